This design comes from an exercise in tuning for small area on the open sky130 flow, not from production work.
Function was checked by simulation only, so behaviour that the tests miss may differ from the original.
The runs stand in the order in which they began. Some may have run side by side, so a run need not build on the results above it, and the first need not be the original design.
Not every run is shown, and edits may drop behaviour that the tests do not exercise.
Power is estimated from default activity; no workload was simulated.

### flow/design.v
module sinc3_dec #(
    parameter integer LOG2M = 4      
) (
    input  wire        clk,
    input  wire        rst,          
    input  wire        flush,        
    input  wire        stb,          
    input  wire        bit_in,       
    output reg         o_stb,        
    output reg         o_settled,    
    output reg  [23:0] o_data        
);
    localparam integer M3LOG = 3 * LOG2M;
    reg [31:0]      int1, int2, int3;
    reg [31:0]      dly1, dly2, dly3;
    reg [LOG2M-1:0] phase;           
    reg [1:0]       nout;            
    wire [31:0] int1_n = int1 + {31'd0, bit_in};
    wire [31:0] int2_n = int2 + int1_n;
    wire [31:0] int3_n = int3 + int2_n;
    wire [31:0] comb1 = int3_n - dly1;
    wire [31:0] comb2 = comb1 - dly2;
    wire [31:0] comb3 = comb2 - dly3;
    wire last = (phase == {LOG2M{1'b1}});
    wire signed [33:0] y = $signed({1'b0, comb3, 1'b0}) - $signed(34'd1 << M3LOG);
    reg  signed [33:0] scaled;
    always @(*) begin
        case (LOG2M)
            4:       scaled = y <<< 11;
            5:       scaled = y <<< 8;
            7:       scaled = y <<< 2;
            default: scaled = (y + 34'sd8) >>> 4;
        endcase
    end
    wire [23:0] sat = (scaled > 34'sd8388607)  ? 24'h7F_FFFF :
                      (scaled < -34'sd8388608) ? 24'h80_0000 : scaled[23:0];
    always @(posedge clk) begin
        if (rst) begin
            int1 <= 32'd0; int2 <= 32'd0; int3 <= 32'd0;
            dly1 <= 32'd0; dly2 <= 32'd0; dly3 <= 32'd0;
            phase     <= {LOG2M{1'b0}};
            nout      <= 2'd0;
            o_stb     <= 1'b0;
            o_settled <= 1'b0;
            o_data    <= 24'd0;
        end else begin
            o_stb <= 1'b0;
            if (flush) begin
                int1 <= 32'd0; int2 <= 32'd0; int3 <= 32'd0;
                dly1 <= 32'd0; dly2 <= 32'd0; dly3 <= 32'd0;
                phase <= {LOG2M{1'b0}};
                nout  <= 2'd0;
            end else if (stb) begin
                int1  <= int1_n;
                int2  <= int2_n;
                int3  <= int3_n;
                phase <= phase + 1'b1;
                if (last) begin
                    dly1      <= int3_n;
                    dly2      <= comb1;
                    dly3      <= comb2;
                    o_stb     <= 1'b1;
                    o_settled <= (nout == 2'd2) || (nout == 2'd3);
                    o_data    <= sat;
                    if (nout != 2'd3)
                        nout <= nout + 1'b1;
                end
            end
        end
    end
endmodule
module bs_channel (
    input  wire        clk,
    input  wire        rst,
    input  wire        flush,
    input  wire        stb,
    input  wire        bit_in,
    output wire [3:0]  o_stb,
    output wire [3:0]  o_settled,
    output wire [95:0] o_data
);
    sinc3_dec #(.LOG2M(4)) u_snap (
        .clk(clk), .rst(rst), .flush(flush), .stb(stb), .bit_in(bit_in),
        .o_stb(o_stb[0]), .o_settled(o_settled[0]), .o_data(o_data[23:0]));
    sinc3_dec #(.LOG2M(5)) u_std (
        .clk(clk), .rst(rst), .flush(flush), .stb(stb), .bit_in(bit_in),
        .o_stb(o_stb[1]), .o_settled(o_settled[1]), .o_data(o_data[47:24]));
    sinc3_dec #(.LOG2M(7)) u_port (
        .clk(clk), .rst(rst), .flush(flush), .stb(stb), .bit_in(bit_in),
        .o_stb(o_stb[2]), .o_settled(o_settled[2]), .o_data(o_data[71:48]));
    sinc3_dec #(.LOG2M(9)) u_long (
        .clk(clk), .rst(rst), .flush(flush), .stb(stb), .bit_in(bit_in),
        .o_stb(o_stb[3]), .o_settled(o_settled[3]), .o_data(o_data[95:72]));
endmodule
module bs_filt #(
    parameter integer NCH = 4
) (
    input  wire                clk,
    input  wire                rst,
    input  wire [NCH-1:0]      flush,
    input  wire [NCH-1:0]      mod_stb,
    input  wire [NCH-1:0]      mod_bit,
    output wire [4*NCH-1:0]    out_stb,
    output wire [4*NCH-1:0]    out_settled,
    output wire [96*NCH-1:0]   out_data
);
    genvar c;
    generate
        for (c = 0; c < NCH; c = c + 1) begin : g_ch
            bs_channel u_ch (
                .clk      (clk),
                .rst      (rst),
                .flush    (flush[c]),
                .stb      (mod_stb[c]),
                .bit_in   (mod_bit[c]),
                .o_stb    (out_stb[4*c +: 4]),
                .o_settled(out_settled[4*c +: 4]),
                .o_data   (out_data[96*c +: 96]));
        end
    endgenerate
endmodule
### flow/config.mk
export PLATFORM = sky130hd
export DESIGN_NAME = bs_filt
export DESIGN_NICKNAME = bs_filt
export VERILOG_FILES = /design/flow/design.v
export SDC_FILE = /design/flow/constraint.sdc
export NUM_CORES = 4
export LEC_CHECK = 0
export CAP_MARGIN = 20
export CORE_MARGIN = 2
export CORE_UTILIZATION = 40
export SLEW_MARGIN = 20
### flow/constraint.sdc
create_clock -name core_clock -period 16.0 [get_ports {clk}]
set_input_delay 3.2000 -clock core_clock [delete_from_list [all_inputs] [get_ports {clk}]]
set_output_delay 3.2000 -clock core_clock [all_outputs]
set_load 0.01 [all_outputs]
### flow/run.sh
#!/bin/bash
# synth_recipe.tcl (not shown) runs the flow's synth.tcl, then flattens the netlist and writes it again
# the make line also repeats each setting of config.mk as NAME=value (left out here)
make -C /OpenROAD-flow-scripts/flow DESIGN_CONFIG=/design/flow/config.mk WORK_HOME=/design/flow/orfs CLKGATE_MAP_FILE= SYNTH_SCRIPT=/design/flow/synth_recipe.tcl finish
==> impl_results.md, run 1 <==
* CTS Buf Count at 390
* Final hold vios at 0
* Syn Nets at 30,571
* RSZ-0062 raised after global routing: no
* Clk sink count at slightly above 3,000
* Bufs on Longest Clock Path at 4
* Core Area at 548,000 um2
* Starting density of the core at 40.1%
* Switching Fraction at 37.3%
* Total Power at just under 0.03 W
* CP max stage cell: clkdlybuf4s50_1
* Worst Path Required at 16,860 ps
* Most common cell after layout, fill and taps aside: nand2_1
* Asr flop ratio synth at 0%
* Upper clock frequency limit at 68.7 MHz
* Library cells used by synthesis at around 110
* Commonest non-fill, non-tap cells in the layout: 3,608 x nand2_1, 3,104 x dfxtp_1, 3,055 x nor2_1, 2,741 x a21oi_1, 2,229 x ha_1
* Seq pwr share at 26.9%
* Pleak at 99.8 nW
* Synth Flop Type: dfxtp_1
* Crit. End Element: flop
* Post-synth top area share at 28.3%
* Top cell by count, worst path: ha_1
* Syn Area/Cell at 7.78 um2
* Critical path fanouts, max at 19
* Internal power at 0.0181 W
* Worst Skew at 63.7 ps
* Max-slew violation count at 0
* Hold_buf cts at 0
* EDFF count, synth at 0
* Final setup viols at 0
* Placed cell areas at 230,000 um2
* Status: complete, no violations
* Vias at 184,432
* Largest net degree at the start of global routing at 212
* Synthesis-stage register bit count at 3,104
* Clock power frac at 31.9%
* Iter 0 DRT Violations at 9,296
* Worst setup path class: input pin to flop
* Synthesized cell area at between 200,000 and 250,000 um2
* GP Congestion at 0.836
* H-tree levels at 5
* Ys Warns at 4
* Crit-path max cell delay at 820 ps
* Die ar. at 556,000 um2
* Combinational share of power at 41.2%
* Dpl hpwl at 367 mm
* Die Y at approximately 750 um
* Worst-Margin Slew at 1170 ps
* FP Rows at 272
* Initial antenna violation count at 18
* CTS tree: built
* Die X at 745 um
* Worst rel slew slack at just over 20%
* Top cells by area, synth: dfxtp_1 28%, ha_1 13%, xnor2_1 6.5%
* Pwr dens at 119 nW/um2
* Register area share after synthesis at between 20% and 30%
* GR Overflow Total at 0
* Area grow syn2layout at 10.7%
* PnR worst setup slack at 1450 ps
* Fin Setup TNS at 0 ps
* First-pass GRT wire length at 859 mm
* Sw power at 0.0108 W
* Final Core Density at 44.4%
* CTS Root Cell: clkbuf_16
* Post-route ant nets at 0
* Number of global-route vias before repair at 175,047
* Post-CTS Setup Inserts at 0
* Post-route cell area at 243,000 um2
* Part of the cycle the worst path needs at 90.9%
* Clk slew on worst S/H paths at 60 ps
* Peak VDD IR at 0.168 mV
* Fin crit period at 14,550 ps
* PortBufs at 429
* Hold Crit Class: flop to flop
* Final wirelength at 511 mm
* Pre-CTS WS at 329 ps
* GRT Total Usage at around 18%
* Synth Instances at 28,252
* DR WL/cell at 14.3 um
* DR vias/cell at between 5 and 6
* # nets final at 30,439
* Top Ports at 430
* Arr. time, crit path at 15,410 ps
* Crit start category: input pin
* DRC at 0
* Share of cells above drive strength 1 at 3.59%
* Clock Latency Late Sink at 1000 ps
* Post-synth top area cell: dfxtp_1
* CTS resizes at 0
* TritonRoute pass-1 iters at 5
* Max Cap Viol at 0
## worst paths after layout
kind	start	to	slack (ps)	cells after the start
worst max register to register	g_ch[1].u_ch.u_port.int1[0]$_SDFFE_PP0P_	g_ch[1].u_ch.u_port.o_data[3]$_SDFFE_PP0P_	4490	52
worst max-delay path	mod_bit[1]	g_ch[1].u_ch.u_port.o_data[3]$_SDFFE_PP0P_	1450	53
worst min-delay path	g_ch[3].u_ch.u_snap.dly1[18]$_SDFFE_PP0P_	g_ch[3].u_ch.u_snap.dly1[18]$_SDFFE_PP0P_	450	2
worst min register to register	g_ch[3].u_ch.u_snap.dly1[18]$_SDFFE_PP0P_	g_ch[3].u_ch.u_snap.dly1[18]$_SDFFE_PP0P_	450	2
## cell families (layout without fill, tap and decap cells)
group / Yosys count / in the layout / synth area share, %
DFF: 3104 / 3104 / 28.3
adders and majority gates: 2310 / 2310 / 13.4
xor gates and xnor gates: 2856 / 2856 / 11.6
muxes: 848 / 848 / 3.86
and+or+nand+nor: 9371 / 9371 / 18.8
buffers and inverters: 3140 / 3339 / 5.59
AOI/OAI and AO/OA: 6623 / 6623 / 18.5
other: 0 / 5 / 0
## worst max-delay path: cells and delay by family
kind,cells,cell delay [ps]
compound gates,26,5600
xor+xnor,6,1140
fa+ha+maj,7,2380
buf+inv,2,880
simple gates,12,2150
## synthesized netlist by cell type, types with 309 or more instances
library cell  count
clkbuf_1        800
nor2_1         3063
nand2_1        3620
mux2i_1         845
and3_1          364
dfxtp_1        3104
o21ai_0        1151
xnor2_1        1628
a211oi_1        427
ha_1           2229
a21oi_1        2743
nor3_1          419
nand3_1         484
xor2_1         1195
inv_1          2061
o21a_1          309
a21o_1          589
## layer usage
metal / track usage, % / vias up / wire length [um]
met5: 0 / - / 0
met4: 3.86 / 0 / 11000
met3: 2.00 / 618 / 17600
met2: 30.0 / 2030 / 230000
met1: 23.9 / 85062 / 253000
li1: - / 96722 / -
## power groups by stage
stage	logic (W)	clock network [W]	registers (W)
finish	0.0119	0.00922	0.00776
global route	0.0134	0.00985	0.00776
CTS	0.0119	0.00956	0.00776
detailed placement	0.0118	0	0.00793
global placement	0.0117	0	0.00793
floorplan	0.00947	0	0.00793
## registers in the layout, summed over array words and instances (netlist names), 124 cells and up
signal / cells
g_ch.u_ch.u_long.dly1: 128
g_ch.u_ch.u_long.dly2: 128
g_ch.u_ch.u_long.dly3: 128
g_ch.u_ch.u_long.int1: 128
g_ch.u_ch.u_long.int2: 128
g_ch.u_ch.u_long.int3: 128
g_ch.u_ch.u_port.dly1: 124
g_ch.u_ch.u_port.dly2: 124
g_ch.u_ch.u_port.dly3: 124
g_ch.u_ch.u_port.int1: 124
g_ch.u_ch.u_port.int2: 124
g_ch.u_ch.u_port.int3: 124
## stage by stage
step                std cells  hold WS, ps
floorplan               28252          426
global route            35713          462
finish                  35717          451
CTS                     35710          451
detailed placement      34987          443
global placement        34987          437
## cell type report
cell class	count	area, um2
clock inverter	151	1890
multi-input combinational	22008	146000
sequential	3104	62100
timing repair buffer	554	5400
clock buffer	572	11600
tap	7261	9080
antenna	5	12.5
fill	54862	305000
inverter	2062	7750
==> run 2, diff against run 1 <==
==> flow/design.v (replaced) <==
module bs_channel (
    input  wire        clk,
    input  wire        rst,
    input  wire [1:0]  rot,
    input  wire        flush,
    input  wire        stb,
    input  wire        bit_in,
    output wire [3:0]  o_stb,
    output wire [3:0]  o_settled,
    output wire [95:0] o_data
);
    localparam [2:0] P_IDLE = 3'd0, P_BIT = 3'd1, P_PC1 = 3'd2, P_PC2 = 3'd3, P_PC3 = 3'd4;
    reg  [8:0] cnt;      
    reg  [1:0] hi;       
    reg        clrp;     
    reg        clr;      
    reg        xb;       
    reg        pend;     
    reg        done;     
    reg  [2:0] pt;       
    wire fend = (rot == 2'd3);
    wire bitp = (pt == P_BIT);
    wire pc1  = (pt == P_PC1);
    wire pc2  = (pt == P_PC2);
    wire pc3  = (pt == P_PC3);
    wire last16  = (cnt[3:0] == 4'hf);
    wire last32  = (cnt[4:0] == 5'h1f);
    wire last128 = (cnt[6:0] == 7'h7f);
    wire last512 = (cnt == 9'h1ff);
    reg [2:0] npt;
    always @(*) begin
        if (pend | stb)                          npt = P_BIT;
        else if (bitp && cnt[3:0] == 4'd14)      npt = P_PC1;
        else if (pc1  && cnt[4:0] == 5'd30)      npt = P_PC2;
        else if (pc2  && cnt[6:0] == 7'd126)     npt = P_PC3;
        else                                     npt = P_IDLE;
    end
    always @(posedge clk) begin
        if (rst) begin
            pt   <= P_IDLE;
            pend <= 1'b0;
            done <= 1'b0;
            clrp <= 1'b1;
        end else begin
            if (stb) begin
                cnt  <= clrp ? 9'd0 : cnt + 9'd1;
                hi   <= clrp ? 2'd0 : (cnt == 9'h1ff && !hi[1]) ? hi + 2'd1 : hi;
                clr  <= clrp;
                clrp <= 1'b0;
                xb   <= bit_in;
            end else if (flush) begin
                clrp <= 1'b1;
            end
            if (fend) begin
                pt   <= npt;
                done <= bitp;
                pend <= 1'b0;
            end else begin
                done <= 1'b0;
                if (stb) pend <= 1'b1;
            end
        end
    end
    reg  [6:0] gcur, gprev;
    always @(*) begin
        gcur = 7'd0; gprev = 7'd0;
        if (pc1) begin
            gcur  = rot[1] ? 7'd0 : A0[6:0];
            gprev = (rot == 2'd1 || rot == 2'd2) ? A0[13:7] : 7'd0;
        end else if (pc2) begin
            gcur  = B0[6:0];
            gprev = (rot == 2'd0) ? 7'd0 : B0[27:21];
        end else if (pc3) begin
            gcur  = C0[6:0];
            gprev = (rot == 2'd0) ? 7'd0 : C0[27:21];
        end
    end
    reg        c3, c5, d5p;
    reg  [1:0] d3p;
    wire [7:0] t3 = gcur + {gcur[5:0], gprev[6]}   + {7'd0, c3};
    wire [7:0] t5 = gcur + {gcur[4:0], gprev[6:5]} + {7'd0, c5};
    wire [6:0] m1  = gcur;
    wire [6:0] m3  = t3[6:0];
    wire [6:0] m6  = {t3[5:0], d3p[1]};
    wire [6:0] m12 = {t3[4:0], d3p};
    wire [6:0] m10 = {t5[5:0], d5p};
    always @(posedge clk) begin
        c3  <= fend ? 1'b0 : t3[7];
        c5  <= fend ? 1'b0 : t5[7];
        d3p <= fend ? 2'd0 : t3[6:5];
        d5p <= fend ? 1'b0 : t5[6];
    end
    function [6:0] gsel(input [3:0] k);
        case (k)
            4'd1:    gsel = m1;
            4'd3:    gsel = m3;
            4'd6:    gsel = m6;
            4'd10:   gsel = m10;
            4'd12:   gsel = m12;
            default: gsel = 7'd0;
        endcase
    endfunction
    function [6:0] kx(input [3:0] k, input en);
        kx = (en && xb && rot == 2'd0) ? {3'd0, k} : 7'd0;
    endfunction
    reg  [13:0] A0, A1, A2;
    reg         cA0, cA1, cA2;
    reg  [7:0]  ka, kb, kc;
    always @(*) begin
        case (cnt[3:0])
            4'd0:  begin ka = 8'd0;   kb = 8'd120; kc = 8'd136; end
            4'd1:  begin ka = 8'd0;   kb = 8'd136; kc = 8'd120; end
            4'd2:  begin ka = 8'd1;   kb = 8'd150; kc = 8'd105; end
            4'd3:  begin ka = 8'd3;   kb = 8'd162; kc = 8'd91;  end
            4'd4:  begin ka = 8'd6;   kb = 8'd172; kc = 8'd78;  end
            4'd5:  begin ka = 8'd10;  kb = 8'd180; kc = 8'd66;  end
            4'd6:  begin ka = 8'd15;  kb = 8'd186; kc = 8'd55;  end
            4'd7:  begin ka = 8'd21;  kb = 8'd190; kc = 8'd45;  end
            4'd8:  begin ka = 8'd28;  kb = 8'd192; kc = 8'd36;  end
            4'd9:  begin ka = 8'd36;  kb = 8'd192; kc = 8'd28;  end
            4'd10: begin ka = 8'd45;  kb = 8'd190; kc = 8'd21;  end
            4'd11: begin ka = 8'd55;  kb = 8'd186; kc = 8'd15;  end
            4'd12: begin ka = 8'd66;  kb = 8'd180; kc = 8'd10;  end
            4'd13: begin ka = 8'd78;  kb = 8'd172; kc = 8'd6;   end
            4'd14: begin ka = 8'd91;  kb = 8'd162; kc = 8'd3;   end
            default: begin ka = 8'd105; kb = 8'd150; kc = 8'd1; end
        endcase
    end
    wire act16 = bitp & ~rot[1];
    wire sh16  = act16 & (cnt[3:0] == 4'd0);
    wire cl16  = act16 & clr;
    wire en16  = act16 & xb;
    wire [6:0] sA0 = cl16 ? 7'd0 : sh16 ? A1[6:0] : A0[6:0];
    wire [6:0] sA1 = cl16 ? 7'd0 : sh16 ? A2[6:0] : A1[6:0];
    wire [6:0] sA2 = (cl16 | sh16) ? 7'd0 : A2[6:0];
    wire [6:0] aA0 = !en16 ? 7'd0 : rot[0] ? {6'd0, kc[7]} : kc[6:0];
    wire [6:0] aA1 = !en16 ? 7'd0 : rot[0] ? {6'd0, kb[7]} : kb[6:0];
    wire [6:0] aA2 = !en16 ? 7'd0 : rot[0] ? {6'd0, ka[7]} : ka[6:0];
    wire [7:0] nA0 = sA0 + aA0 + {7'd0, cA0};
    wire [7:0] nA1 = sA1 + aA1 + {7'd0, cA1};
    wire [7:0] nA2 = sA2 + aA2 + {7'd0, cA2};
    always @(posedge clk) begin
        A0 <= {nA0[6:0], A0[13:7]};
        A1 <= {nA1[6:0], A1[13:7]};
        A2 <= {nA2[6:0], A2[13:7]};
        cA0 <= (act16 & ~rot[0]) ? nA0[7] : 1'b0;
        cA1 <= (act16 & ~rot[0]) ? nA1[7] : 1'b0;
        cA2 <= (act16 & ~rot[0]) ? nA2[7] : 1'b0;
    end
    reg  [27:0] B0, B1;
    reg         cB0, cB1;
    wire shB = bitp & (cnt[4:0] == 5'd0);
    wire clB = bitp & clr;
    wire [3:0] kB0 = cnt[4] ? 4'd1 : 4'd3;
    wire [3:0] kB1 = cnt[4] ? 4'd3 : 4'd1;
    wire [6:0] sB0 = clB ? 7'd0 : shB ? B1[6:0] : B0[6:0];
    wire [6:0] sB1 = (clB | shB) ? 7'd0 : B1[6:0];
    wire [6:0] aB0 = pc1 ? gsel(kB0) : kx(kB0, bitp & last16);
    wire [6:0] aB1 = pc1 ? gsel(kB1) : kx(kB1, bitp & last16);
    wire [7:0] nB0 = sB0 + aB0 + {7'd0, cB0};
    wire [7:0] nB1 = sB1 + aB1 + {7'd0, cB1};
    always @(posedge clk) begin
        B0 <= {nB0[6:0], B0[27:7]};
        B1 <= {nB1[6:0], B1[27:7]};
        cB0 <= fend ? 1'b0 : nB0[7];
        cB1 <= fend ? 1'b0 : nB1[7];
    end
    function [3:0] k0(input [1:0] s);
        case (s) 2'd0: k0 = 4'd10; 2'd1: k0 = 4'd6; 2'd2: k0 = 4'd3; default: k0 = 4'd1; endcase
    endfunction
    function [3:0] k1(input [1:0] s);
        case (s) 2'd0: k1 = 4'd6; 2'd1: k1 = 4'd10; default: k1 = 4'd12; endcase
    endfunction
    function [3:0] k2(input [1:0] s);
        case (s) 2'd2: k2 = 4'd1; 2'd3: k2 = 4'd3; default: k2 = 4'd0; endcase
    endfunction
    reg  [27:0] C0, C1, C2;
    reg         cC0, cC1, cC2;
    wire shC = bitp & (cnt[6:0] == 7'd0);
    wire clC = bitp & clr;
    wire [1:0] sc = cnt[6:5];
    wire [6:0] sC0 = clC ? 7'd0 : shC ? C1[6:0] : C0[6:0];
    wire [6:0] sC1 = clC ? 7'd0 : shC ? C2[6:0] : C1[6:0];
    wire [6:0] sC2 = (clC | shC) ? 7'd0 : C2[6:0];
    wire [6:0] aC0 = pc2 ? gsel(k0(sc)) : kx(k0(sc), bitp & last32);
    wire [6:0] aC1 = pc2 ? gsel(k1(sc)) : kx(k1(sc), bitp & last32);
    wire [6:0] aC2 = pc2 ? gsel(k2(sc)) : kx(k2(sc), bitp & last32);
    wire [7:0] nC0 = sC0 + aC0 + {7'd0, cC0};
    wire [7:0] nC1 = sC1 + aC1 + {7'd0, cC1};
    wire [7:0] nC2 = sC2 + aC2 + {7'd0, cC2};
    always @(posedge clk) begin
        C0 <= {nC0[6:0], C0[27:7]};
        C1 <= {nC1[6:0], C1[27:7]};
        C2 <= {nC2[6:0], C2[27:7]};
        cC0 <= fend ? 1'b0 : nC0[7];
        cC1 <= fend ? 1'b0 : nC1[7];
        cC2 <= fend ? 1'b0 : nC2[7];
    end
    reg  [27:0] D0, D1, D2;
    reg         cD0, cD1, cD2;
    wire shD = bitp & (cnt == 9'd0);
    wire clD = bitp & clr;
    wire [1:0] sd = cnt[8:7];
    wire [6:0] four = (rot == 2'd0) ? 7'd4 : 7'd0;
    wire [6:0] sD0 = clD ? four : shD ? D1[6:0] : D0[6:0];
    wire [6:0] sD1 = clD ? four : shD ? D2[6:0] : D1[6:0];
    wire [6:0] sD2 = (clD | shD) ? four : D2[6:0];
    wire [6:0] aD0 = pc3 ? gsel(k0(sd)) : kx(k0(sd), bitp & last128);
    wire [6:0] aD1 = pc3 ? gsel(k1(sd)) : kx(k1(sd), bitp & last128);
    wire [6:0] aD2 = pc3 ? gsel(k2(sd)) : kx(k2(sd), bitp & last128);
    wire [7:0] nD0 = sD0 + aD0 + {7'd0, cD0};
    wire [7:0] nD1 = sD1 + aD1 + {7'd0, cD1};
    wire [7:0] nD2 = sD2 + aD2 + {7'd0, cD2};
    always @(posedge clk) begin
        D0 <= {nD0[6:0], D0[27:7]};
        D1 <= {nD1[6:0], D1[27:7]};
        D2 <= {nD2[6:0], D2[27:7]};
        cD0 <= fend ? 1'b0 : nD0[7];
        cD1 <= fend ? 1'b0 : nD1[7];
        cD2 <= fend ? 1'b0 : nD2[7];
    end
    wire [23:0] o16  = A0[12] ? 24'h7f_ffff : {~A0[11], A0[10:0], 12'd0};
    wire [23:0] o32  = B0[15] ? 24'h7f_ffff : {~B0[14], B0[13:0], 9'd0};
    wire [23:0] o128 = C0[21] ? 24'h7f_ffff : {~C0[20], C0[19:0], 3'd0};
    wire [23:0] o512 = D0[27] ? 24'h7f_ffff : {~D0[26], D0[25:3]};
    assign o_data = {o512, o128, o32, o16};
    assign o_stb  = {done & last512, done & last128, done & last32, done & last16};
    wire hi0 = (hi != 2'd0);
    assign o_settled = {hi[1],
                        hi0 | (cnt[8:7] >= 2'd2),
                        hi0 | (cnt[8:5] >= 4'd2),
                        hi0 | (cnt[8:4] >= 5'd2)};
endmodule
module bs_filt #(
    parameter integer NCH = 4
) (
    input  wire                clk,
    input  wire                rst,
    input  wire [NCH-1:0]      flush,
    input  wire [NCH-1:0]      mod_stb,
    input  wire [NCH-1:0]      mod_bit,
    output wire [4*NCH-1:0]    out_stb,
    output wire [4*NCH-1:0]    out_settled,
    output wire [96*NCH-1:0]   out_data
);
    reg [1:0] rot;
    always @(posedge clk) begin
        if (rst) rot <= 2'd0;
        else     rot <= rot + 2'd1;
    end
    genvar c;
    generate
        for (c = 0; c < NCH; c = c + 1) begin : g_ch
            bs_channel u_ch (
                .clk      (clk),
                .rst      (rst),
                .rot      (rot),
                .flush    (flush[c]),
                .stb      (mod_stb[c]),
                .bit_in   (mod_bit[c]),
                .o_stb    (out_stb[4*c +: 4]),
                .o_settled(out_settled[4*c +: 4]),
                .o_data   (out_data[96*c +: 96]));
        end
    endgenerate
endmodule
==> run 2 against run 1 <==
- still clean
- power fell by 72%
- via count is 77% lower
- cell count shrank 77%
- utilization rose by 3.2 points
- area after synthesis decreased by 74%
- highest routed layer unchanged
==> impl_results.md, run 2 <==
* Die Y at 379 um (was 745 um)
* Post-synth top cells: 1,226 x dfxtp_1, 663 x nand2_1, 559 x nor2_1, 431 x a21oi_1, 358 x ha_1 (was 3,620 x nand2_1, 3,104 x dfxtp_1, 3,063 x nor2_1, 2,743 x a21oi_1, 2,229 x ha_1)
* Die X at 379 um (was 745 um)
* Sequential Area at 26,100 um2 (was 62,100 um2)
* Critical path fanouts, max at 31 (was 19)
* Final setup viols at 0 (unchanged)
* Fraction of met3 tracks used by global routing at 3.44% (was 2.00%)
* Crit-path max cell delay at 970 ps (was 820 ps)
* Total Power at 0.00816 W (was 0.0289 W)
* EDFF count, synth at 52 (was 0)
* GRT Total Usage at 20.6% (was 17.6%)
* Worst path top cell family by delay: flip-flops (was compound AO/OA/AOI/OAI gates)
* GP Congestion at 0.911 (was 0.836)
* DR vias/cell at 5.02 (was 5.16)
* CP bufs+invs at 1 (was 2)
* Top Ports at 430 (unchanged)
* Post-synth top area share at 43.6% (was 28.3%)
* Post-CTS Setup Inserts at 0 (unchanged)
* CTS Root Cell: clkbuf_16 (unchanged)
* Arr. time, crit path at 3450 ps (was 15,410 ps)
* Top cell by count, worst path: and2_1 (was ha_1)
* Hold Crit Class: flop to flop (unchanged)
* Upper clock frequency limit at 150 MHz (was 68.7 MHz)
* Starting density of the core at 40.4% (was 40.1%)
* Worst-Margin Slew at 1120 ps (was 1170 ps)
* Crit start category: flop (was input pin)
* Worst setup path class: flop to output port (was input pin to flop)
* First-pass GRT wire length at 230 mm (was 859 mm)
* Count leader, synth: dfxtp_1 (was nand2_1)
* Synthesis-stage register bit count at 1,278 (was 3,104)
* Placed cell areas at 61,600 um2 (was 230,000 um2)
* Hold path start: g_ch[0].u_ch.B1[26]$_DFF_P_ (was g_ch[3].u_ch.u_snap.dly1[18]$_SDFFE_PP0P_)
* Asr flop ratio synth at 0% (unchanged)
* Fin Setup TNS at 0 ps (unchanged)
* CTS resizes at 0 (unchanged)
* Status: complete, no violations (unchanged)
* Most common cell after layout, fill and taps aside: dfxtp_1 (was nand2_1)
* Reg-to-Reg Start: rot[1]$_SDFF_PP0_ (was g_ch[1].u_ch.u_port.int1[0]$_SDFFE_PP0P_)
* Die ar. at 144,000 um2 (was 556,000 um2)
* Pwr dens at 123 nW/um2 (was 119 nW/um2)
* Share of cells above drive strength 1 at 10.2% (was 3.59%)
* Area of the multi-input gates at 27,100 um2 (was 146,000 um2)
* Post-route cell area at 66,500 um2 (was 243,000 um2)
* Part of the cycle the worst path needs at 41.6% (was 90.9%)
* Fin crit period at 6650 ps (was 14,550 ps)
* Worst Path Required at 12,800 ps (was 16,860 ps)
* Area grow syn2layout at 18.1% (was 10.7%)
* FP Rows at 137 (was 272)
* Crit. End Element: output port (was flop)
* Largest net degree at the start of global routing at 48 (was 212)
* M2 GR Usage at 31.9% (was 30.0%)
* Syn Area/Cell at 9.27 um2 (was 7.78 um2)
* TritonRoute pass-1 iters at 6 (was 5)
* H-tree levels at 4 (was 5)
* DR WL/cell at 18.0 um (was 14.3 um)
* Library cells used by synthesis at 79 (was 112)
* DRC at 0 (unchanged)
* Hold_buf cts at 0 (unchanged)
* PortBufs at 429 (unchanged)
* Pleak at 29.4 nW (was 99.8 nW)
* Worst Skew at 28.8 ps (was 63.7 ps)
* Syn Nets at 6,548 (was 30,571)
* Met1 Track Usage GR at 29.0% (was 23.9%)
* CTS Buf Count at 140 (was 390)
* Clk slew on worst S/H paths at 60 ps (about the same)
* GR Overflow Total at 0 (unchanged)
* Register area share after synthesis at 46.4% (was 28.3%)
* Worst hold slack at 310 ps (was 451 ps)
* Final hold vios at 0 (unchanged)
* Crit path cell chain: and3_1 > and4_1 > and2_1 > ha_1 > and2_1 > clkdlybuf4s50_1
* Synth Flop Type: dfxtp_1 (unchanged)
* Worst rel slew slack at 25.2% (was 20.1%)
* Commonest non-fill, non-tap cells in the layout: 1,224 x dfxtp_1, 663 x nand2_1, 558 x nor2_1, 429 x clkdlybuf4s50_1, 428 x a21oi_1 (was 3,608 x nand2_1, 3,104 x dfxtp_1, 3,055 x nor2_1, 2,741 x a21oi_1, 2,229 x ha_1)
* Core Area at 140,000 um2 (was 548,000 um2)
* Vias at 41,802 (was 184,432)
* Initial antenna violation count at 7 (was 18)
* # nets final at 6,803 (was 30,439)
* Top cells by area, synth: dfxtp_1 44%, ha_1 8.0%, nand2_1 4.4% (was dfxtp_1 28%, ha_1 13%, xnor2_1 6.5%)
* Max Cap Viol at 0 (unchanged)
* Clock Latency Late Sink at 770 ps (was 1000 ps)
* Critical path origin: g_ch[1].u_ch.cnt[4]$_SDFFCE_PP0P_ (was mod_bit[1])
* GRT busiest layer: met2 (unchanged)
* Ys Warns at 2 (was 4)
* Clk sink count at 1,278 (was 3,104)
* Synth Instances at 6,076 (was 28,252)
* Synthesized cell area at 56,300 um2 (was 220,000 um2)
* CTS tree: built (unchanged)
* Post-route ant nets at 0 (unchanged)
* Dpl hpwl at 108 mm (was 367 mm)
* Fillers at 13,198 (was 54,862)
* Post-synth top area cell: dfxtp_1 (unchanged)
* Final Core Density at 47.6% (was 44.4%)
* Number of global-route vias before repair at 40,460 (was 175,047)
* Bufs on Longest Clock Path at 3 (was 4)
* CP max stage cell: edfxtp_1 (was clkdlybuf4s50_1)
* Max-slew violation count at 0 (unchanged)
* Final wirelength at 150 mm (was 511 mm)
* RSZ-0062 raised after global routing: no (unchanged)
* Iter 0 DRT Violations at 2,725 (was 9,296)
* Peak VDD IR at 0.112 mV (was 0.168 mV)
==> run 2: cell types whose count changed in the layout (fill, tap and decap cells not counted), sizes merged, moves of 389 or more <==
cell,before,now
ha,2229,358
nor3,423,34
a21o,589,66
xor2,1196,71
nand3,490,71
xnor2,1634,193
nor2,3063,562
inv,2071,344
o21ai,1158,245
a21oi,2744,433
nand2,3622,663
mux2i,845,69
dfxtp,3104,1226
==> run 2: power breakdown <==
group,leakage (nW),switching [W],internal [W]
Clock,2.37,0.00133,0.00200
Sequential,10.5,0.000214,0.00349
Combinational,16.5,0.000513,0.000609
==> run 2: worst paths after layout <==
path	endpoint	slack, ps	cells after the start
max reg2reg	g_ch[2].u_ch.cC0$_SDFF_PP0_	10240	23
min	g_ch[0].u_ch.B1[19]$_DFF_P_	310	0
min reg2reg	g_ch[0].u_ch.B1[19]$_DFF_P_	310	0
max	out_stb[7]	9350	6
==> run 2: per-stage QoR <==
| step | instances | setup slack [ps] |
|---|---|---|
| 2_1_floorplan | 6076 | 10700 |
| 3_3_place_gp | 8065 | 9690 |
| 3_5_place_dp | 8065 | 9610 |
| 4_1_cts | 8317 | 9360 |
| 5_1_grt | 8318 | 9200 |
| 6_report | 8321 | 9350 |
==> run 2: layer usage <==
metal | wire length (um) | share of wire, %
met4 | 3850 | 2.6
met2 | 65700 | 44
met3 | 9420 | 6.3
met5 | 0 | 0
met1 | 70700 | 47
==> run 2: cell type report <==
| class | instances | share of cell area (%) |
|---|---|---|
| clock buffers | 186 | 6.04 |
| well taps | 1876 | 3.53 |
| multi-input cells | 4080 | 40.8 |
| flip-flops and latches | 1278 | 39.3 |
| inverters | 338 | 1.91 |
| clock inverters | 66 | 1.22 |
| diodes | 4 | 0.0151 |
| repair buffers | 493 | 7.18 |
==> run 2: cells by family after synthesis <==
family / after synthesis / share of synthesized area [%]
AO/OA/AOI/OAI: 1168 / 12.7
adder cells (fa/ha/maj): 461 / 11.6
multiplexers: 90 / 1.85
AND/OR/NAND/NOR: 2097 / 17.9
buffers and inverters: 718 / 5.50
flip-flops: 1278 / 46.4
XOR/XNOR: 264 / 4.12
==> run 3, diff against run 2 <==
==> flow/design.v (replaced) <==
module bs_channel (
    input  wire        clk,
    input  wire        rst,
    input  wire [1:0]  rot,
    input  wire        flush,
    input  wire        stb,
    input  wire        bit_in,
    output wire [3:0]  o_stb,
    output wire [3:0]  o_settled,
    output wire [95:0] o_data
);
    localparam [2:0] P_IDLE = 3'd0, P_BIT = 3'd1, P_PCB = 3'd2, P_PCC = 3'd3,
                     P_PCD = 3'd4, P_POSTB = 3'd5, P_POSTC = 3'd6, P_POSTD = 3'd7;
    reg  [8:0] cnt;      
    reg  [1:0] hi;       
    reg        clrp;     
    reg        clr;      
    reg        clrb;     
    reg        xb;       
    reg        pend;     
    reg        done;     
    reg  [2:0] pt;       
    reg  [1:0] sub;      
    wire fend  = (rot == 2'd3);
    wire bitp  = (pt == P_BIT);
    wire pcb   = (pt == P_PCB);
    wire pcc   = (pt == P_PCC);
    wire pcd   = (pt == P_PCD);
    wire postb = (pt == P_POSTB);
    wire postc = (pt == P_POSTC);
    wire postd = (pt == P_POSTD);
    wire last16  = (cnt[3:0] == 4'hf);
    wire last32  = (cnt[4:0] == 5'h1f);
    wire last128 = (cnt[6:0] == 7'h7f);
    wire last512 = (cnt == 9'h1ff);
    wire [1:0] sc = cnt[6:5];    
    wire [1:0] sd = cnt[8:7];    
    wire [1:0] slv = postd ? sd : sc;
    wire [1:0] nlast = (slv == 2'd2) ? 2'd2 : 2'd1;    
    reg [2:0] npt;
    reg [1:0] nsub;
    always @(*) begin
        npt = P_IDLE; nsub = 2'd0;
        if (pend | stb) npt = P_BIT;
        else case (pt)
            P_BIT: begin
                if (cnt[4:0] == 5'd30)      npt = P_PCB;
                else if (cnt[4:0] == 5'd15) npt = P_POSTB;
                else if (last32)            npt = P_POSTC;
            end
            P_PCB: if (cnt[6:0] == 7'd126) npt = P_PCC;
            P_PCC: if (cnt == 9'd510)      npt = P_PCD;
            P_POSTC: begin
                if (sub != nlast)     begin npt = P_POSTC; nsub = sub + 2'd1; end
                else if (last128)     npt = P_POSTD;
            end
            P_POSTD: if (sub != nlast) begin npt = P_POSTD; nsub = sub + 2'd1; end
            default: npt = P_IDLE;
        endcase
    end
    wire clrb_now = stb ? clrp : clrb;
    always @(posedge clk) begin
        if (rst) begin
            pt   <= P_IDLE;
            sub  <= 2'd0;
            pend <= 1'b0;
            done <= 1'b0;
            clrp <= 1'b1;
        end else begin
            if (stb) begin
                xb   <= bit_in;
                clrb <= clrp;
                clrp <= 1'b0;
            end else if (flush) begin
                clrp <= 1'b1;
            end
            if (fend) begin
                pt   <= npt;
                sub  <= nsub;
                done <= bitp;
                pend <= 1'b0;
                if (npt == P_BIT) begin
                    cnt <= clrb_now ? 9'd0 : cnt + 9'd1;
                    hi  <= clrb_now ? 2'd0 : (cnt == 9'h1ff && !hi[1]) ? hi + 2'd1 : hi;
                    clr <= clrb_now;
                end
            end else begin
                done <= 1'b0;
                if (stb) pend <= 1'b1;
            end
        end
    end
    wire srcA = bitp | pcb | postb;
    wire srcB = pcc | postc;
    wire [6:0] gcur = srcA ? (rot[1] ? 7'd0 : A0[6:0]) :
                      srcB ? B0[6:0] : C0[6:0];
    reg        c3;
    reg  [1:0] d3p, gp;
    wire [7:0] t3 = add7(gcur, {gcur[5:0], gp[1]}, c3);
    wire [6:0] m1  = gcur;
    wire [6:0] m4  = {gcur[4:0], gp};
    wire [6:0] m3  = t3[6:0];
    wire [6:0] m6  = {t3[5:0], d3p[1]};
    wire [6:0] m12 = {t3[4:0], d3p};
    always @(posedge clk) begin
        gp  <= fend ? 2'd0 : gcur[6:5];
        c3  <= fend ? 1'b0 : t3[7];
        d3p <= fend ? 2'd0 : t3[6:5];
    end
    reg  [4:0] xsel;     
    reg  [2:0] en;
    always @(*) begin
        xsel = 5'b00001; en = 3'b000;
        if (pcc | pcd) begin
            xsel = 5'b00001; en = 3'b001;
        end else if (postc | postd) begin
            case ({slv, sub})
                4'b00_00: begin xsel = 5'b01000; en = 3'b011; end    
                4'b00_01: begin xsel = 5'b00100; en = 3'b001; end    
                4'b01_00: begin xsel = 5'b01000; en = 3'b011; end    
                4'b01_01: begin xsel = 5'b00100; en = 3'b010; end    
                4'b10_00: begin xsel = 5'b00010; en = 3'b001; end    
                4'b10_01: begin xsel = 5'b10000; en = 3'b010; end    
                4'b10_10: begin xsel = 5'b00001; en = 3'b100; end    
                4'b11_00: begin xsel = 5'b10000; en = 3'b010; end    
                4'b11_01: begin xsel = 5'b00010; en = 3'b100; end    
                default:  begin xsel = 5'b00001; en = 3'b000; end
            endcase
        end
    end
    wire [6:0] xt = ({7{xsel[0]}} & m1) | ({7{xsel[1]}} & m3) | ({7{xsel[2]}} & m4) |
                    ({7{xsel[3]}} & m6) | ({7{xsel[4]}} & m12);
    function [7:0] add7(input [6:0] a, input [6:0] b, input ci);
        integer i;
        reg c;
        begin
            c = ci;
            for (i = 0; i < 7; i = i + 1) begin
                add7[i] = a[i] ^ b[i] ^ c;
                c = (a[i] & b[i]) | (a[i] & c) | (b[i] & c);
            end
            add7[7] = c;
        end
    endfunction
    wire xin = bitp & xb & (rot == 2'd0);
    reg  [13:0] A0, A1, A2;
    reg         cA0, cA1, cA2;
    wire [4:0]  i16 = {rot[0], cnt[3:0]};
    wire [20:0] kd;
    genvar gi;
    generate for (gi = 0; gi < 21; gi = gi + 1) begin : g_lut
        localparam [671:0] TT = {32'h0000f000, 32'h00008e00, 32'h00004980, 32'h0000e560, 32'h00002fd0, 32'h00007878, 32'h0000cccc, 32'h00000301, 32'h00007cf9, 32'h00009ce5, 32'h00002cd3, 32'h0000b4b4, 32'h0000cccc, 32'hfffe0000, 32'h0000003e, 32'h000001c6, 32'h0000064a, 32'h00001a9f, 32'h00002fd0, 32'h00007878, 32'h0001cccc};
        assign kd[gi] = TT[32*gi + i16];
    end endgenerate
    wire act16 = bitp & ~rot[1];
    wire sh16  = act16 & (cnt[3:0] == 4'd0);
    wire cl16  = act16 & clr;
    wire en16  = act16 & xb;
    wire [6:0] sA0 = cl16 ? 7'd0 : sh16 ? A1[6:0] : A0[6:0];
    wire [6:0] sA1 = cl16 ? 7'd0 : sh16 ? A2[6:0] : A1[6:0];
    wire [6:0] sA2 = (cl16 | sh16) ? 7'd0 : A2[6:0];
    wire [6:0] aA0 = {7{en16}} & kd[6:0];
    wire [6:0] aA1 = {7{en16}} & kd[13:7];
    wire [6:0] aA2 = {7{en16}} & kd[20:14];
    wire [7:0] nA0 = add7(sA0, aA0, cA0);
    wire [7:0] nA1 = add7(sA1, aA1, cA1);
    wire [7:0] nA2 = add7(sA2, aA2, cA2);
    always @(posedge clk) begin
        A0 <= {nA0[6:0], A0[13:7]};
        A1 <= {nA1[6:0], A1[13:7]};
        A2 <= {nA2[6:0], A2[13:7]};
        cA0 <= (act16 & ~rot[0]) ? nA0[7] : 1'b0;
        cA1 <= (act16 & ~rot[0]) ? nA1[7] : 1'b0;
        cA2 <= (act16 & ~rot[0]) ? nA2[7] : 1'b0;
    end
    reg  [27:0] B0;
    reg  [13:0] B1;
    reg         cB0, cB1;
    wire shB   = bitp & (cnt[4:0] == 5'd0);
    wire clB   = bitp & clr;
    wire actB1 = (bitp | postb) & ~rot[1];
    wire [6:0] vB1 = rot[1] ? 7'd0 : B1[6:0];
    wire [6:0] sB0 = clB ? 7'd0 : shB ? vB1 : B0[6:0];
    wire [6:0] sB1 = (clB | shB) ? 7'd0 : B1[6:0];
    wire [6:0] aB0 = ({7{pcb}} & m1) | ({7{postb | (shB & ~clr)}} & m3) |
                     {6'd0, xin & last32};
    wire [6:0] aB1 = {7{postb}} & m1;
    wire [7:0] nB0 = add7(sB0, aB0, cB0);
    wire [7:0] nB1 = add7(sB1, aB1, cB1);
    always @(posedge clk) begin
        B0 <= {nB0[6:0], B0[27:7]};
        B1 <= {nB1[6:0], B1[13:7]};
        cB0 <= fend ? 1'b0 : nB0[7];
        cB1 <= (actB1 & ~rot[0]) ? nB1[7] : 1'b0;
    end
    reg  [27:0] C0, C1, C2;
    reg         cC0, cC1, cC2;
    wire shC = bitp & (cnt[6:0] == 7'd0);
    wire clC = bitp & clr;
    wire onC = pcc | postc;
    wire [6:0] sC0 = clC ? 7'd0 : shC ? C1[6:0] : C0[6:0];
    wire [6:0] sC1 = clC ? 7'd0 : shC ? C2[6:0] : C1[6:0];
    wire [6:0] sC2 = (clC | shC) ? 7'd0 : C2[6:0];
    wire [6:0] aC0 = ({7{onC & en[0]}} & xt) | {6'd0, xin & last128};
    wire [6:0] aC1 = {7{onC & en[1]}} & xt;
    wire [6:0] aC2 = {7{onC & en[2]}} & xt;
    wire [7:0] nC0 = add7(sC0, aC0, cC0);
    wire [7:0] nC1 = add7(sC1, aC1, cC1);
    wire [7:0] nC2 = add7(sC2, aC2, cC2);
    always @(posedge clk) begin
        C0 <= {nC0[6:0], C0[27:7]};
        C1 <= {nC1[6:0], C1[27:7]};
        C2 <= {nC2[6:0], C2[27:7]};
        cC0 <= fend ? 1'b0 : nC0[7];
        cC1 <= fend ? 1'b0 : nC1[7];
        cC2 <= fend ? 1'b0 : nC2[7];
    end
    reg  [27:0] D0, D1, D2;
    reg         cD0, cD1, cD2;
    wire shD = bitp & (cnt == 9'd0);
    wire clD = bitp & clr;
    wire onD = pcd | postd;
    wire [6:0] four = (rot == 2'd0) ? 7'd4 : 7'd0;
    wire [6:0] sD0 = clD ? four : shD ? D1[6:0] : D0[6:0];
    wire [6:0] sD1 = clD ? four : shD ? D2[6:0] : D1[6:0];
    wire [6:0] sD2 = (clD | shD) ? four : D2[6:0];
    wire [6:0] aD0 = ({7{onD & en[0]}} & xt) | {6'd0, xin & last512};
    wire [6:0] aD1 = {7{onD & en[1]}} & xt;
    wire [6:0] aD2 = {7{onD & en[2]}} & xt;
    wire [7:0] nD0 = add7(sD0, aD0, cD0);
    wire [7:0] nD1 = add7(sD1, aD1, cD1);
    wire [7:0] nD2 = add7(sD2, aD2, cD2);
    always @(posedge clk) begin
        D0 <= {nD0[6:0], D0[27:7]};
        D1 <= {nD1[6:0], D1[27:7]};
        D2 <= {nD2[6:0], D2[27:7]};
        cD0 <= fend ? 1'b0 : nD0[7];
        cD1 <= fend ? 1'b0 : nD1[7];
        cD2 <= fend ? 1'b0 : nD2[7];
    end
    wire [23:0] o16  = A0[12] ? 24'h7f_ffff : {~A0[11], A0[10:0], 12'd0};
    wire [23:0] o32  = B0[15] ? 24'h7f_ffff : {~B0[14], B0[13:0], 9'd0};
    wire [23:0] o128 = C0[21] ? 24'h7f_ffff : {~C0[20], C0[19:0], 3'd0};
    wire [23:0] o512 = D0[27] ? 24'h7f_ffff : {~D0[26], D0[25:3]};
    assign o_data = {o512, o128, o32, o16};
    assign o_stb  = {done & last512, done & last128, done & last32, done & last16};
    wire hi0 = (hi != 2'd0);
    assign o_settled = {hi[1],
                        hi0 | (cnt[8:7] >= 2'd2),
                        hi0 | (cnt[8:5] >= 4'd2),
                        hi0 | (cnt[8:4] >= 5'd2)};
endmodule
module bs_filt #(
    parameter integer NCH = 4
) (
    input  wire                clk,
    input  wire                rst,
    input  wire [NCH-1:0]      flush,
    input  wire [NCH-1:0]      mod_stb,
    input  wire [NCH-1:0]      mod_bit,
    output wire [4*NCH-1:0]    out_stb,
    output wire [4*NCH-1:0]    out_settled,
    output wire [96*NCH-1:0]   out_data
);
    reg [1:0] rot;
    always @(posedge clk) begin
        if (rst) rot <= 2'd0;
        else     rot <= rot + 2'd1;
    end
    genvar c;
    generate
        for (c = 0; c < NCH; c = c + 1) begin : g_ch
            bs_channel u_ch (
                .clk      (clk),
                .rst      (rst),
                .rot      (rot),
                .flush    (flush[c]),
                .stb      (mod_stb[c]),
                .bit_in   (mod_bit[c]),
                .o_stb    (out_stb[4*c +: 4]),
                .o_settled(out_settled[4*c +: 4]),
                .o_data   (out_data[96*c +: 96]));
        end
    endgenerate
endmodule
==> flow/flow/run.sh (new file) <==
#!/bin/bash
# The standard layout (standard.sh, unchanged scripts and settings) with two
# tool options set through ORFS's own variables:
#  - ports are buffered with sky130_fd_sc_hd__buf_1 cells;
#  - clock tree synthesis leaves out dummy loads and clusters the flip-flops
#    under clkbuf_8 leaf buffers (at most 20 sinks within 50 um).
# make's full output goes to standard.log.
set -euo pipefail
export BUFFER_PORTS_ARGS="-buffer_cell sky130_fd_sc_hd__buf_1"
export CTS_ARGS="-sink_clustering_enable -repair_clock_nets -dont_use_dummy_load -buf_list sky130_fd_sc_hd__clkbuf_8 -sink_clustering_size 20 -sink_clustering_max_diameter 50"
bash standard.sh > standard.log 2>&1
==> flow/standard.sh (new file) <==
#!/bin/bash
# synth_recipe.tcl (not shown) runs the flow's synth.tcl, then flattens the netlist and writes it again
# the make line also repeats each setting of config.mk as NAME=value (left out here)
make -C /OpenROAD-flow-scripts/flow DESIGN_CONFIG=/design/flow/config.mk WORK_HOME=/design/flow/orfs CLKGATE_MAP_FILE= SYNTH_SCRIPT=/design/flow/synth_recipe.tcl "${@:-finish}"
--- a/flow/config.mk
+++ b/flow/config.mk
@@ -6,6 +6,7 @@
 export NUM_CORES = 4
 export LEC_CHECK = 0
+export ABC_AREA = 1
 export CAP_MARGIN = 20
 export CORE_MARGIN = 2
-export CORE_UTILIZATION = 40
+export CORE_UTILIZATION = 45
 export SLEW_MARGIN = 20
removed: flow/run.sh
==> run 3 against run 2 <==
- still clean on timing, DRC and antenna
- area after synthesis down 17%
- count of clock-buffer cells in the layout down 75
- worst setup slack better by 530 ps
- clock power down 54%
- sequential power down 2%
- clock skew up 81 ps
- sequential share of layout area up 8.2 points
- critical endpoint is now out_stb[15]
- highest routed layer is now met5
==> impl_results.md, run 3 <==
* Status: complete, no violations (unchanged)
* Final hold vios at 0 (unchanged)
* Synthesis-stage register bit count at 1,162 (was 1,278)
* Count leader, synth: dfxtp_1 (unchanged)
* Largest net degree at the start of global routing at 50 (was 48)
* Library cells used by synthesis at 51 (was 79)
* Arr. time, crit path at 2920 ps (was 3450 ps)
* Asr flop ratio synth at 0% (unchanged)
* Final setup viols at 0 (unchanged)
* GRT Total Usage at 21.3% (was 20.6%)
* Part of the cycle the worst path needs at 38.3% (was 41.6%)
* Post-route ant nets at 0 (unchanged)
* Max-slew violation count at 0 (unchanged)
* Post-synth top area share at 47.7% (was 43.6%)
* Starting density of the core at 45.5% (was 40.4%)
* DR WL/cell at 17.3 um (was 18.0 um)
* Clock Latency Late Sink at 800 ps (was 770 ps)
* Crit-path max cell delay at 550 ps (was 970 ps)
* Pwr dens at 125 nW/um2 (was 123 nW/um2)
* Die Y at 325 um (was 379 um)
* Worst Skew at 109 ps (was 28.8 ps)
* # nets final at 5,575 (was 6,803)
* FP Rows at 117 (was 137)
* Synth Instances at 4,809 (was 6,076)
* CTS resizes at 0 (unchanged)
* Final wirelength at 113 mm (was 150 mm)
* Die ar. at 106,000 um2 (was 144,000 um2)
* Dpl hpwl at 86.3 mm (was 108 mm)
* PortBufs at 429 (unchanged)
* Final Core Density at 49.2% (was 47.6%)
* Worst rel slew slack at 35.6% (was 25.2%)
* Initial antenna violation count at 3 (was 7)
* Worst-Margin Slew at 967 ps (was 1120 ps)
* Post-synth top area cell: dfxtp_1 (unchanged)
* Worst setup path class: flop to output port (unchanged)
* Crit start category: flop (unchanged)
* Pleak at 22.8 nW (was 29.4 nW)
* Ys Warns at 2 (unchanged)
* Clk slew on worst S/H paths at 110 ps (was 60 ps)
* Fin Setup TNS at 0 ps (unchanged)
* Max Cap Viol at 0 (unchanged)
* CP bufs+invs at 2 (was 1)
* Vias at 31,525 (was 41,802)
* TritonRoute pass-1 iters at 5 (was 6)
* Iter 0 DRT Violations at 2,239 (was 2,725)
* GP Congestion at 0.907 (was 0.911)
* DRC at 0 (unchanged)
* PnR worst setup slack at 9880 ps (was 9350 ps)
* CTS tree: built (unchanged)
* Fillers at 9,797 (was 13,198)
* Number of global-route vias before repair at 31,335 (was 40,460)
* Critical path fanouts, max at 12 (was 31)
* Hold_buf cts at 0 (unchanged)
* CP max stage cell: edfxtp_1 (unchanged)
* Share of cells above drive strength 1 at 9.97% (was 10.2%)
* Upper clock frequency limit at 163 MHz (was 150 MHz)
* Register area share after synthesis at 51.3% (was 46.4%)
* Top Ports at 430 (unchanged)
* Most common cell after layout, fill and taps aside: dfxtp_1 (unchanged)
* Post-synth top cells: 1,106 x dfxtp_1, 671 x inv_1, 613 x nand2_1, 576 x nor2_1, 336 x fa_1 (was 1,226 x dfxtp_1, 663 x nand2_1, 559 x nor2_1, 431 x a21oi_1, 358 x ha_1)
* Worst hold slack at 238 ps (was 310 ps)
* Peak VDD IR at 0.0898 mV (was 0.112 mV)
* Syn Nets at 5,215 (was 6,548)
* CTS Root Cell: clkbuf_8 (was clkbuf_16)
* EDFF count, synth at 56 (was 52)
* Worst path top cell family by delay: simple AND/OR/NAND/NOR gates (was flip-flops)
* Die X at 325 um (was 379 um)
* Commonest non-fill, non-tap cells in the layout: 1,105 x dfxtp_1, 671 x inv_1, 613 x nand2_1, 574 x nor2_1, 429 x buf_1 (was 1,224 x dfxtp_1, 663 x nand2_1, 558 x nor2_1, 429 x clkdlybuf4s50_1, 428 x a21oi_1)
* RSZ-0062 raised after global routing: no (unchanged)
* Area grow syn2layout at 8.04% (was 18.1%)
* First-pass GRT wire length at 176 mm (was 230 mm)
* Clk sink count at 1,162 (was 1,278)
* Crit. End Element: output port (unchanged)
* H-tree levels at 3 (was 4)
* Worst Path Required at 12,800 ps (about the same)
* Hold Crit Class: flop to flop (unchanged)
* Bufs on Longest Clock Path at 3 (unchanged)
* Fin crit period at 6120 ps (was 6650 ps)
* Syn Area/Cell at 9.66 um2 (was 9.27 um2)
* CTS Buf Count at 111 (was 140)
* Crit path cell chain: nand2_1 > nor2_1 > nand2_1 > nor2_1 > ha_1 > nand2_1 > inv_1 > buf_1 (was and3_1 > and4_1 > and2_1 > ha_1 > and2_1 > clkdlybuf4s50_1)
* GR Overflow Total at 0 (unchanged)
* Core Area at 102,000 um2 (was 140,000 um2)
* DR vias/cell at 4.82 (was 5.02)
* Synthesized cell area at 46,500 um2 (was 56,300 um2)
* Synth Flop Type: dfxtp_1 (unchanged)
* Post-CTS Setup Inserts at 0 (unchanged)
* Top cells by area, synth: dfxtp_1 48%, fa_1 14%, inv_1 5.4% (was dfxtp_1 44%, ha_1 8.0%, nand2_1 4.4%)
* Pre-CTS WS at 9900 ps (was 9610 ps)
* Top cell by count, worst path: nand2_1 (was and2_1)
-- run 3: cell families after synthesis --
kind of cell,count (synthesis),share of synthesized area [%]
adders and majority gates,392,16.0
AOI/OAI and AO/OA,515,6.22
and+or+nand+nor,1811,17.9
buffers and inverters,927,8.56
DFF,1162,51.3
xor gates and xnor gates,2,0.0377
-- run 3: final cells by class --
class / count / area [um2] / share of cell area, %
Timing Repair Buffer: 443 / 1720 / 3.42
Antenna cell: 1 / 2.50 / 0.00499
Multi-Input combinational cell: 2720 / 18700 / 37.2
Sequential cell: 1162 / 23800 / 47.5
Inverter: 731 / 2750 / 5.47
Tap cell: 1368 / 1710 / 3.41
Clock buffer: 111 / 1530 / 3.04
-- run 3: path summary, 6_finish.rpt --
check / cells after the start / slack, ps / end / from
setup reg to reg: 23 / 9900 / g_ch[0].u_ch.D0[27]$_DFF_P_ / g_ch[0].u_ch.pt[0]$_SDFFE_PP0P_
hold reg to reg: 0 / 240 / g_ch[1].u_ch.B0[17]$_DFF_P_ / g_ch[1].u_ch.B0[24]$_DFF_P_
setup / recovery: 8 / 9880 / out_stb[15] / g_ch[3].u_ch.cnt[2]$_SDFFCE_PP0P_
hold / removal: 0 / 240 / g_ch[1].u_ch.B0[17]$_DFF_P_ / g_ch[1].u_ch.B0[24]$_DFF_P_
-- run 3: routing by layer --
layer / up-vias / GRT usage (%) / wire length (um)
met2: 874 / 33.8 / 51300
met1: 15049 / 29.7 / 52500
li1: 15424 / - / -
met5: - / 0 / 27
met3: 174 / 3.40 / 6230
met4: 4 / 7.04 / 3150
-- run 3: report_power, final --
group	leakage (nW)	total (W)	internal, W	switching [W]
registers	9.66	0.00361	0.00340	0.000208
clock network	0.798	0.00152	0.000612	0.000906
logic	12.3	0.00114	0.000387	0.000753
-- run 3: through the flow --
stage | area (um2) | power (W) | cells
after floorplan | 46500 | 0.00441 | 4809
after global placement | 48700 | 0.00481 | 6424
after detailed placement | 48700 | 0.00482 | 6424
after CTS | 50200 | 0.00635 | 6535
after global routing | 50200 | 0.00663 | 6536
final | 50200 | 0.00627 | 6536
==> run 4, diff against run 3 <==
--- a/flow/config.mk
+++ b/flow/config.mk
@@ -9,4 +9,5 @@
 export CAP_MARGIN = 20
 export CORE_MARGIN = 2
-export CORE_UTILIZATION = 45
+export CORE_UTILIZATION = 55
+export PLACE_DENSITY = 0.65
 export SLEW_MARGIN = 20
==> run 4 against run 3 <==
- critical endpoint unchanged
- maximum frequency down 0.61%
- area after synthesis is the same
- wire length down 4.7%
- synthesized cell count stayed put
- critical path type unchanged
- utilization is 10 points higher
- still clean
==> impl_results.md, run 4 <==
* Status: complete, no violations (unchanged)
* Ys Warns at 2 (unchanged)
* Crit. End Element: output port (unchanged)
* Area grow syn2layout at 7.25% (was 8.04%)
* Vias at 31,571 (was 31,525)
* RR Endpoint: g_ch[0].u_ch.D0[27]$_DFF_P_ (unchanged)
* Switching Fraction at 29.6% (was 29.8%)
* DRC at 0 (unchanged)
* Met3 routed wirelength at 6.72 mm (was 6.23 mm)
* Synthesis-stage register bit count at 1,162 (unchanged)
* Worst Skew at 106 ps (was 109 ps)
* Die ar. at 86,800 um2 (was 106,000 um2)
* Clk slew on worst S/H paths at 120 ps (was 110 ps)
* CP bufs+invs at 3 (was 2)
* Post-synth top area cell: dfxtp_1 (unchanged)
* Die Y at 295 um (was 325 um)
* TritonRoute pass-1 iters at 6 (was 5)
* Syn Area/Cell at 9.66 um2 (unchanged)
* Upper clock frequency limit at 162 MHz (was 163 MHz)
* GRT Total Usage at 25.0% (was 21.3%)
* Critical path fanouts, max at 6 (was 12)
* Number of global-route vias before repair at 30,837 (was 31,335)
* Post-CTS Setup Inserts at 0 (unchanged)
* Critical path origin: g_ch[3].u_ch.cnt[1]$_SDFFCE_PP0P_ (was g_ch[3].u_ch.cnt[2]$_SDFFCE_PP0P_)
* Worst rel slew slack at 28.3% (was 35.6%)
* Starting density of the core at 55.5% (was 45.5%)
* Arr. time, crit path at 2960 ps (was 2920 ps)
* Synth Instances at 4,809 (unchanged)
* Clock Latency Late Sink at 780 ps (was 800 ps)
* First-pass GRT wire length at 169 mm (was 176 mm)
* Sequential Area at 23,800 um2 (unchanged)
* Non-Filler Instances at 6,295 (was 6,536)
* Asr flop ratio synth at 0% (unchanged)
* Syn Nets at 5,215 (unchanged)
* Top cells by area, synth: dfxtp_1 48%, fa_1 14%, inv_1 5.4% (unchanged)
* CTS tree: built (unchanged)
* Peak VDD IR at 0.129 mV (was 0.0898 mV)
* Die X at 295 um (was 325 um)
* Crit-path max cell delay at 490 ps (was 550 ps)
* Count leader, synth: dfxtp_1 (unchanged)
* Area of the multi-input gates at 18,700 um2 (unchanged)
* Library cells used by synthesis at 51 (unchanged)
* Final wirelength at 108 mm (was 113 mm)
* # nets final at 5,566 (was 5,575)
* CTS Root Cell: clkbuf_8 (unchanged)
* Met1 wire length at 50.0 mm (was 52.5 mm)
* H-tree levels at 3 (unchanged)
* Iter 0 DRT Violations at 2,277 (was 2,239)
* Sw power at 0.00184 W (was 0.00187 W)
* Top Ports at 430 (unchanged)
* Most common cell after layout, fill and taps aside: dfxtp_1 (unchanged)
* Share of cells above drive strength 1 at 9.81% (was 9.97%)
* Hold_buf cts at 0 (unchanged)
* Highest metal used: met5 (unchanged)
* Pwr dens at 125 nW/um2 (about the same)
* Dpl hpwl at 81.2 mm (was 86.3 mm)
* Post-synth top area share at 47.7% (unchanged)
* PortBufs at 429 (unchanged)
* Fin crit period at 6160 ps (was 6120 ps)
* Largest net degree at the start of global routing at 51 (was 50)
* Worst-Margin Slew at 1080 ps (was 967 ps)
* Fillers at 7,443 (was 9,797)
* Bufs on Longest Clock Path at 3 (unchanged)
* R2R cell count at 23 (unchanged)
* DR vias/cell at 5.02 (was 4.82)
* Synth Flop Type: dfxtp_1 (unchanged)
* Core Area at 83,700 um2 (was 102,000 um2)
* Reg-to-reg slack, setup at 9890 ps (was 9900 ps)
* Post-synth top cells: 1,106 x dfxtp_1, 671 x inv_1, 613 x nand2_1, 576 x nor2_1, 336 x fa_1 (unchanged)
* Crit path depth at 9 (was 8)
* Worst Path Required at 12,800 ps (about the same)
* Clock power frac at 24.0% (was 24.2%)
* RSZ-0062 raised after global routing: no (unchanged)
* Combinational share of power at 18.2% (about the same)
* Hold Crit Class: flop to flop (unchanged)
* CTS Buf Count at 109 (was 111)
* Synthesized cell area at 46,500 um2 (unchanged)
* CTS resizes at 0 (unchanged)
* Final hold vios at 0 (unchanged)
* GR Overflow Total at 0 (unchanged)
* GP Congestion at 0.921 (was 0.907)
* DR WL/cell at 17.1 um (was 17.3 um)
* Setup crit end: out_stb[15] (unchanged)
* Final setup viols at 0 (unchanged)
* Part of the cycle the worst path needs at 38.5% (was 38.3%)
* Crit path cell chain: ha_1 > inv_1 > nor2_1 > nand2_1 > nor2_1 > ha_1 > nand2_1 > inv_1 > buf_1 (was nand2_1 > nor2_1 > nand2_1 > nor2_1 > ha_1 > nand2_1 > inv_1 > buf_1)
* Max Cap Viol at 0 (unchanged)
* Post-route ant nets at 0 (unchanged)
* Commonest non-fill, non-tap cells in the layout: 1,105 x dfxtp_1, 671 x inv_1, 613 x nand2_1, 574 x nor2_1, 429 x buf_1 (unchanged)
* Register area share after synthesis at 51.3% (unchanged)
* Fin Setup TNS at 0 ps (unchanged)
* Crit start category: flop (unchanged)
* EDFF count, synth at 56 (unchanged)
* Worst path top cell family by delay: simple AND/OR/NAND/NOR gates (unchanged)
* Placed Cells at 6,183 (was 6,424)
* Met2 Wirelength at 48.5 mm (was 51.3 mm)
* Seq pwr share at 57.8% (was 57.6%)
* Clk sink count at 1,162 (unchanged)
* Max-slew violation count at 0 (unchanged)
* Initial antenna violation count at 6 (was 3)
* Reg-to-Reg Start: g_ch[0].u_ch.pt[0]$_SDFFE_PP0P_ (unchanged)
* FP Rows at 106 (was 117)
* Worst setup path class: flop to output port (unchanged)
* Internal power at 0.00439 W (was 0.00440 W)
* Pleak at 22.7 nW (was 22.8 nW)
* CP max stage cell: edfxtp_1 (unchanged)
[run 4: cell counts after synthesis]
No cell type changed its count.
[run 4: kinds of logic after synthesis]
kind of cell             after synthesis  share of synthesized area (%)
AND/OR/NAND/NOR                     1811                           17.9
flip-flops                          1162                           51.3
buffers and inverters                927                           8.56
AO/OA/AOI/OAI                        515                           6.22
adder cells (fa/ha/maj)              392                           16.0
XOR/XNOR                               2                         0.0377
[run 4: power by group through the flow]
stage / sequential, W / clock (W) / combinational, W
2_1_floorplan: 0.00358 / 0 / 0.000823
6_report: 0.00360 / 0.00150 / 0.00114
5_1_grt: 0.00366 / 0.00166 / 0.00128
3_5_place_dp: 0.00367 / 0 / 0.00113
4_1_cts: 0.00361 / 0.00155 / 0.00114
3_3_place_gp: 0.00365 / 0 / 0.00113
[run 4: worst min-delay path by stage]
stage	start	end	slack, ps	cells after the start
after floorplan	g_ch[0].u_ch.A0[13]$_DFF_P_	g_ch[0].u_ch.A0[6]$_DFF_P_	310	0
after global placement	g_ch[1].u_ch.A2[11]$_DFF_P_	g_ch[1].u_ch.A2[4]$_DFF_P_	310	0
after detailed placement	g_ch[0].u_ch.B0[19]$_DFF_P_	g_ch[0].u_ch.B0[12]$_DFF_P_	310	0
after CTS	g_ch[3].u_ch.D2[7]$_DFF_P_	g_ch[3].u_ch.D2[0]$_DFF_P_	260	0
after global routing	g_ch[3].u_ch.D2[7]$_DFF_P_	g_ch[3].u_ch.D2[0]$_DFF_P_	260	0
final	g_ch[3].u_ch.D2[7]$_DFF_P_	g_ch[3].u_ch.D2[0]$_DFF_P_	250	0
[run 4: layer usage]
metal	GRT usage [%]	up-vias
met5	0	-
met1	35.6	15026
met4	7.17	6
met2	39.2	963
met3	4.40	180
li1	-	15396
[run 4: final cells by class]
cell class                 instances  area share [%]
timing repair buffer             436            3.34
clock buffer                     109            3.01
tap                             1134            2.85
multi-input combinational       2720            37.5
sequential                      1162            47.8
inverter                         731            5.51
antenna                            3          0.0151
[run 4: per-stage QoR]
stage               power (W)  area [um2]  hold WS [ps]  setup slack [ps]  utilization (%)
detailed placement    0.00480       48300           312              9700             57.7
finish                0.00624       49800           247              9840             59.5
global route          0.00660       49800           265              9430             59.5
CTS                   0.00630       49800           258              9810             59.5
global placement      0.00478       48300           310              9820             57.7
floorplan             0.00441       46500           310             10660                -
==> run 5, diff against run 4 <==
--- a/flow/design.v
+++ b/flow/design.v
@@ -15,5 +15,4 @@
     reg  [1:0] hi;       
     reg        clrp;     
-    reg        clr;      
     reg        clrb;     
     reg        xb;       
@@ -60,4 +59,5 @@
     end
     wire clrb_now = stb ? clrp : clrb;
+    wire clr = clrb;
     always @(posedge clk) begin
         if (rst) begin
@@ -83,5 +83,4 @@
                     cnt <= clrb_now ? 9'd0 : cnt + 9'd1;
                     hi  <= clrb_now ? 2'd0 : (cnt == 9'h1ff && !hi[1]) ? hi + 2'd1 : hi;
-                    clr <= clrb_now;
                 end
             end else begin
==> flow/flow/run.sh (replaced) <==
#!/bin/bash
# The standard layout (standard.sh, unchanged scripts and settings) with two
# tool options set through ORFS's own variables:
#  - ports are buffered with sky130_fd_sc_hd__buf_1 cells;
#  - clock tree synthesis leaves out dummy loads and clusters the flip-flops
#    under clkbuf_4 leaf buffers (at most 9 sinks within 40 um).
# make's full output goes to standard.log.
set -euo pipefail
export BUFFER_PORTS_ARGS="-buffer_cell sky130_fd_sc_hd__buf_1"
export CTS_ARGS="-sink_clustering_enable -repair_clock_nets -dont_use_dummy_load -buf_list sky130_fd_sc_hd__clkbuf_4 -sink_clustering_size 9 -sink_clustering_max_diameter 40"
bash standard.sh > standard.log 2>&1
==> run 5 against run 4 <==
- still clean
- via count up 1.4%
- count of clock-buffer cells in the layout is 61 higher
- wire length increased by 2.3%
- global-route usage grew 0.68 points
- largest power group unchanged
- highest routed layer unchanged
==> impl_results.md, run 5 <==
* Status: complete, no violations (unchanged)
* Commonest non-fill, non-tap cells in the layout: 1,105 x dfxtp_1, 706 x inv_1, 619 x nand2_1, 567 x nor2_1, 429 x buf_1 (was 1,105 x dfxtp_1, 671 x inv_1, 613 x nand2_1, 574 x nor2_1, 429 x buf_1)
* PortBufs at 429 (unchanged)
* DR vias/cell at 5.07 (was 5.02)
* Reg-to-Reg Start: g_ch[1].u_ch.pt[1]$_SDFFE_PP0P_ (was g_ch[0].u_ch.pt[0]$_SDFFE_PP0P_)
* Clock power frac at 22.3% (was 24.0%)
* Critical path fanouts, max at 6 (unchanged)
* DR WL/cell at 17.5 um (was 17.1 um)
* Number of global-route vias before repair at 31,427 (was 30,837)
* Synth Flop Type: dfxtp_1 (unchanged)
* Starting density of the core at 55.5% (about the same)
* Post-synth top area share at 47.7% (about the same)
* Crit path cell chain: ha_1 > nand2_1 > nor2_1 > inv_1 > nor2_1 > inv_1 > nor2_1 > ha_1 > nand2_1 > inv_1 > buf_1 (was ha_1 > inv_1 > nor2_1 > nand2_1 > nor2_1 > ha_1 > nand2_1 > inv_1 > buf_1)
* CTS resizes at 0 (unchanged)
* Post-synth top area cell: dfxtp_1 (unchanged)
* Die ar. at 86,700 um2 (was 86,800 um2)
* Worst Path Required at 12,800 ps (about the same)
* Max Cap Viol at 0 (unchanged)
* CP bufs+invs at 4 (was 3)
* Clock Latency Late Sink at 1080 ps (was 780 ps)
* Ys Warns at 2 (unchanged)
* EDFF count, synth at 52 (was 56)
* Internal power at 0.00432 W (was 0.00439 W)
* RSZ-0062 raised after global routing: no (unchanged)
* CTS Root Cell: clkbuf_4 (was clkbuf_8)
* H-tree levels at 4 (was 3)
* Die Y at 294 um (was 295 um)
* CP max stage cell: edfxtp_1 (unchanged)
* Hold_buf cts at 0 (unchanged)
* CTS tree: built (unchanged)
* GP Congestion at 0.907 (was 0.921)
* Dpl hpwl at 82.7 mm (was 81.2 mm)
* Worst rel slew slack at 33.0% (was 28.3%)
* Largest net degree at the start of global routing at 40 (was 51)
* GR Overflow Total at 0 (unchanged)
* Vias at 32,010 (was 31,571)
* Hold path depth at 0 (unchanged)
* Register area share after synthesis at 51.1% (was 51.3%)
* Worst path top cell family by delay: simple AND/OR/NAND/NOR gates (unchanged)
* Asr flop ratio synth at 0% (unchanged)
* Clk sink count at 1,158 (was 1,162)
* Post-synth top cells: 1,106 x dfxtp_1, 706 x inv_1, 619 x nand2_1, 569 x nor2_1, 336 x fa_1 (was 1,106 x dfxtp_1, 671 x inv_1, 613 x nand2_1, 576 x nor2_1, 336 x fa_1)
* First-pass GRT wire length at 172 mm (was 169 mm)
* Worst hold slack at 278 ps (was 247 ps)
* Synthesis-stage register bit count at 1,158 (was 1,162)
* Syn Area/Cell at 9.63 um2 (was 9.66 um2)
* Crit start category: flop (unchanged)
* Crit path depth at 11 (was 9)
* Area grow syn2layout at 6.72% (was 7.25%)
* Hold path start: g_ch[3].u_ch.B1[9]$_DFF_P_ (was g_ch[3].u_ch.D2[7]$_DFF_P_)
* Fin Setup TNS at 0 ps (unchanged)
* GRT Total Usage at 25.7% (was 25.0%)
* Worst Skew at 80.3 ps (was 106 ps)
* Synthesized cell area at 46,400 um2 (was 46,500 um2)
* Final setup viols at 0 (unchanged)
* R2R cell count at 22 (was 23)
* CTS Buf Count at 170 (was 109)
* Switching Fraction at 30.7% (was 29.6%)
* RR Endpoint: g_ch[1].u_ch.D1[27]$_DFF_P_ (was g_ch[0].u_ch.D0[27]$_DFF_P_)
* Final wirelength at 110 mm (was 108 mm)
* Reg-to-reg slack, setup at 9910 ps (was 9890 ps)
* Core Area at 83,600 um2 (was 83,700 um2)
* Worst-Margin Slew at 1000 ps (was 1080 ps)
* Count leader, synth: dfxtp_1 (unchanged)
* TritonRoute pass-1 iters at 7 (was 6)
* Library cells used by synthesis at 53 (was 51)
* Sw power at 0.00192 W (was 0.00184 W)
* FP Rows at 106 (unchanged)
* Crit-path max cell delay at 480 ps (was 490 ps)
* Top Ports at 430 (unchanged)
* Worst setup path class: flop to output port (unchanged)
* Top cells by area, synth: dfxtp_1 48%, fa_1 14%, inv_1 5.7% (was dfxtp_1 48%, fa_1 14%, inv_1 5.4%)
* DRC at 0 (unchanged)
* Die X at 294 um (was 295 um)
* Hold Crit Class: flop to flop (unchanged)
* Combinational share of power at 19.4% (was 18.2%)
* Syn Nets at 5,225 (was 5,215)
* Initial antenna violation count at 3 (was 6)
* Pwr dens at 126 nW/um2 (was 125 nW/um2)
* Iter 0 DRT Violations at 2,210 (was 2,277)
* # nets final at 5,638 (was 5,566)
* Final hold vios at 0 (unchanged)
* Clk slew on worst S/H paths at 100 ps (was 120 ps)
* Post-CTS Setup Inserts at 0 (unchanged)
* Pleak at 23.1 nW (was 22.7 nW)
* Fin crit period at 6530 ps (was 6160 ps)
* Arr. time, crit path at 3330 ps (was 2960 ps)
* Most common cell after layout, fill and taps aside: dfxtp_1 (unchanged)
* Peak VDD IR at 0.0998 mV (was 0.129 mV)
* Upper clock frequency limit at 153 MHz (was 162 MHz)
* Part of the cycle the worst path needs at 40.8% (was 38.5%)
* Worst Hold Path EP: g_ch[3].u_ch.B1[2]$_DFF_P_ (was g_ch[3].u_ch.D2[0]$_DFF_P_)
* Share of cells above drive strength 1 at 10.0% (was 9.81%)
* Crit. End Element: output port (unchanged)
* Max-slew violation count at 0 (unchanged)
* Post-route ant nets at 0 (unchanged)
* Seq pwr share at 58.3% (was 57.8%)
* Synth Instances at 4,818 (was 4,809)
* Bufs on Longest Clock Path at 3 (unchanged)
-- run 5: changes by cell type in the layout (fill, tap and decap cells not counted), moves of 7 or more --
cell	delta
clkbuf_8	-109
a21oi_1	-8
nor3_1	+7
nor2_2	-20
clkbuf_4	+170
nand3_1	+8
o21ai_0	+31
inv_1	+35
nor2_1	-7
o21ai_1	-15
inv_2	-28
buf_4	+7
-- run 5: metal layers --
layer / wire length (um) / vias up / GRT usage (%)
met4: 2730 / 2 / 8.42
met3: 6800 / 208 / 4.39
met1: 50600 / 15087 / 36.2
met2: 50200 / 1096 / 40.3
li1: - / 15617 / -
met5: 10 / - / 0
-- run 5: cell type report --
| class | instances | area (um2) |
|---|---|---|
| Multi-Input combinational cell | 2721 | 18700 |
| Tap cell | 1080 | 1350 |
| Sequential cell | 1158 | 23700 |
| Antenna cell | 6 | 15.0 |
| Inverter | 737 | 2770 |
| Timing Repair Buffer | 443 | 1720 |
| Clock buffer | 170 | 1280 |
| Fill cell | 7473 | 34000 |
-- run 5: per-stage QoR --
stage                     cell area, um2  setup WS, ps  util [%]  total power [W]  cells
final                              49500          9470      59.3          0.00624   6315
after global routing               49500          9190      59.3          0.00661   6314
after floorplan                    46400         10660         -          0.00448   4818
after global placement             48200         10140      57.7          0.00490   6139
after CTS                          49500          9380      59.2          0.00632   6309
after detailed placement           48200          9940      57.7          0.00491   6139
-- run 5: cells by family after synthesis --
logic type                 count (synthesis)  share of synthesized area (%)
and+or+nand+nor                         1794                           17.7
DFF                                     1158                           51.1
buffers and inverters                    939                           8.67
AOI/OAI and AO/OA                        531                           6.45
adders and majority gates                393                           16.0
xor gates and xnor gates                   3                         0.0566
-- run 5: worst max-delay path by stage --
stage                                            from                           to
floorplan             g_ch[0].u_ch.pt[0]$_SDFFE_PP0P_  g_ch[0].u_ch.C0[27]$_DFF_P_
global placement      g_ch[1].u_ch.pt[1]$_SDFFE_PP0P_  g_ch[1].u_ch.C0[27]$_DFF_P_
detailed placement    g_ch[1].u_ch.pt[1]$_SDFFE_PP0P_  g_ch[1].u_ch.D1[27]$_DFF_P_
CTS                 g_ch[3].u_ch.cnt[1]$_SDFFCE_PP0P_                  out_stb[15]
global route        g_ch[3].u_ch.cnt[1]$_SDFFCE_PP0P_                  out_stb[15]
finish              g_ch[3].u_ch.cnt[1]$_SDFFCE_PP0P_                  out_stb[15]
-- run 5: power by group through the flow --
stage / Clock [W] / Sequential [W] / Combinational [W]
2_1_floorplan: 0 / 0.00361 / 0.000864
3_3_place_gp: 0 / 0.00369 / 0.00121
6_report: 0.00139 / 0.00363 / 0.00121
5_1_grt: 0.00156 / 0.00369 / 0.00136
4_1_cts: 0.00145 / 0.00364 / 0.00123
3_5_place_dp: 0 / 0.00370 / 0.00121
==> run 6, diff against run 5 <==
--- a/flow/config.mk
+++ b/flow/config.mk
@@ -9,5 +9,5 @@
 export CAP_MARGIN = 20
 export CORE_MARGIN = 2
-export CORE_UTILIZATION = 55
-export PLACE_DENSITY = 0.65
+export CORE_UTILIZATION = 62
+export PLACE_DENSITY = 0.7
 export SLEW_MARGIN = 20
==> run 6 against run 5 <==
- die area down 11%
- maximum frequency grew 0.38%
- critical path depth unchanged
- critical path type unchanged
- register-to-register slack worse by 50 ps
- largest cell class unchanged
==> impl_results.md, run 6 <==
* GRT busiest layer: met2 (unchanged)
* Worst path top cell family by delay: simple AND/OR/NAND/NOR gates (unchanged)
* Fin crit period at 6510 ps (was 6530 ps)
* Area grow syn2layout at 6.30% (was 6.72%)
* Syn Area/Cell at 9.63 um2 (unchanged)
* Critical path origin: g_ch[3].u_ch.cnt[0]$_SDFFCE_PP0P_ (was g_ch[3].u_ch.cnt[1]$_SDFFCE_PP0P_)
* Worst rel slew slack at 34.9% (was 33.0%)
* Hold path start: g_ch[1].u_ch.D2[21]$_DFF_P_ (was g_ch[3].u_ch.B1[9]$_DFF_P_)
* Fillers at 6,316 (was 7,473)
* Post-synth top cells: 1,106 x dfxtp_1, 706 x inv_1, 619 x nand2_1, 569 x nor2_1, 336 x fa_1 (unchanged)
* H-tree levels at 4 (unchanged)
* Library cells used by synthesis at 53 (unchanged)
* Final setup viols at 0 (unchanged)
* Top cells by area, synth: dfxtp_1 48%, fa_1 14%, inv_1 5.7% (unchanged)
* RSZ-0062 raised after global routing: no (unchanged)
* Fin Setup TNS at 0 ps (unchanged)
* Final wirelength at 107 mm (was 110 mm)
* Clk slew on worst S/H paths at 100 ps (about the same)
* Pre-CTS WS at 9950 ps (was 9940 ps)
* Die X at 278 um (was 294 um)
* Synth Instances at 4,818 (unchanged)
* Critical path fanouts, max at 6 (unchanged)
* Post-CTS Setup Inserts at 0 (unchanged)
* Max-slew violation count at 0 (unchanged)
* Reg-to-Reg Start: g_ch[0].u_ch.pt[0]$_SDFFE_PP0P_ (was g_ch[1].u_ch.pt[1]$_SDFFE_PP0P_)
* Clock Latency Late Sink at 1080 ps (about the same)
* Worst Path Required at 12,800 ps (about the same)
* Met1 Track Usage GR at 39.6% (was 36.2%)
* TritonRoute pass-1 iters at 6 (was 7)
* # nets final at 5,630 (was 5,638)
* Status: complete, no violations (unchanged)
* CTS Buf Count at 163 (was 170)
* Worst Skew at 123 ps (was 80.3 ps)
* Crit start category: flop (unchanged)
* Core Area at 74,300 um2 (was 83,600 um2)
* Crit. End Element: output port (unchanged)
* Die Y at 278 um (was 294 um)
* DR vias/cell at 5.19 (was 5.07)
* Upper clock frequency limit at 154 MHz (was 153 MHz)
* Pleak at 23.0 nW (was 23.1 nW)
* M2 GR Usage at 42.9% (was 40.3%)
* Hold path depth at 0 (unchanged)
* Commonest non-fill, non-tap cells in the layout: 1,105 x dfxtp_1, 706 x inv_1, 619 x nand2_1, 567 x nor2_1, 429 x buf_1 (unchanged)
* Crit path cell chain: ha_1 > nand2_1 > nor2_1 > inv_1 > nor2_1 > inv_1 > nor2_1 > ha_1 > nand2_1 > inv_1 > buf_1 (unchanged)
* Post-synth top area cell: dfxtp_1 (unchanged)
* Syn Nets at 5,225 (unchanged)
* Total Power at 0.00621 W (was 0.00624 W)
* Peak VDD IR at 0.108 mV (was 0.0998 mV)
* Starting density of the core at 62.4% (was 55.5%)
* Number of global-route vias before repair at 31,041 (was 31,427)
* Worst-Margin Slew at 976 ps (was 1000 ps)
* Pwr dens at 126 nW/um2 (about the same)
* Register area share after synthesis at 51.1% (unchanged)
* Iter 0 DRT Violations at 2,227 (was 2,210)
* CTS resizes at 0 (unchanged)
* GRT Total Usage at 27.9% (was 25.7%)
* PnR worst setup slack at 9490 ps (was 9470 ps)
* Top Ports at 430 (unchanged)
* Asr flop ratio synth at 0% (unchanged)
* Vias at 32,164 (was 32,010)
* Largest net degree at the start of global routing at 50 (was 40)
* Post-synth top area share at 47.7% (unchanged)
* Crit-path max cell delay at 480 ps (about the same)
* Final hold vios at 0 (unchanged)
* Fraction of met3 tracks used by global routing at 5.42% (was 4.39%)
* Hold Crit Class: flop to flop (unchanged)
* Worst setup path class: flop to output port (unchanged)
* Post-route ant nets at 0 (unchanged)
* Hold_buf cts at 0 (unchanged)
* Area of the multi-input gates at 18,700 um2 (about the same)
* Count leader, synth: dfxtp_1 (unchanged)
* RR Endpoint: g_ch[0].u_ch.D1[27]$_DFF_P_ (was g_ch[1].u_ch.D1[27]$_DFF_P_)
* First-pass GRT wire length at 168 mm (was 172 mm)
* Synthesized cell area at 46,400 um2 (unchanged)
* Synth Flop Type: dfxtp_1 (unchanged)
* Ys Warns at 2 (unchanged)
* DRC at 0 (unchanged)
* Dpl hpwl at 80.4 mm (was 82.7 mm)
* CP bufs+invs at 4 (unchanged)
* Most common cell after layout, fill and taps aside: dfxtp_1 (unchanged)
* CTS Root Cell: clkbuf_4 (unchanged)
* Die ar. at 77,000 um2 (was 86,700 um2)
* Max Cap Viol at 0 (unchanged)
* GR Overflow Total at 0 (unchanged)
* Sequential Area at 23,700 um2 (unchanged)
* Clk sink count at 1,158 (unchanged)
* Worst Hold Path EP: g_ch[1].u_ch.D2[14]$_DFF_P_ (was g_ch[3].u_ch.B1[2]$_DFF_P_)
* CTS tree: built (unchanged)
* Reg-to-reg slack, setup at 9860 ps (was 9910 ps)
* Bufs on Longest Clock Path at 3 (unchanged)
* PortBufs at 429 (unchanged)
* Synthesis-stage register bit count at 1,158 (unchanged)
* EDFF count, synth at 52 (unchanged)
* CP max stage cell: edfxtp_1 (unchanged)
* Initial antenna violation count at 5 (was 3)
* Share of cells above drive strength 1 at 9.88% (was 10.0%)
* Arr. time, crit path at 3310 ps (was 3330 ps)
* DR WL/cell at 17.3 um (was 17.5 um)
* FP Rows at 100 (was 106)
* Part of the cycle the worst path needs at 40.7% (was 40.8%)
* GP Congestion at 0.933 (was 0.907)
* R2R cell count at 24 (was 22)
-- run 6: changes by cell type in the layout (fill, tap and decap cells not counted), sizes merged --
cell and change:
clkbuf -7, buf -1
-- run 6: metal layers --
metal	routed length, um	share of wire [%]
met4	3450	3.2
met1	49000	46
met3	7000	6.5
met2	47600	44
met5	17	0.016
-- run 6: power breakdown --
part	internal (W)	leakage, nW	switching (W)
Combinational	0.000406	12.7	0.000818
Sequential	0.00343	9.61	0.000212
Clock	0.000467	0.750	0.000882
Total	0.00430	23.0	0.00191
-- run 6: layout make-up --
cell class                      instances  area share, %
Inverter                              737           5.62
Antenna cell                            6         0.0304
Clock buffer                          163           2.48
Timing Repair Buffer                  442           3.46
Tap cell                              969           2.46
Multi-Input combinational cell       2721           37.9
Sequential cell                      1158           48.1
-- run 6: kinds of logic (layout without fill, tap and decap cells) --
logic type / count (synthesis) / count (layout) / share of synthesized area [%]
AND/OR/NAND/NOR: 1794 / 1794 / 17.7
flip-flops: 1158 / 1158 / 51.1
buffers and inverters: 939 / 1342 / 8.67
AO/OA/AOI/OAI: 531 / 531 / 6.45
adder cells (fa/ha/maj): 393 / 393 / 16.0
XOR/XNOR: 3 / 3 / 0.0566
other: 0 / 6 / 0
-- run 6: worst max-delay path by stage --
stage / slack (ps) / cells past startpoint / to
finish: 9490 / 11 / out_stb[15]
global route: 9270 / 11 / out_stb[15]
CTS: 9440 / 11 / out_stb[15]
detailed placement: 9950 / 22 / g_ch[1].u_ch.C2[27]$_DFF_P_
global placement: 10110 / 23 / g_ch[0].u_ch.D0[27]$_DFF_P_
floorplan: 10660 / 25 / g_ch[0].u_ch.C0[27]$_DFF_P_
-- run 6: stage by stage --
stage	instances	util, %	hold WS, ps	area [um2]
5_1_grt	6193	66.3	239	49300
6_report	6196	66.4	224	49300
4_1_cts	6190	66.3	208	49300
3_5_place_dp	6027	64.7	312	48100
3_3_place_gp	6027	64.7	310	48100
2_1_floorplan	4818	-	310	46400
==> run 7, diff against run 6 <==
--- a/flow/design.v
+++ b/flow/design.v
@@ -92,5 +92,5 @@
     wire srcA = bitp | pcb | postb;
     wire srcB = pcc | postc;
-    wire [6:0] gcur = srcA ? (rot[1] ? 7'd0 : A0[6:0]) :
+    wire [6:0] gcur = srcA ? (rot[1] ? 7'd0 : AB[6:0]) :
                       srcB ? B0[6:0] : C0[6:0];
     reg        c3;
@@ -143,53 +143,46 @@
     endfunction
     wire xin = bitp & xb & (rot == 2'd0);
-    reg  [13:0] A0, A1, A2;
-    reg         cA0, cA1, cA2;
-    wire [4:0]  i16 = {rot[0], cnt[3:0]};
-    wire [20:0] kd;
+    reg  [27:0] AB;      
+    reg  [27:0] AX;
+    reg         cAB, cAX;
+    wire [4:0] i16 = {rot[0], cnt[3:0]};
+    wire [5:0] iX  = {rot, cnt[3:0]};
+    wire [6:0] kc, kx;
     genvar gi;
-    generate for (gi = 0; gi < 21; gi = gi + 1) begin : g_lut
-        localparam [671:0] TT = {32'h0000f000, 32'h00008e00, 32'h00004980, 32'h0000e560, 32'h00002fd0, 32'h00007878, 32'h0000cccc, 32'h00000301, 32'h00007cf9, 32'h00009ce5, 32'h00002cd3, 32'h0000b4b4, 32'h0000cccc, 32'hfffe0000, 32'h0000003e, 32'h000001c6, 32'h0000064a, 32'h00001a9f, 32'h00002fd0, 32'h00007878, 32'h0001cccc};
-        assign kd[gi] = TT[32*gi + i16];
+    generate for (gi = 0; gi < 7; gi = gi + 1) begin : g_lut
+        localparam [223:0] T0 = {32'h0000003e, 32'h000001c6, 32'h0000064a, 32'h00001a9f, 32'h00002fd0, 32'h00007878, 32'h0001cccc};
+        localparam [447:0] T1 = {64'h0000f00000000301, 64'h00008e0000007cf9, 64'h0000498000009ce5, 64'h0000e56000002cd3, 64'h00002fd00000b4b4, 64'h000078780000cccc, 64'h0000ccccfffe0000};
+        assign kc[gi] = T0[32*gi + i16];
+        assign kx[gi] = T1[64*gi + iX];
     end endgenerate
     wire act16 = bitp & ~rot[1];
-    wire sh16  = act16 & (cnt[3:0] == 4'd0);
-    wire cl16  = act16 & clr;
-    wire en16  = act16 & xb;
-    wire [6:0] sA0 = cl16 ? 7'd0 : sh16 ? A1[6:0] : A0[6:0];
-    wire [6:0] sA1 = cl16 ? 7'd0 : sh16 ? A2[6:0] : A1[6:0];
-    wire [6:0] sA2 = (cl16 | sh16) ? 7'd0 : A2[6:0];
-    wire [6:0] aA0 = {7{en16}} & kd[6:0];
-    wire [6:0] aA1 = {7{en16}} & kd[13:7];
-    wire [6:0] aA2 = {7{en16}} & kd[20:14];
-    wire [7:0] nA0 = add7(sA0, aA0, cA0);
-    wire [7:0] nA1 = add7(sA1, aA1, cA1);
-    wire [7:0] nA2 = add7(sA2, aA2, cA2);
-    always @(posedge clk) begin
-        A0 <= {nA0[6:0], A0[13:7]};
-        A1 <= {nA1[6:0], A1[13:7]};
-        A2 <= {nA2[6:0], A2[13:7]};
-        cA0 <= (act16 & ~rot[0]) ? nA0[7] : 1'b0;
-        cA1 <= (act16 & ~rot[0]) ? nA1[7] : 1'b0;
-        cA2 <= (act16 & ~rot[0]) ? nA2[7] : 1'b0;
+    wire sh16  = bitp & (cnt[3:0] == 4'd0);
+    wire [6:0] sAX = (bitp & sh16) ? ((rot[1] | clr) ? 7'd0 : AX[20:14]) : AX[6:0];
+    wire [6:0] aAX = {7{bitp & xb}} & kx;
+    wire [7:0] nAX = add7(sAX, aAX, cAX);
+    always @(posedge clk) begin
+        AX  <= {nAX[6:0], AX[27:7]};
+        cAX <= (bitp & ~rot[0]) ? nAX[7] : 1'b0;
     end
     reg  [27:0] B0;
-    reg  [13:0] B1;
-    reg         cB0, cB1;
+    reg         cB0;
     wire shB   = bitp & (cnt[4:0] == 5'd0);
+    wire [6:0] sAB = ~rot[1] ? ((act16 & sh16) ? (clr ? 7'd0 : AX[6:0]) : AB[6:0])
+                             : (shB ? 7'd0 : AB[6:0]);
+    wire [6:0] aAB = ~rot[1] ? ({7{act16 & xb}} & kc) : ({7{postb}} & AB[20:14]);
+    wire [7:0] nAB = add7(sAB, aAB, cAB);
+    always @(posedge clk) begin
+        AB  <= {nAB[6:0], AB[27:7]};
+        cAB <= ~rot[0] ? nAB[7] : 1'b0;
+    end
     wire clB   = bitp & clr;
-    wire actB1 = (bitp | postb) & ~rot[1];
-    wire [6:0] vB1 = rot[1] ? 7'd0 : B1[6:0];
+    wire [6:0] vB1 = rot[1] ? 7'd0 : AB[20:14];
     wire [6:0] sB0 = clB ? 7'd0 : shB ? vB1 : B0[6:0];
-    wire [6:0] sB1 = (clB | shB) ? 7'd0 : B1[6:0];
     wire [6:0] aB0 = ({7{pcb}} & m1) | ({7{postb | (shB & ~clr)}} & m3) |
                      {6'd0, xin & last32};
-    wire [6:0] aB1 = {7{postb}} & m1;
     wire [7:0] nB0 = add7(sB0, aB0, cB0);
-    wire [7:0] nB1 = add7(sB1, aB1, cB1);
     always @(posedge clk) begin
         B0 <= {nB0[6:0], B0[27:7]};
-        B1 <= {nB1[6:0], B1[13:7]};
         cB0 <= fend ? 1'b0 : nB0[7];
-        cB1 <= (actB1 & ~rot[0]) ? nB1[7] : 1'b0;
     end
     reg  [27:0] C0, C1, C2;
@@ -238,5 +231,5 @@
         cD2 <= fend ? 1'b0 : nD2[7];
     end
-    wire [23:0] o16  = A0[12] ? 24'h7f_ffff : {~A0[11], A0[10:0], 12'd0};
+    wire [23:0] o16  = AB[12] ? 24'h7f_ffff : {~AB[11], AB[10:0], 12'd0};
     wire [23:0] o32  = B0[15] ? 24'h7f_ffff : {~B0[14], B0[13:0], 9'd0};
     wire [23:0] o128 = C0[21] ? 24'h7f_ffff : {~C0[20], C0[19:0], 3'd0};
--- a/flow/config.mk
+++ b/flow/config.mk
@@ -9,5 +9,5 @@
 export CAP_MARGIN = 20
 export CORE_MARGIN = 2
-export CORE_UTILIZATION = 62
-export PLACE_DENSITY = 0.7
+export CORE_UTILIZATION = 55
+export PLACE_DENSITY = 0.65
 export SLEW_MARGIN = 20
==> run 7 against run 6 <==
- clock skew shrank 24 ps
- critical path depth shrank 1
- register-to-register slack lost 220 ps
- hold slack gained 46 ps
- power shrank 2.7%
- final area shrank 2.6%
- still clean
- sequential share of layout area grew 0.97 points
- synthesized cell count shrank 3.4%
==> impl_results.md, run 7 <==
* Status: complete, no violations (unchanged)
* Post-synth top area share at 48.9% (was 47.7%)
* Post-CTS Setup Inserts at 0 (unchanged)
* Vias at 31,528 (was 32,164)
* Final setup viols at 0 (unchanged)
* Pwr dens at 126 nW/um2 (about the same)
* Crit. End Element: output port (unchanged)
* Top cells by area, synth: dfxtp_1 49%, fa_1 12%, inv_1 5.4% (was dfxtp_1 48%, fa_1 14%, inv_1 5.7%)
* Bufs on Longest Clock Path at 3 (unchanged)
* GRT busiest layer: met2 (unchanged)
* RSZ-0062 raised after global routing: no (unchanged)
* Critical path origin: g_ch[1].u_ch.cnt[2]$_SDFFCE_PP0P_ (was g_ch[3].u_ch.cnt[0]$_SDFFCE_PP0P_)
* Synthesis-stage register bit count at 1,150 (was 1,158)
* Die Y at 290 um (was 278 um)
* Critical path fanouts, max at 12 (was 6)
* Max Cap Viol at 0 (unchanged)
* Hold_buf cts at 0 (unchanged)
* CTS Root Cell: clkbuf_4 (unchanged)
* DR WL/cell at 17.6 um (was 17.3 um)
* Number of global-route vias before repair at 30,639 (was 31,041)
* Asr flop ratio synth at 0% (unchanged)
* GP Congestion at 0.921 (was 0.933)
* CP max stage cell: edfxtp_1 (unchanged)
* Most common cell after layout, fill and taps aside: dfxtp_1 (unchanged)
* Syn Nets at 5,006 (was 5,225)
* Core Area at 80,700 um2 (was 74,300 um2)
* Post-synth top area cell: dfxtp_1 (unchanged)
* PnR worst setup slack at 9600 ps (was 9490 ps)
* CP bufs+invs at 4 (unchanged)
* Part of the cycle the worst path needs at 40.0% (was 40.7%)
* M2 GR Usage at 40.3% (was 42.9%)
* Syn Area/Cell at 9.65 um2 (was 9.63 um2)
* H-tree levels at 4 (unchanged)
* Crit-path max cell delay at 550 ps (was 480 ps)
* Post-route ant nets at 0 (unchanged)
* Dpl hpwl at 80.2 mm (was 80.4 mm)
* CTS tree: built (unchanged)
* Share of cells above drive strength 1 at 10.3% (was 9.88%)
* Setup crit end: out_stb[7] (was out_stb[15])
* Upper clock frequency limit at 156 MHz (was 154 MHz)
* CTS resizes at 0 (unchanged)
* Initial antenna violation count at 5 (unchanged)
* Crit path cell chain: nand2_1 > inv_1 > nand2_1 > nor2_1 > inv_1 > nor2_1 > ha_1 > nand2_1 > inv_1 > buf_1 (was ha_1 > nand2_1 > nor2_1 > inv_1 > nor2_1 > inv_1 > nor2_1 > ha_1 > nand2_1 > inv_1 > buf_1)
* Commonest non-fill, non-tap cells in the layout: 1,097 x dfxtp_1, 648 x inv_1, 638 x nand2_1, 465 x nor2_1, 429 x buf_1 (was 1,105 x dfxtp_1, 706 x inv_1, 619 x nand2_1, 567 x nor2_1, 429 x buf_1)
* Fraction of met3 tracks used by global routing at 4.21% (was 5.42%)
* Met1 Track Usage GR at 36.4% (was 39.6%)
* Library cells used by synthesis at 60 (was 53)
* Final wirelength at 108 mm (was 107 mm)
* TritonRoute pass-1 iters at 6 (unchanged)
* EDFF count, synth at 52 (unchanged)
* Die X at 290 um (was 278 um)
* Synthesized cell area at 44,900 um2 (was 46,400 um2)
* Total Power at 0.00604 W (was 0.00621 W)
* GR Overflow Total at 0 (unchanged)
* Fin Setup TNS at 0 ps (unchanged)
* RR Endpoint: g_ch[0].u_ch.C0[27]$_DFF_P_ (was g_ch[0].u_ch.D1[27]$_DFF_P_)
* Fin crit period at 6400 ps (was 6510 ps)
* Final hold vios at 0 (unchanged)
* Reg-to-Reg Start: g_ch[0].u_ch.cnt[1]$_SDFFCE_PP0P_ (was g_ch[0].u_ch.pt[0]$_SDFFE_PP0P_)
* Count leader, synth: dfxtp_1 (unchanged)
* Pleak at 21.9 nW (was 23.0 nW)
* GRT Total Usage at 25.7% (was 27.9%)
* Top Ports at 430 (unchanged)
* CTS Buf Count at 166 (was 163)
* Die ar. at 84,000 um2 (was 77,000 um2)
* Post-synth top cells: 1,098 x dfxtp_1, 649 x inv_1, 638 x nand2_1, 467 x nor2_1, 280 x fa_1 (was 1,106 x dfxtp_1, 706 x inv_1, 619 x nand2_1, 569 x nor2_1, 336 x fa_1)
* Iter 0 DRT Violations at 2,142 (was 2,227)
* Clock Latency Late Sink at 1060 ps (was 1080 ps)
* Worst-Margin Slew at 1110 ps (was 976 ps)
* Hold Crit Class: flop to flop (unchanged)
* Worst rel slew slack at 25.7% (was 34.9%)
* First-pass GRT wire length at 167 mm (was 168 mm)
* Pre-CTS WS at 9710 ps (was 9950 ps)
* FP Rows at 104 (was 100)
* Arr. time, crit path at 3200 ps (was 3310 ps)
* Worst Skew at 99.2 ps (was 123 ps)
* R2R cell count at 20 (was 24)
* Clk slew on worst S/H paths at 90 ps (was 100 ps)
* Largest net degree at the start of global routing at 50 (unchanged)
* Starting density of the core at 55.7% (was 62.4%)
* Area grow syn2layout at 6.89% (was 6.30%)
* Reg-to-reg slack, setup at 9640 ps (was 9860 ps)
* Synth Instances at 4,656 (was 4,818)
* Crit start category: flop (unchanged)
* Max-slew violation count at 0 (unchanged)
* # nets final at 5,418 (was 5,630)
* Worst Path Required at 12,800 ps (about the same)
* Worst setup path class: flop to output port (unchanged)
* Peak VDD IR at 0.120 mV (was 0.108 mV)
* Synth Flop Type: dfxtp_1 (unchanged)
* Register area share after synthesis at 52.4% (was 51.1%)
* Clk sink count at 1,150 (was 1,158)
* DRC at 0 (unchanged)
* Crit path depth at 10 (was 11)
* Ys Warns at 2 (unchanged)
* DR vias/cell at 5.14 (was 5.19)
* PortBufs at 429 (unchanged)
* Worst path top cell family by delay: simple AND/OR/NAND/NOR gates (unchanged)
## run 7: cell count changes after synthesis, sizes merged, moves of 14 or more
| cell | delta |
|---|---|
| fa | -56 |
| o22ai | +37 |
| nor2 | -106 |
| a211oi | -19 |
| o21ai | +14 |
| nand2 | +15 |
| o211ai | +20 |
| inv | -60 |
## run 7: final cells by class
| class | count | area (um2) |
|---|---|---|
| clock buffer | 166 | 1250 |
| sequential | 1150 | 23500 |
| inverter | 677 | 2550 |
| timing repair buffer | 443 | 1720 |
| fill | 7272 | 32700 |
| tap | 1060 | 1330 |
| antenna | 7 | 17.5 |
| multi-input combinational | 2630 | 17600 |
## run 7: worst reg2reg max path, delay by kind of cell, from the launching register on
kind,cells,cell delay (ps)
AO/OA/AOI/OAI,1,130
adder cells (fa/ha/maj),8,3240
buffers and inverters,6,990
flip-flops,1,520
AND/OR/NAND/NOR,5,1470
## run 7: power by group
part           internal, W  switching [W]  leakage [nW]
Sequential         0.00342       0.000219          9.55
Clock             0.000475       0.000888         0.764
Combinational     0.000344       0.000700          11.6
## run 7: kinds of logic after synthesis
logic type      synth area share (%)
compound gates                  7.48
xor+xnor                      0.0780
fa+ha+maj                       14.0
buf+inv                         8.39
flops                           52.4
simple gates                    17.6
## run 7: worst min path at each step
stage / startpoint / to / slack (ps) / cells past startpoint
6_report: g_ch[0].u_ch.D2[21]$_DFF_P_ / g_ch[0].u_ch.D2[14]$_DFF_P_ / 270 / 0
5_1_grt: g_ch[1].u_ch.C2[9]$_DFF_P_ / g_ch[1].u_ch.C2[2]$_DFF_P_ / 270 / 0
4_1_cts: g_ch[1].u_ch.C2[9]$_DFF_P_ / g_ch[1].u_ch.C2[2]$_DFF_P_ / 260 / 0
3_5_place_dp: g_ch[3].u_ch.B0[21]$_DFF_P_ / g_ch[3].u_ch.B0[14]$_DFF_P_ / 310 / 0
3_3_place_gp: g_ch[0].u_ch.D1[15]$_DFF_P_ / g_ch[0].u_ch.D1[8]$_DFF_P_ / 310 / 0
2_1_floorplan: g_ch[0].u_ch.AB[21]$_DFF_P_ / g_ch[0].u_ch.AB[14]$_DFF_P_ / 310 / 0
## run 7: stage by stage
step / utilization, % / cells / hold slack (ps) / area (um2)
3_3_place_gp: 57.9 / 5960 / 310 / 46800
3_5_place_dp: 57.9 / 5960 / 312 / 46800
4_1_cts: 59.5 / 6126 / 262 / 48000
6_report: 59.5 / 6133 / 270 / 48000
5_1_grt: 59.5 / 6133 / 271 / 48000
2_1_floorplan: - / 4656 / 310 / 44900
## run 7: per-layer routing
layer	routed length, um	part of all wire [%]
met1	49800	46
met3	6220	5.8
met5	0	0
met2	48800	45
met4	2920	2.7

## port drivers added, routing unchanged
In the flow no input, the clock included, has a driving cell. The finished layouts below were timed again as built, in two steps. Step 1 (the two cells are an assumption about what drives the block):
set clk [get_ports {clk}]
set_driving_cell -lib_cell sky130_fd_sc_hd__clkbuf_16 $clk
set_driving_cell -lib_cell sky130_fd_sc_hd__buf_2 [delete_from_list [all_inputs] $clk]
Step 2 times the ports against the registers' clock, not the clock port: input delays grow and output delays shrink by t, the midpoint of the rising clock arrivals with the driver on. Three values: no drivers, after step 1, after step 2; two values: the first two.
run	shift t [ns]	slack for setup (ns)	hold WS [ns]	clock arrival spread, ns	slew at the worst register clock pin (ns)
run 1	1.083	1.448 / 1.538 / 0.454	0.451 / 0.451 / 0.451	0.071 / 0.071	0.08 / 0.08
run 2	0.840	9.347 / 9.266 / 9.574	0.310 / 0.310 / 0.310	0.032 / 0.032	0.07 / 0.07
run 3	0.806	9.878 / 9.815 / 9.903	0.238 / 0.238 / 0.238	0.115 / 0.115	0.12 / 0.12
run 4	0.786	9.841 / 9.780 / 9.742	0.247 / 0.247 / 0.247	0.106 / 0.106	0.12 / 0.12
run 5	1.103	9.465 / 9.404 / 9.911	0.278 / 0.278 / 0.278	0.110 / 0.110	0.10 / 0.10
run 6	1.074	9.490 / 9.426 / 9.861	0.224 / 0.224 / 0.224	0.138 / 0.138	0.10 / 0.10
run 7	1.081	9.595 / 9.530 / 9.645	0.270 / 0.270 / 0.270	0.100 / 0.100	0.11 / 0.11
After both steps every run listed still meets setup and hold. For run 1, which loses most, drivers alone change the setup slack by +0.090 ns; drivers and shift together by -0.994 ns.
